This is an optimization exercise on Yosys and OpenROAD, whose aim is small area, a short achievable clock period and few clock cycles, not a production implementation.
Function was checked by simulation only, so behaviour that the tests miss may differ from the original.
The runs stand in the order in which they began. Some may have run side by side, so a run need not build on the results above it, and the first need not be the original design.
Some runs may be left out. An edit can pass the tests and still lose a function that they never use.

==> flow/design.v <==
module shaper_slice (
    input  wire         clk,
    input  wire         rst,           
    input  wire [15:0]  ped_hi,
    input  wire [15:0]  ped_lo,
    input  wire         gr,
    input  wire [2:0]   nsec,
    input  wire [399:0] coef,          
    input  wire         emode,
    input  wire [4:0]   pick_idx,
    input  wire [15:0]  egain,
    input  wire [4:0]   eshift,
    input  wire [15:0]  zs_thr,
    input  wire         zs_trig,
    input  wire [2:0]   m_code,        
    input  wire [1:0]   k,             
    input  wire         s_valid,
    output wire         s_ready,
    input  wire [15:0]  s_word,
    input  wire [6:0]   s_tick,
    input  wire         s_last,
    input  wire [1:0]   s_status,
    input  wire         s_clr,
    input  wire         s_cal,
    input  wire         s_test,
    output reg          r_valid,
    output reg  [31:0]  r_word
);
    localparam S_IDLE = 3'd0, S_FILT = 3'd1, S_FIN1 = 3'd2, S_FIN2 = 3'd3, S_FIN3 = 3'd4, S_FIN4 = 3'd5;
    reg [2:0] state;
    reg [1:0] sec;
    reg signed [23:0] sx1 [0:3];
    reg signed [23:0] sx2 [0:3];
    reg signed [23:0] sy1 [0:3];
    reg signed [23:0] sy2 [0:3];
    reg signed [23:0] last_y;          
    reg               last_ok;
    reg [2:0]         wake_left;
    reg               in_xing;         
    reg               x_last;          
    reg [5:0]         x_n;             
    reg signed [23:0] x_cur;           
    reg [6:0]         x_tick;          
    reg               f_sat, f_susp, f_cal, f_test;
    reg signed [23:0] prev_y;          
    reg               prev_ok;
    reg signed [23:0] sel_y;           
    reg [6:0]         sel_tick;
    reg signed [23:0] sel_a;           
    reg               sel_a_ok;
    reg signed [23:0] sel_c;           
    reg               sel_c_ok;
    reg [5:0]         sel_n;           
    reg [15:0]        fin_e;
    reg               fin_esat;
    reg               fin_tval;
    reg signed [5:0]  fin_x16;
    reg [31:0]        fin_qnum;
    reg [31:0]        fin_qden;
    reg signed [15:0] fin_p;
    reg               fin_nneg;        
    integer i;
    wire               g_rng = s_word[15];
    wire signed [17:0] d_val = $signed({2'b00, s_word[13:0], 2'b00})
                               - $signed({2'b00, (g_rng ? ped_lo : ped_hi)});
    wire signed [23:0] m_val = !g_rng ? {{6{d_val[17]}}, d_val}
                             : (gr ? {{2{d_val[17]}}, d_val, 4'b0} : {{3{d_val[17]}}, d_val, 3'b0});
    wire signed [19:0] cb0 = coef[100*sec +  0 +: 20];
    wire signed [19:0] cb1 = coef[100*sec + 20 +: 20];
    wire signed [19:0] cb2 = coef[100*sec + 40 +: 20];
    wire signed [19:0] ca1 = coef[100*sec + 60 +: 20];
    wire signed [19:0] ca2 = coef[100*sec + 80 +: 20];
    wire signed [47:0] acc = cb0 * x_cur + cb1 * sx1[sec] + cb2 * sx2[sec]
                           - ca1 * sy1[sec] - ca2 * sy2[sec];
    wire signed [47:0] acc_r = (acc + 48'sd32768) >>> 16;
    wire               y_hi = acc_r > 48'sd8388607;
    wire               y_lo = acc_r < -48'sd8388608;
    wire signed [23:0] y_sec = y_hi ? 24'sh7FFFFF : y_lo ? -24'sh800000 : acc_r[23:0];
    wire               out_now = (state == S_FILT) && ({1'b0, sec} == nsec - 3'd1);
    wire               rec_now = (state == S_FILT) && (nsec == 3'd0 || out_now);
    wire signed [23:0] rec_y   = (nsec == 3'd0) ? x_cur : y_sec;
    wire signed [40:0] e_prod = sel_y * $signed({1'b0, egain});
    wire signed [40:0] e_rnd  = (eshift == 5'd0) ? 41'sd0 : (41'sd1 <<< (eshift - 5'd1));
    wire signed [40:0] e_sh   = (e_prod + e_rnd) >>> eshift;
    wire               e_neg  = e_sh < 0;
    wire               e_big  = e_sh > 41'sd65535;
    wire [15:0]        e_val  = e_neg ? 16'd0 : e_big ? 16'hFFFF : e_sh[15:0];
    wire               tval_c = emode && sel_c_ok && sel_a_ok && (sel_a < sel_y);
    wire signed [25:0] num = ($signed({{2{sel_a[23]}}, sel_a}) - $signed({{2{sel_c[23]}}, sel_c}));
    wire signed [26:0] den = $signed({{3{sel_a[23]}}, sel_a}) - ($signed({{3{sel_y[23]}}, sel_y}) <<< 1)
                           + $signed({{3{sel_c[23]}}, sel_c});
    wire [26:0]        num_abs = num[25] ? -{num[25], num} : {num[25], num};
    wire [26:0]        den_abs = -den;
    wire [31:0]        q_num = {1'b0, num_abs, 4'b0} + {5'b0, den_abs};    
    wire [31:0]        q_den = {4'b0, den_abs, 1'b0};                       
    reg  [31:0]        q_rem;
    reg  [3:0]         x16_mag;
    integer j;
    always @(*) begin
        q_rem = fin_qnum;
        for (j = 3; j >= 0; j = j - 1) begin
            if (q_rem >= (fin_qden << j)) begin
                q_rem      = q_rem - (fin_qden << j);
                x16_mag[j] = 1'b1;
            end else begin
                x16_mag[j] = 1'b0;
            end
        end
    end
    wire signed [5:0]  x16 = !fin_nneg ? -$signed({2'b00, x16_mag}) : $signed({2'b00, x16_mag});
    wire signed [5:0]  x16_u = x16;
    wire signed [15:0] p_pos = $signed({5'b0, sel_tick, 4'b0})
                             + (fin_tval ? ($signed(fin_x16) * $signed({1'b0, 6'd32 >> k})) : 16'sd0);
    wire [11:0]        p_u = fin_p[11:0];
    reg  [11:0]        t_div;
    always @(*) begin
        case (m_code)
            3'd0:    t_div = p_u / 12'd8;
            3'd1:    t_div = p_u / 12'd12;
            3'd2:    t_div = p_u / 12'd16;
            3'd3:    t_div = p_u / 12'd24;
            default: t_div = p_u / 12'd32;
        endcase
    end
    wire [5:0] t_val = fin_p[15] ? 6'd0 : (t_div > 12'd63) ? 6'd63 : t_div[5:0];
    assign s_ready = (state == S_IDLE);
    wire   take = s_valid && s_ready;
    always @(posedge clk) begin
        r_valid <= 1'b0;
        if (rst) begin
            state     <= S_IDLE;
            sec       <= 2'd0;
            in_xing   <= 1'b0;
            last_ok   <= 1'b0;
            last_y    <= 24'sd0;
            wake_left <= 3'd4;
            for (i = 0; i < 4; i = i + 1) begin
                sx1[i] <= 24'sd0; sx2[i] <= 24'sd0; sy1[i] <= 24'sd0; sy2[i] <= 24'sd0;
            end
            r_word    <= 32'd0;
        end else begin
            case (state)
            S_IDLE: if (take) begin
                if (!in_xing) begin
                    x_n    <= 6'd0;
                    f_sat  <= 1'b0;
                    f_susp <= 1'b0;
                    f_cal  <= 1'b0;
                    f_test <= 1'b0;
                end
                if (s_status != 2'd0) begin
                    for (i = 0; i < 4; i = i + 1) begin
                        sx1[i] <= 24'sd0; sx2[i] <= 24'sd0; sy1[i] <= 24'sd0; sy2[i] <= 24'sd0;
                    end
                    last_ok   <= 1'b0;
                    wake_left <= 3'd4;
                    in_xing   <= 1'b0;
                    r_valid   <= 1'b1;
                    r_word    <= (s_status == 2'd1) ? 32'h0000_0100
                               : (s_status == 2'd2) ? 32'h0000_0200 : 32'h0;
                end else begin
                    in_xing <= !s_last;
                    x_last  <= s_last;
                    x_tick  <= s_tick;
                    f_susp  <= (in_xing ? f_susp : 1'b0) | s_word[14];
                    f_cal   <= (in_xing ? f_cal  : 1'b0) | s_cal;
                    f_test  <= (in_xing ? f_test : 1'b0) | s_test;
                    if (!in_xing) begin
                        if (s_clr) begin
                            prev_ok   <= 1'b0;
                            wake_left <= 3'd4;
                        end else begin
                            prev_y    <= last_y;
                            prev_ok   <= last_ok;
                        end
                    end
                    for (i = 0; i < 4; i = i + 1)
                        if ((!in_xing && s_clr) || i >= nsec) begin
                            sx1[i] <= 24'sd0; sx2[i] <= 24'sd0; sy1[i] <= 24'sd0; sy2[i] <= 24'sd0;
                        end
                    x_cur <= m_val;
                    sec   <= 2'd0;
                    state <= S_FILT;
                end
            end
            S_FILT: begin
                if (nsec != 3'd0) begin
                    sx1[sec] <= x_cur;
                    sx2[sec] <= sx1[sec];
                    sy1[sec] <= y_sec;
                    sy2[sec] <= sy1[sec];
                    if (y_hi || y_lo) f_sat <= 1'b1;
                    x_cur <= y_sec;
                    sec   <= sec + 2'd1;
                end
                if (rec_now) begin
                    if (!emode) begin
                        if (x_n <= {1'b0, pick_idx}) begin
                            sel_y    <= rec_y;
                            sel_tick <= x_tick;
                        end
                        sel_a_ok <= 1'b0;
                        sel_c_ok <= 1'b0;
                    end else if (x_n == 6'd0 || rec_y > sel_y) begin
                        sel_y    <= rec_y;
                        sel_tick <= x_tick;
                        sel_n    <= x_n;
                        sel_a    <= prev_y;
                        sel_a_ok <= prev_ok;
                        sel_c_ok <= 1'b0;
                    end else if (!sel_c_ok && x_n == sel_n + 6'd1) begin
                        sel_c    <= rec_y;
                        sel_c_ok <= 1'b1;
                    end
                    prev_y  <= rec_y;
                    prev_ok <= 1'b1;
                    x_n     <= x_n + 6'd1;
                    state   <= x_last ? S_FIN1 : S_IDLE;
                end
            end
            S_FIN1: begin
                last_y   <= prev_y;
                last_ok  <= 1'b1;
                fin_e    <= e_val;
                fin_esat <= e_big;
                fin_tval <= tval_c;
                fin_qnum <= q_num;
                fin_qden <= q_den;
                fin_nneg <= num[25];
                state    <= S_FIN2;
            end
            S_FIN2: begin
                fin_x16 <= x16_u;
                state   <= S_FIN3;
            end
            S_FIN3: begin
                fin_p   <= p_pos;
                state   <= S_FIN4;
            end
            S_FIN4: begin
                r_valid   <= 1'b1;
                r_word    <= { (zs_trig && fin_e < zs_thr) ? 16'd0 : fin_e,
                               (zs_trig && fin_e < zs_thr) ? 6'd0 : t_val,
                               2'b00, f_cal, f_test, f_susp, f_sat | fin_esat,
                               wake_left != 3'd0, 1'b0, fin_e >= zs_thr, fin_tval };
                if (wake_left != 3'd0) wake_left <= wake_left - 3'd1;
                state     <= S_IDLE;
            end
            default: state <= S_IDLE;
            endcase
        end
    end
endmodule
==> flow/run.sh <==
#!/bin/bash
# synth_recipe.tcl (not shown) runs the flow's synth.tcl, then flattens the netlist and writes it again
# the make line also repeats each setting of config.mk as NAME=value (left out here)
make -C /OpenROAD-flow-scripts/flow DESIGN_CONFIG=/design/flow/config.mk WORK_HOME=/design/flow/orfs CLKGATE_MAP_FILE= SYNTH_SCRIPT=/design/flow/synth_recipe.tcl finish
==> flow/config.mk <==
export PLATFORM = sky130hd
export DESIGN_NAME = shaper_slice
export DESIGN_NICKNAME = shaper_slice
export VERILOG_FILES = /design/flow/design.v
export SDC_FILE = /design/flow/constraint.sdc
export NUM_CORES = 4
export LEC_CHECK = 0
export CAP_MARGIN = 20
export CORE_MARGIN = 2
export CORE_UTILIZATION = 40
export PLACE_DENSITY = 0.6
export SLEW_MARGIN = 20
==> flow/constraint.sdc <==
create_clock -name core_clock -period 25.0 [get_ports {clk}]
set_input_delay 5.0000 -clock core_clock [delete_from_list [all_inputs] [get_ports {clk}]]
set_output_delay 5.0000 -clock core_clock [all_outputs]
set_load 0.01 [all_outputs]
==> impl_metrics.ini, run 1 <==
[critical_path]
critical_path_buf_inv_count = 9
critPathMaxFanout = 24
worstPathRequired_ns = 25.41
crit_arrival_ns = 22.58
startpoint = coef[185]
cpLargestDelayFamily = adder cells
endpoint_kind = flip-flop
crit_top_cell = fa_1
worstSetupPathType = primary input to flip-flop
slowest_stage = a221oi_1
reg2reg_from = sec[0]
slowest_delay_ns = 0.82
cp-start-kind = primary input

[timing]
rsz0062_at_grt = no
fin_crit_sh_pct = 88.7
setup_violations = 0
fin_skew_ns = 0.0590
slew_viol_final = 0
layout_min_cycle_time_ns = 22.18
fin_tns_setup_ns = 0
hold_viol_final = 0
max_freq_ghz = 0.0451
max-slew-margin-rel_pct = 16.9
tightest_slew_ns = 1.25

[placed_design]
port_buffers = 549
dp_hpwl_um = 550000
gp_congestion = 1.03

[synth]
ys_ff_latch = 697
syn_avg_cell_area_um2 = 9.38
async_reset_ff_share_pct = 0
synthFlopType = edfxtp_1
synth_area_um2 = 174000
ys_types = 100
yosysWarnings = 1
synth_edf_count = 629
yosysSeqAreaShare_pct = 11.6
netlist_instances = 18500

[drt]
dr.pass1.iters = 6
highest_layer = met5
wl_um = 666000
ant_nets = 0
met2_length_um = 299000
via_per_inst = 5.73
drt-met1-wl_um = 241000
drc = 0
via_count = 140000
drtIter0Drc = 13600
dr_wl_met3_um = 67900
avgRoutedWirePerCell_um = 27.3

[grt]
grt_pass1_wl_um = 978000
grt_max_degree = 223
track_usage_pct = 30.3
grt_pass1_vias = 143000
grt_overflow = 0
antenna_found_initial = 129

[die]
core_area_um2 = 434000
row_count = 242
die_w_um = 663
die_h_um = 663
io_pins = 551
die_area_um2 = 440000
start_util_pct = 40.1

[cts]
worstSkewPairLatency_ns = 0.78
cts_tree = built
cts_max_path_buffers = 3
cts_resized = 0
cts_sinks = 697
holdBufCountCts = 0
cts_max_level = 3
root_buffer = clkbuf_16
cts_made_buffers = 89
cts.clk_slew.worst_paths_ns = 0.06
postCtsSetupBuffers = 0

[cells_and_area]
nets = 23300
drive_gt1_share_pct = 7.53
nFillCells = 42300
seq_area_um2 = 20300
area_growth_pct = 8.90
multi_input_area_um2 = 138000

[status]
status = timing/DRC/antenna clean

[worst_hold_path]
min_from = x_tick[3]
min_path_type = flip-flop to flip-flop

[flow_run]
drv_cap = 0
[worst register-to-register path, delay by kind of cell, from the launching register on]
kind                       cells  cell delay, ns
adders and majority gates     14            7.63
AOI/OAI and AO/OA             17            3.72
buffers and inverters         10            3.50
and+or+nand+nor               13            3.26
muxes                          2            0.65
DFF                            1            0.55
xor gates and xnor gates       1            0.33
[state kept, by name, indices dropped and copies added (netlist names), 24 cells and up, named ones only]
signal	cells
sx1	96
sx2	96
sy1	96
sy2	96
fin_qnum	32
r_word	31
last_y	24
prev_y	24
sel_a	24
sel_c	24
sel_y	24
x_cur	24
[layout make-up]
type	count	area share, %
Antenna cell	70	0.0925
Clock buffer	111	1.28
Clock inverter	52	0.307
Inverter	3345	6.64
Multi-Input combinational cell	13500	72.8
Sequential cell	697	10.7
Tap cell	5734	3.79
Timing Repair Buffer	910	4.40
[layout by cell type, fill, tap and decap left out, drive strengths merged, types with 153 or more instances in the layout]
master | netlist | layout
a21oi | 449 | 449
mux4 | 488 | 488
buf | 180 | 365
nor3 | 197 | 197
xnor2 | 215 | 215
nand2 | 2438 | 2438
nand2b | 291 | 291
clkdlybuf4s50 | 0 | 545
o211ai | 270 | 270
mux2 | 153 | 153
edfxtp | 629 | 629
ha | 917 | 917
and2 | 508 | 508
inv | 3339 | 3351
nor2 | 1488 | 1488
o21ai | 834 | 834
fa | 3365 | 3365
mux2i | 370 | 370
[synthesized netlist by cell type (38+ instances only)]
master	number	area share (%)
or3_1	68	0.24
xor2_1	82	0.41
buf_1	175	0.38
nor3_1	195	0.56
mux2i_1	370	2.1
nand2_1	2438	5.3
fa_1	3365	39
ha_1	917	6.6
o311ai_0	44	0.22
and3_1	84	0.30
dfxtp_1	68	0.78
a211oi_1	72	0.31
edfxtp_1	629	11
o211ai_1	270	1.2
nor2_1	1488	3.2
o21ai_0	789	2.3
inv_1	3336	7.2
o31ai_1	58	0.25
or2_2	80	0.29
o21ai_1	45	0.13
mux2_2	152	0.98
nand2b_1	291	1.0
o21a_1	114	0.49
a31oi_1	54	0.19
a21oi_1	449	1.3
nor2b_1	86	0.31
clkbuf_1	852	1.8
o21bai_1	79	0.34
nand4_1	38	0.14
mux4_2	488	6.3
and2_1	506	1.8
nand3_1	97	0.28
a21o_1	127	0.55
xnor2_1	215	1.1
[stage by stage]
| stage | setup WS, ns | instances | cell area [µm²] | hold WS [ns] | utilization [%] |
|---|---|---|---|---|---|
| floorplan | 4.75 | 18500 | 174000 | 0.400 | - |
| global placement | 2.40 | 24100 | 186000 | 0.408 | 42.9 |
| detailed placement | 2.42 | 24100 | 186000 | 0.405 | 42.9 |
| CTS | 3.16 | 24300 | 189000 | 0.418 | 43.6 |
| global route | 2.25 | 24300 | 189000 | 0.430 | 43.6 |
| finish | 2.82 | 24400 | 189000 | 0.418 | 43.7 |
[worst paths after layout]
check	to	slack, ns	cells after the start
max	sel_y[2]	2.82	60
min	sel_tick[3]	0.42	0
max reg2reg	sel_y[2]	4.97	57
min reg2reg	sel_tick[3]	0.42	0
[kinds of logic (layout without fill, tap and decap cells)]
group	count (synthesis)	count (layout)	share of synthesized area (%)
AOI/OAI and AO/OA	2382	2382	8.64
xor gates and xnor gates	297	297	1.50
adders and majority gates	4283	4283	45.4
buffers and inverters	4377	4418	9.46
DFF	697	697	11.6
muxes	1011	1011	9.45
other	1	73	0.00216
and+or+nand+nor	5476	5476	14.0
[routing by layer]
layer	vias to the layer above	track usage [%]
met5	-	0.260
met4	92	21.3
met3	1847	7.89
met2	7191	47.1
met1	71400	36.7
li1	59200	-
Testbench counts, summed over its fixed seeds: cycles 259,843.
Power of run 1 is not shown: default switching activity piles up to over one toggle a cycle in this logic, so the estimate is an artifact.
--- run 2: outline of the changes from run 1 ---
flow/design.v: 253 -> 4294 lines; modules unchanged: 0
  shaper_slice: edited, 253 -> 426 lines
  shaper_slice_mac5: new, 3868 lines, shown in part
==> module shaper_slice as of run 2 <==
module shaper_slice (
    input  wire         clk,
    input  wire         rst,           
    input  wire [15:0]  ped_hi,
    input  wire [15:0]  ped_lo,
    input  wire         gr,
    input  wire [2:0]   nsec,
    input  wire [399:0] coef,          
    input  wire         emode,
    input  wire [4:0]   pick_idx,
    input  wire [15:0]  egain,
    input  wire [4:0]   eshift,
    input  wire [15:0]  zs_thr,
    input  wire         zs_trig,
    input  wire [2:0]   m_code,        
    input  wire [1:0]   k,             
    input  wire         s_valid,
    output reg          s_ready,
    input  wire [15:0]  s_word,
    input  wire [6:0]   s_tick,
    input  wire         s_last,
    input  wire [1:0]   s_status,
    input  wire         s_clr,
    input  wire         s_cal,
    input  wire         s_test,
    output reg          r_valid,
    output reg  [31:0]  r_word
);
    integer i;
    localparam GAP = 4;
    reg  [2:0]  nsec_r;
    reg         gr_r, emode_r, zs_trig_r;
    reg  [4:0]  pick_r, eshift_r;
    reg  [15:0] egain_r, zs_thr_r;
    reg  [2:0]  mcode_r;
    reg  [1:0]  k_r;
    always @(posedge clk) begin
        nsec_r    <= nsec;
        gr_r      <= gr;
        emode_r   <= emode;
        zs_trig_r <= zs_trig;
        pick_r    <= pick_idx;
        eshift_r  <= eshift;
        egain_r   <= egain;
        zs_thr_r  <= zs_thr;
        mcode_r   <= m_code;
        k_r       <= k;
    end
    reg         ir_v;
    reg  [13:0] ir_code;
    reg         ir_g;
    reg  [15:0] ir_ped;
    reg  [6:0]  ir_tick;
    reg         ir_last, ir_tok, ir_clr, ir_susp, ir_cal, ir_test;
    reg  [1:0]  ir_st;
    reg         in_xing;
    reg         clr_pend;        
    wire take = s_valid && s_ready;
    reg  [3:0]         px_v;
    reg  signed [23:0] px_x [0:3];
    reg  [3:0]         px_last, px_clr, px_tok, px_sat, px_susp, px_cal, px_test;
    reg  [1:0]         px_st [0:3];
    reg  [6:0]         px_tick [0:3];
    reg  signed [23:0] sx1 [0:3];
    reg  signed [23:0] sx2 [0:3];
    reg  signed [23:0] sy1 [0:3];
    reg  signed [23:0] sy2 [0:3];
    reg  [1:0]  fs;
    wire [1:0]  fs_last = (nsec_r == 3'd0) ? 2'd0 : (nsec_r == 3'd1) ? 2'd1 : (nsec_r[1:0] - 2'd1);
    wire [1:0]  fs_nx   = (fs == fs_last || nsec_r == 3'd0) ? 2'd0 : fs + 2'd1;
    reg  [1:0]  gap;
    wire        gap_ok  = (gap == GAP - 1);
    reg         av;
    reg  [1:0]  as;
    reg  signed [23:0] a_x, a_x1, a_x2, a_y1, a_y2;
    reg         a_last, a_clr, a_tok, a_sat, a_susp, a_cal, a_test;
    reg  [1:0]  a_st;
    reg  [6:0]  a_tick;
    reg  [9:0]  co0, co1, co2, co3, co4;
    reg  [9:0]  ct0, ct1, ct2, ct3, ct4;
    reg  [9:0]  cg0, cg1, cg2, cg3, cg4;
    reg         bv;
    reg  [1:0]  bs;
    reg  [45:0] b_s, b_c;
    reg         b_last, b_clr, b_tok, b_sat, b_susp, b_cal, b_test;
    reg  [1:0]  b_st;
    reg  [6:0]  b_tick;
    reg         o_v;
    reg  signed [23:0] o_y;
    reg         o_last, o_clr, o_tok, o_sat, o_susp, o_cal, o_test;
    reg  [1:0]  o_st;
    reg  [6:0]  o_tick;
    wire        f_gate  = !px_last[fs] || gap_ok;
    wire        f_en    = (nsec_r != 3'd0) && ({1'b0, fs} < nsec_r) && px_v[fs] && (fs != 2'd0 || f_gate);
    wire        byp_en  = (nsec_r == 3'd0) && (fs == 2'd0) && px_v[0] && f_gate;
    wire        cons0   = px_v[0] && (fs == 2'd0) && f_gate;
    wire        px0_free = !px_v[0] || cons0;
    wire        move    = ir_v && px0_free;
    wire signed [17:0] d_val = $signed({2'b00, ir_code, 2'b00}) - $signed({2'b00, ir_ped});
    wire signed [23:0] m_val = !ir_g ? {{6{d_val[17]}}, d_val}
                             : (gr_r ? {{2{d_val[17]}}, d_val, 4'b0} : {{3{d_val[17]}}, d_val, 3'b0});
    wire        ir_v_nx   = take || (ir_v && !move);
    wire        px0_v_nx  = move || (px_v[0] && !cons0);
    wire        last0_nx  = move ? (ir_last || ir_tok) : px_last[0];
    wire [1:0]  gap_nx    = (cons0 && px_last[0]) ? 2'd0 : gap_ok ? gap : gap + 2'd1;
    wire        ready_nx  = !ir_v_nx || !px0_v_nx
                         || (fs_nx == 2'd0 && (!last0_nx || gap_nx == GAP - 1));
    wire [45:0]        b_sum = b_s + b_c;       
    wire               b_ovf = !((&b_sum[45:39]) || !(|b_sum[45:39]));
    wire signed [23:0] b_y   = b_ovf ? (b_sum[45] ? -24'sd8388608 : 24'sd8388607) : b_sum[39:16];
    wire               b_out = ({1'b0, bs} == nsec_r - 3'd1);
    wire               f_clr = px_clr[fs];
    wire signed [23:0] f_y1  = (bv && bs == fs) ? b_y : sy1[fs];
    wire [99:0] c_nx = coef[100*fs +: 100];
    reg  [9:0]  be_one [0:4];
    reg  [9:0]  be_two [0:4];
    reg  [9:0]  be_neg [0:4];
    reg  [20:0] be_c;
    integer     ep, ek;
    always @(*) begin
        for (ep = 0; ep < 5; ep = ep + 1) begin
            be_c = {c_nx[20*ep +: 20], 1'b0};
            for (ek = 0; ek < 10; ek = ek + 1) begin
                be_one[ep][ek] = be_c[2*ek+1] ^ be_c[2*ek];
                be_two[ep][ek] = (be_c[2*ek+2] & !be_c[2*ek+1] & !be_c[2*ek])
                               | (!be_c[2*ek+2] & be_c[2*ek+1] & be_c[2*ek]);
                be_neg[ep][ek] = (ep >= 3) ? !be_c[2*ek+2] : be_c[2*ek+2];
            end
        end
    end
    wire [45:0] t_s, t_c;
    shaper_slice_mac5 u_mac (
        .o0(co0), .o1(co1), .o2(co2), .o3(co3), .o4(co4),
        .t0(ct0), .t1(ct1), .t2(ct2), .t3(ct3), .t4(ct4),
        .g0(cg0), .g1(cg1), .g2(cg2), .g3(cg3), .g4(cg4),
        .v0(a_x), .v1(a_x1), .v2(a_x2), .v3(a_y1), .v4(a_y2),
        .rs(t_s), .rc(t_c));
    always @(posedge clk) begin
        co0 <= be_one[0]; co1 <= be_one[1]; co2 <= be_one[2]; co3 <= be_one[3]; co4 <= be_one[4];
        ct0 <= be_two[0]; ct1 <= be_two[1]; ct2 <= be_two[2]; ct3 <= be_two[3]; ct4 <= be_two[4];
        cg0 <= be_neg[0]; cg1 <= be_neg[1]; cg2 <= be_neg[2]; cg3 <= be_neg[3]; cg4 <= be_neg[4];
        as   <= fs;
        a_x  <= px_x[fs];
        a_x1 <= f_clr ? 24'sd0 : sx1[fs];
        a_x2 <= f_clr ? 24'sd0 : sx2[fs];
        a_y1 <= f_clr ? 24'sd0 : f_y1;
        a_y2 <= f_clr ? 24'sd0 : sy2[fs];
        a_last <= px_last[fs]; a_clr <= f_clr; a_tok <= px_tok[fs]; a_sat <= (fs != 2'd0) && px_sat[fs];
        a_susp <= px_susp[fs]; a_cal <= px_cal[fs]; a_test <= px_test[fs];
        a_st <= px_st[fs]; a_tick <= px_tick[fs];
        b_s <= t_s;
        b_c <= t_c;
        bs  <= as;
        b_last <= a_last; b_clr <= a_clr; b_tok <= a_tok; b_sat <= a_sat;
        b_susp <= a_susp; b_cal <= a_cal; b_test <= a_test;
        b_st <= a_st; b_tick <= a_tick;
        if (s_ready) begin
            ir_code <= s_word[13:0];
            ir_g    <= s_word[15];
            ir_ped  <= s_word[15] ? ped_lo : ped_hi;
            ir_tick <= s_tick;
            ir_last <= s_last;
            ir_tok  <= s_status != 2'd0;
            ir_st   <= s_status;
            ir_clr  <= (!in_xing && s_clr) || clr_pend;
            ir_susp <= s_word[14];
            ir_cal  <= s_cal;
            ir_test <= s_test;
        end
        if (move) begin
            px_x[0]    <= ir_tok ? 24'sd0 : m_val;
            px_last[0] <= ir_last || ir_tok;
            px_clr[0]  <= ir_clr || ir_tok;
            px_tok[0]  <= ir_tok;
            px_st[0]   <= ir_st;
            px_susp[0] <= ir_susp;
            px_cal[0]  <= ir_cal;
            px_test[0] <= ir_test;
            px_tick[0] <= ir_tick;
        end
        if (bv && !b_out) begin
            px_x[bs + 2'd1]    <= b_y;
            px_last[bs + 2'd1] <= b_last;
            px_clr[bs + 2'd1]  <= b_clr;
            px_tok[bs + 2'd1]  <= b_tok;
            px_st[bs + 2'd1]   <= b_st;
            px_sat[bs + 2'd1]  <= b_sat | b_ovf;
            px_susp[bs + 2'd1] <= b_susp;
            px_cal[bs + 2'd1]  <= b_cal;
            px_test[bs + 2'd1] <= b_test;
            px_tick[bs + 2'd1] <= b_tick;
        end
        if (byp_en) begin
            o_y <= px_x[0];
            o_last <= px_last[0]; o_clr <= px_clr[0]; o_tok <= px_tok[0]; o_sat <= 1'b0;
            o_susp <= px_susp[0]; o_cal <= px_cal[0]; o_test <= px_test[0];
            o_st <= px_st[0]; o_tick <= px_tick[0];
        end else begin
            o_y <= b_y;
            o_last <= b_last; o_clr <= b_clr; o_tok <= b_tok; o_sat <= b_sat | b_ovf;
            o_susp <= b_susp; o_cal <= b_cal; o_test <= b_test;
            o_st <= b_st; o_tick <= b_tick;
        end
        if (rst) begin
            ir_v    <= 1'b0;
            in_xing <= 1'b0;
            clr_pend <= 1'b1;
            s_ready <= 1'b1;
            fs      <= 2'd0;
            gap     <= GAP - 1;
            px_v    <= 4'd0;
            av      <= 1'b0;
            bv      <= 1'b0;
            o_v     <= 1'b0;
        end else begin
            ir_v    <= ir_v_nx;
            if (take) in_xing <= (s_status == 2'd0) && !s_last;
            if (take) clr_pend <= 1'b0;
            s_ready <= ready_nx;
            fs      <= fs_nx;
            gap     <= gap_nx;
            av      <= f_en;
            bv      <= av;
            o_v     <= byp_en || (bv && b_out);
            for (i = 0; i < 4; i = i + 1)
                px_v[i] <= (i == 0 && move) || (bv && !b_out && bs + 2'd1 == i)
                        || (px_v[i] && !((f_en || byp_en) && fs == i));
        end
    end
    always @(posedge clk) begin
        for (i = 0; i < 4; i = i + 1) begin
            if (i >= nsec_r) begin
                sx1[i] <= 24'sd0; sx2[i] <= 24'sd0; sy1[i] <= 24'sd0; sy2[i] <= 24'sd0;
            end else begin
                if (av && as == i) begin
                    sx1[i] <= a_x;
                    sx2[i] <= a_x1;
                    sy2[i] <= a_y1;
                end
                if (bv && bs == i)
                    sy1[i] <= b_y;
            end
        end
    end
    reg                sel_new;        
    reg  [5:0]         x_n;
    reg  signed [23:0] prev_y;
    reg                prev_ok;
    reg  [2:0]         wake_left;
    reg  signed [23:0] sel_y, sel_a, sel_c;
    reg  [6:0]         sel_tick;
    reg                sel_a_ok, sel_c_ok;
    reg  [5:0]         sel_n;
    reg                f_sat, f_susp, f_cal, f_test;
    reg                cv, c_tok, c_wake;
    reg  [1:0]         c_st;
    wire        o_first  = sel_new;
    wire [5:0]  o_n      = o_first ? 6'd0 : x_n;
    wire        o_pok    = (o_first && o_clr) ? 1'b0 : prev_ok;
    wire [2:0]  o_wake   = (o_first && o_clr) ? 3'd4 : wake_left;
    always @(posedge clk) begin
        if (rst) begin
            sel_new <= 1'b1;
            cv      <= 1'b0;
        end else begin
            sel_new <= o_v ? (o_tok || o_last) : sel_new;
            cv      <= o_v && (o_tok || o_last);
        end
    end
    always @(posedge clk) begin
        if (o_v) begin
            if (o_tok) begin
                prev_ok   <= 1'b0;
                wake_left <= 3'd4;
                c_tok     <= 1'b1;
                c_st      <= o_st;
            end else begin
                if (!emode_r) begin
                    if (o_n <= {1'b0, pick_r}) begin
                        sel_y    <= o_y;
                        sel_tick <= o_tick;
                    end
                    sel_a_ok <= 1'b0;
                    sel_c_ok <= 1'b0;
                end else if (o_first || o_y > sel_y) begin
                    sel_y    <= o_y;
                    sel_tick <= o_tick;
                    sel_n    <= o_n;
                    sel_a    <= prev_y;
                    sel_a_ok <= o_pok;
                    sel_c_ok <= 1'b0;
                end else if (!sel_c_ok && o_n == sel_n + 6'd1) begin
                    sel_c    <= o_y;
                    sel_c_ok <= 1'b1;
                end
                prev_y  <= o_y;
                prev_ok <= 1'b1;
                x_n     <= o_n + 6'd1;
                f_sat   <= (!o_first && f_sat)  | o_sat;
                f_susp  <= (!o_first && f_susp) | o_susp;
                f_cal   <= (!o_first && f_cal)  | o_cal;
                f_test  <= (!o_first && f_test) | o_test;
                if (o_last) begin
                    c_tok     <= 1'b0;
                    c_wake    <= o_wake != 3'd0;
                    wake_left <= (o_wake != 3'd0) ? o_wake - 3'd1 : 3'd0;
                end else begin
                    wake_left <= o_wake;
                end
            end
        end
    end
    reg                a2v, a3v, a4v, a5v;
    reg  signed [23:0] q_y;            
    reg  signed [23:0] q_h;            
    reg  [15:0]        q_lo;           
    reg  [31:0]        q_rem;          
    reg  [30:0]        q_d;            
    reg  [3:0]         q_mag;
    reg                q_nneg, q_tval, q_tok, q_wake, q_sat, q_susp, q_cal, q_test;
    reg  [1:0]         q_st;
    reg  [6:0]         q_tick;
    reg  signed [15:0] q_p;
    wire signed [23:0] m_y   = cv ? sel_y : q_y;
    wire signed [23:0] m_h   = cv ? 24'sd0 : q_h;
    wire [3:0]         m_g   = cv ? egain_r[3:0] : a2v ? egain_r[7:4] : a3v ? egain_r[11:8] : egain_r[15:12];
    wire signed [27:0] m_t   = m_h + m_y * $signed({1'b0, m_g});
    wire signed [25:0] num     = $signed({{2{sel_a[23]}}, sel_a}) - $signed({{2{sel_c[23]}}, sel_c});
    wire [26:0]        den_abs = ($signed({{3{sel_y[23]}}, sel_y}) <<< 1)
                               - $signed({{3{sel_a[23]}}, sel_a}) - $signed({{3{sel_c[23]}}, sel_c});
    wire [26:0]        num_abs = num[25] ? -{num[25], num} : {num[25], num};
    wire               dq_hi = q_rem >= {q_d, 1'b0};
    wire [31:0]        dr_hi = dq_hi ? q_rem - {q_d, 1'b0} : q_rem;
    wire               dq_lo = dr_hi >= {1'b0, q_d};
    wire [31:0]        dr_lo = dq_lo ? dr_hi - {1'b0, q_d} : dr_hi;
    wire signed [5:0]  x16   = !q_nneg ? -$signed({2'b00, q_mag}) : $signed({2'b00, q_mag});
    wire signed [15:0] p_pos = $signed({5'b0, q_tick, 4'b0})
                             + (q_tval ? (x16 * $signed({1'b0, 6'd32 >> k_r})) : 16'sd0);
    always @(posedge clk) begin
        if (rst) begin
            a2v <= 1'b0; a3v <= 1'b0; a4v <= 1'b0; a5v <= 1'b0;
        end else begin
            a2v <= cv; a3v <= a2v; a4v <= a3v; a5v <= a4v;
        end
        if (cv || a2v || a3v || a4v) begin
            q_h  <= m_t[27:4];
            q_lo <= {m_t[3:0], q_lo[15:4]};
        end
        if (cv) begin
            q_y    <= sel_y;
            q_rem  <= {1'b0, num_abs, 4'b0} + {5'b0, den_abs};
            q_d    <= {1'b0, den_abs, 3'b0};
            q_nneg <= num[25];
            q_tval <= emode_r && sel_c_ok && sel_a_ok && (sel_a < sel_y);
            q_tok  <= c_tok;
            q_st   <= c_st;
            q_wake <= c_wake;
            q_sat  <= f_sat;
            q_susp <= f_susp;
            q_cal  <= f_cal;
            q_test <= f_test;
            q_tick <= sel_tick;
        end
        if (a2v || a3v) begin
            q_rem <= dr_lo;
            q_d   <= {2'b00, q_d[30:2]};
            q_mag <= {q_mag[1:0], dq_hi, dq_lo};
        end
        if (a4v)
            q_p <= p_pos;
    end
    reg                r1v, r1_tok, r1_tval, r1_wake, r1_sat, r1_susp, r1_cal, r1_test;
    reg  [1:0]         r1_st;
    reg  [15:0]        r1_e;
    reg  [5:0]         r1_t;
    wire signed [39:0] e_prod = {q_h, q_lo};
    wire signed [40:0] e_rnd  = (eshift_r == 5'd0) ? 41'sd0 : (41'sd1 <<< (eshift_r - 5'd1));
    wire signed [40:0] e_sh   = (e_prod + e_rnd) >>> eshift_r;
    wire               e_neg  = e_sh < 0;
    wire               e_big  = e_sh > 41'sd65535;
    wire [15:0]        e_val  = e_neg ? 16'd0 : e_big ? 16'hFFFF : e_sh[15:0];
    wire [11:0] p_u = q_p[11:0];
    wire [9:0]  v3a = p_u[11:2];                  
    wire [8:0]  v3b = p_u[11:3];                  
    wire [17:0] m3a = v3a[7:0] * 9'd171;
    wire [17:0] m3b = v3b[7:0] * 9'd171;
    wire [5:0]  d3a = (v3a >= 10'd192) ? 6'd63 : m3a[14:9];
    wire [5:0]  d3b = (v3b >= 9'd192)  ? 6'd63 : m3b[14:9];
    wire [5:0]  d8  = (p_u[11:3] > 9'd63) ? 6'd63 : p_u[8:3];
    wire [5:0]  d16 = (p_u[11:4] > 8'd63) ? 6'd63 : p_u[9:4];
    wire [5:0]  d32 = (p_u[11:5] > 7'd63) ? 6'd63 : p_u[10:5];
    reg  [5:0]  t_sel;
    always @(*) begin
        case (mcode_r)
            3'd0:    t_sel = d8;
            3'd1:    t_sel = d3a;
            3'd2:    t_sel = d16;
            3'd3:    t_sel = d3b;
            default: t_sel = d32;
        endcase
    end
    always @(posedge clk) begin
        r1v     <= a5v && !rst;
        r1_tok  <= q_tok;
        r1_st   <= q_st;
        r1_tval <= q_tval;
        r1_wake <= q_wake;
        r1_sat  <= q_sat | e_big;
        r1_susp <= q_susp;
        r1_cal  <= q_cal;
        r1_test <= q_test;
        r1_e    <= e_val;
        r1_t    <= q_p[15] ? 6'd0 : t_sel;
    end
    wire        keep = r1_e >= zs_thr_r;
    wire        zero = zs_trig_r && !keep;
    always @(posedge clk) begin
        r_valid <= r1v && !rst;
        if (r1_tok)
            r_word <= (r1_st == 2'd1) ? 32'h0000_0100 : (r1_st == 2'd2) ? 32'h0000_0200 : 32'h0;
        else
            r_word <= { zero ? 16'd0 : r1_e, zero ? 6'd0 : r1_t,
                        2'b00, r1_cal, r1_test, r1_susp, r1_sat,
                        r1_wake, 1'b0, keep, r1_tval };
    end
endmodule
==> module shaper_slice_mac5 as of run 2, first 33 of 3868 lines <==
module shaper_slice_mac5 (
    input  wire [9:0]  o0, o1, o2, o3, o4,
    input  wire [9:0]  t0, t1, t2, t3, t4,
    input  wire [9:0]  g0, g1, g2, g3, g4,
    input  wire [23:0] v0, v1, v2, v3, v4,
    output wire [45:0] rs, rc
);
    wire p1 = (o0[0] & v0[0]) ^ g0[0];
    wire p2 = ((o0[0] & v0[1]) | (t0[0] & v0[0])) ^ g0[0];
    wire p3 = ((o0[0] & v0[2]) | (t0[0] & v0[1])) ^ g0[0];
    wire p4 = ((o0[0] & v0[3]) | (t0[0] & v0[2])) ^ g0[0];
    wire p5 = ((o0[0] & v0[4]) | (t0[0] & v0[3])) ^ g0[0];
    wire p6 = ((o0[0] & v0[5]) | (t0[0] & v0[4])) ^ g0[0];
    wire p7 = ((o0[0] & v0[6]) | (t0[0] & v0[5])) ^ g0[0];
    wire p8 = ((o0[0] & v0[7]) | (t0[0] & v0[6])) ^ g0[0];
    wire p9 = ((o0[0] & v0[8]) | (t0[0] & v0[7])) ^ g0[0];
    wire p10 = ((o0[0] & v0[9]) | (t0[0] & v0[8])) ^ g0[0];
    wire p11 = ((o0[0] & v0[10]) | (t0[0] & v0[9])) ^ g0[0];
    wire p12 = ((o0[0] & v0[11]) | (t0[0] & v0[10])) ^ g0[0];
    wire p13 = ((o0[0] & v0[12]) | (t0[0] & v0[11])) ^ g0[0];
    wire p14 = ((o0[0] & v0[13]) | (t0[0] & v0[12])) ^ g0[0];
    wire p15 = ((o0[0] & v0[14]) | (t0[0] & v0[13])) ^ g0[0];
    wire p16 = ((o0[0] & v0[15]) | (t0[0] & v0[14])) ^ g0[0];
    wire p17 = ((o0[0] & v0[16]) | (t0[0] & v0[15])) ^ g0[0];
    wire p18 = ((o0[0] & v0[17]) | (t0[0] & v0[16])) ^ g0[0];
    wire p19 = ((o0[0] & v0[18]) | (t0[0] & v0[17])) ^ g0[0];
    wire p20 = ((o0[0] & v0[19]) | (t0[0] & v0[18])) ^ g0[0];
    wire p21 = ((o0[0] & v0[20]) | (t0[0] & v0[19])) ^ g0[0];
    wire p22 = ((o0[0] & v0[21]) | (t0[0] & v0[20])) ^ g0[0];
    wire p23 = ((o0[0] & v0[22]) | (t0[0] & v0[21])) ^ g0[0];
    wire p24 = ((o0[0] & v0[23]) | (t0[0] & v0[22])) ^ g0[0];
    wire p25 = ~(((o0[0] & v0[23]) | (t0[0] & v0[23])) ^ g0[0]);
    wire p26 = (o0[1] & v0[0]) ^ g0[1];
==> run 2 against run 1 <==
  * Still clean
  * Worst setup slack gained 14 ns
  * Fmax grew to 2.8 times the previous value
  * Clock skew is 0.046 ns higher
==> impl_metrics.ini, run 2 <==
[status]
status = timing/DRC/antenna clean

[timing]
fin_skew_ns = 0.105
layout_min_cycle_time_ns = 7.95
slew_viol_final = 0
rsz0062_at_grt = no
fin_crit_sh_pct = 31.8
fin_tns_setup_ns = 0
setup_violations = 0
max_freq_ghz = 0.126
tightest_slew_ns = 1.27
hold_viol_final = 0
max-slew-margin-rel_pct = 15.0

[synth]
synthSimpleGateAreaFrac_pct = 8.49
ys_types = 101
synth_top_area_share_pct = 20.8
yosysMostFrequentCell = fa_1
synth_common_cells = 1315 x fa_1, 1306 x inv_1, 1159 x a22oi_1, 1033 x nand2_1, 989 x dfxtp_1
muxShareOfSynthArea_pct = 4.45
yosysSeqAreaShare_pct = 26.7
synthFlopType = dfxtp_1
post_synth_xor_area_fraction_pct = 10.9
synthTopCellsByArea = fa_1 21%, dfxtp_1 16%, edfxtp_1 11%, a22oi_1 6.9%, xor2_1 6.5%
synth_compound_area_share_pct = 16.3
netlist_instances = 13100
synth_edf_count = 462
async_reset_ff_share_pct = 0
yosysWarnings = 8
syn_avg_cell_area_um2 = 9.67
synth_comb_area_leader = adder cells
yosysTopAreaCell = fa_1
yosys.area_share.adder_pct = 26.2
ys_ff_latch = 1451
synth_area_um2 = 126000

[grt]
grt_max_degree = 97
grt_overflow = 0
grt_pass1_vias = 102000
antenna_found_initial = 25
grt_pass1_wl_um = 689000
track_usage_pct = 28.6

[flow_run]
drv_cap = 0

[critical_path]
reg2reg_from = eshift_r[0]
crit_arrival_ns = 8.67
endpoint_kind = flip-flop
r2r_setup_slack_ns = 17.05
critPathMaxFanout = 41
cp_cell_sequence = buf_4 > clkinv_1 > buf_4 > nand2_1 > clkinv_1 > ha_1 > nand2_1 > nor2_1 > ha_1 > inv_1 > fa_1 > nand2b_1 > a21oi_1 > o21bai_2 > o21ai_2 > a21o_1 > o21ai_1 > o21ai_0 > a21oi_1 > a221oi_1 > nand4_1 > nor4_1 > o32a_2 > o21ai_0
worstSetupPathType = flip-flop to flip-flop
worstPathRequired_ns = 25.72
rr_worst_depth = 24
r2r_end = r1_e[2]
cpLargestDelayFamily = compound AO/OA/AOI/OAI gates
slowest_stage = ha_1
cp-start-kind = flip-flop
critical_path_buf_inv_count = 5
slowest_delay_ns = 0.80

[cts]
holdBufCountCts = 0
root_buffer = clkbuf_16
worstSkewPairLatency_ns = 0.91
cts.clk_slew.worst_paths_ns = 0.06
cts_max_path_buffers = 4
cts_sinks = 1451
cts_resized = 0
cts_made_buffers = 171
cts_max_level = 4
postCtsSetupBuffers = 0
cts_tree = built

[placed_design]
port_buffers = 549
gp_congestion = 0.981
dp_hpwl_um = 341000

[cells_and_area]
area_growth_pct = 12.0
layout.cells.most_common = fa_1
layout_common_cells = 1315 x fa_1, 1304 x inv_1, 1159 x a22oi_1
drive_gt1_share_pct = 7.49
nets = 15400
nFillCells = 30200

[drt]
ant_nets = 0
dr.pass1.iters = 10
avgRoutedWirePerCell_um = 27.1
via_per_inst = 5.91
drc = 0
wl_um = 471000
via_count = 103000
drtIter0Drc = 12400

[worst_hold_path]
hold_end = b_tok
min_path_type = flip-flop to flip-flop
holdPathStages = 0
min_from = a_tok

[die]
start_util_pct = 40.1
io_pins = 551
die_area_um2 = 320000
die_h_um = 566
core_area_um2 = 315000
row_count = 206
die_w_um = 566
==> run 2: area by class of cell <==
cell class	count	area [µm²]	share of cell area [%]
multi-input cells	9275	84100	59.4
repair buffers	858	7820	5.53
well taps	4160	5200	3.68
inverters	1314	4930	3.48
clock inverters	90	973	0.688
clock buffers	225	4770	3.37
flip-flops and latches	1451	33800	23.9
diodes	9	22.5	0.0159
==> run 2: how the worst max path moves through the flow <==
stage	from	to	slack [ns]	cells after the start
after floorplan	s_ready	s_ready	18.65	0
after global placement	q_d[1]	q_rem[1]	17.11	24
after detailed placement	q_rem[11]	q_rem[1]	17.10	22
after CTS	q_rem[11]	q_rem[1]	17.06	22
after global routing	eshift_r[0]	r1_e[2]	16.42	24
final	eshift_r[0]	r1_e[2]	17.05	24
==> run 2: layer usage <==
| layer | up-vias | GRT usage, % | share of wire (%) |
|---|---|---|---|
| met5 | - | 0.283 | 0.079 |
| met2 | 6239 | 43.6 | 43 |
| met3 | 1514 | 9.97 | 12 |
| met4 | 20 | 12.0 | 5.1 |
| li1 | 44300 | - | - |
| met1 | 50600 | 36.9 | 39 |
==> run 2: kinds of logic after synthesis <==
family,Yosys count
adder cells (fa/ha/maj),1853
buffers and inverters,2341
multiplexers,381
other,1
AND/OR/NAND/NOR,2459
XOR/XNOR,1579
AO/OA/AOI/OAI,3002
flip-flops,1451
==> run 2: stage by stage <==
step | setup WS, ns | area [µm²] | hold WS (ns) | util, % | instances
global route | 16.42 | 142000 | 0.331 | 45.0 | 17400
CTS | 17.06 | 142000 | 0.326 | 45.0 | 17400
detailed placement | 17.10 | 136000 | 0.312 | 43.1 | 17100
finish | 17.05 | 142000 | 0.325 | 45.0 | 17400
floorplan | 18.65 | 126000 | 0.310 | - | 13100
global placement | 17.11 | 136000 | 0.310 | 43.1 | 17100
Testbench counts for the RTL of run 2, summed over its fixed seeds: cycles 182,706.
Power of run 2 is left out for the same reason.
==> inputs of run 3 (changes only) <==
--- a/flow/design.v
+++ b/flow/design.v
@@ -96,6 +96,7 @@
     wire        cons0   = px_v[0] && (fs == 2'd0) && f_gate;
     wire        px0_free = !px_v[0] || cons0;
     wire        move    = ir_v && px0_free;
+    wire        ir_free = !ir_v || move;         
     wire signed [17:0] d_val = $signed({2'b00, ir_code, 2'b00}) - $signed({2'b00, ir_ped});
     wire signed [23:0] m_val = !ir_g ? {{6{d_val[17]}}, d_val}
                              : (gr_r ? {{2{d_val[17]}}, d_val, 4'b0} : {{3{d_val[17]}}, d_val, 3'b0});
@@ -154,7 +155,7 @@
         b_last <= a_last; b_clr <= a_clr; b_tok <= a_tok; b_sat <= a_sat;
         b_susp <= a_susp; b_cal <= a_cal; b_test <= a_test;
         b_st <= a_st; b_tick <= a_tick;
-        if (s_ready) begin
+        if (ir_free) begin
             ir_code <= s_word[13:0];
             ir_g    <= s_word[15];
             ir_ped  <= s_word[15] ? ped_lo : ped_hi;
@@ -310,7 +311,7 @@
             end
         end
     end
-    reg                a2v, a3v, a4v, a5v;
+    reg                a2v, a3v, a4v, a5v, a6v;
     reg  signed [23:0] q_y;            
     reg  signed [23:0] q_h;            
     reg  [15:0]        q_lo;           
@@ -321,28 +322,29 @@
     reg  [1:0]         q_st;
     reg  [6:0]         q_tick;
     reg  signed [15:0] q_p;
-    wire signed [23:0] m_y   = cv ? sel_y : q_y;
-    wire signed [23:0] m_h   = cv ? 24'sd0 : q_h;
-    wire [3:0]         m_g   = cv ? egain_r[3:0] : a2v ? egain_r[7:4] : a3v ? egain_r[11:8] : egain_r[15:12];
-    wire signed [27:0] m_t   = m_h + m_y * $signed({1'b0, m_g});
+    wire signed [23:0] m_h   = a2v ? 24'sd0 : q_h;
+    wire [3:0]         m_g   = a2v ? egain_r[3:0] : a3v ? egain_r[7:4] : a4v ? egain_r[11:8] : egain_r[15:12];
+    wire signed [27:0] m_t   = m_h + q_y * $signed({1'b0, m_g});
     wire signed [25:0] num     = $signed({{2{sel_a[23]}}, sel_a}) - $signed({{2{sel_c[23]}}, sel_c});
     wire [26:0]        den_abs = ($signed({{3{sel_y[23]}}, sel_y}) <<< 1)
                                - $signed({{3{sel_a[23]}}, sel_a}) - $signed({{3{sel_c[23]}}, sel_c});
     wire [26:0]        num_abs = num[25] ? -{num[25], num} : {num[25], num};
-    wire               dq_hi = q_rem >= {q_d, 1'b0};
-    wire [31:0]        dr_hi = dq_hi ? q_rem - {q_d, 1'b0} : q_rem;
-    wire               dq_lo = dr_hi >= {1'b0, q_d};
-    wire [31:0]        dr_lo = dq_lo ? dr_hi - {1'b0, q_d} : dr_hi;
+    wire [32:0]        dd_hi = {1'b0, q_rem} - {1'b0, q_d, 1'b0};
+    wire               dq_hi = !dd_hi[32];
+    wire [31:0]        dr_hi = dq_hi ? dd_hi[31:0] : q_rem;
+    wire [32:0]        dd_lo = {1'b0, dr_hi} - {2'b00, q_d};
+    wire               dq_lo = !dd_lo[32];
+    wire [31:0]        dr_lo = dq_lo ? dd_lo[31:0] : dr_hi;
     wire signed [5:0]  x16   = !q_nneg ? -$signed({2'b00, q_mag}) : $signed({2'b00, q_mag});
     wire signed [15:0] p_pos = $signed({5'b0, q_tick, 4'b0})
                              + (q_tval ? (x16 * $signed({1'b0, 6'd32 >> k_r})) : 16'sd0);
     always @(posedge clk) begin
         if (rst) begin
-            a2v <= 1'b0; a3v <= 1'b0; a4v <= 1'b0; a5v <= 1'b0;
+            a2v <= 1'b0; a3v <= 1'b0; a4v <= 1'b0; a5v <= 1'b0; a6v <= 1'b0;
         end else begin
-            a2v <= cv; a3v <= a2v; a4v <= a3v; a5v <= a4v;
+            a2v <= cv; a3v <= a2v; a4v <= a3v; a5v <= a4v; a6v <= a5v;
         end
-        if (cv || a2v || a3v || a4v) begin
+        if (a2v || a3v || a4v || a5v) begin
             q_h  <= m_t[27:4];
             q_lo <= {m_t[3:0], q_lo[15:4]};
         end
@@ -369,16 +371,29 @@
         if (a4v)
             q_p <= p_pos;
     end
+    reg                f2_tok, f2_tval, f2_wake, f2_sat, f2_susp, f2_cal, f2_test;
+    reg  [1:0]         f2_st;
+    always @(posedge clk) begin
+        if (a5v) begin
+            f2_tok  <= q_tok;
+            f2_st   <= q_st;
+            f2_tval <= q_tval;
+            f2_wake <= q_wake;
+            f2_sat  <= q_sat;
+            f2_susp <= q_susp;
+            f2_cal  <= q_cal;
+            f2_test <= q_test;
+        end
+    end
     reg                r1v, r1_tok, r1_tval, r1_wake, r1_sat, r1_susp, r1_cal, r1_test;
     reg  [1:0]         r1_st;
-    reg  [15:0]        r1_e;
+    reg  [15:0]        r1_elo;         
+    reg                r1_ehz;         
+    reg                r1_eng;         
+    reg                r1_erb;         
     reg  [5:0]         r1_t;
     wire signed [39:0] e_prod = {q_h, q_lo};
-    wire signed [40:0] e_rnd  = (eshift_r == 5'd0) ? 41'sd0 : (41'sd1 <<< (eshift_r - 5'd1));
-    wire signed [40:0] e_sh   = (e_prod + e_rnd) >>> eshift_r;
-    wire               e_neg  = e_sh < 0;
-    wire               e_big  = e_sh > 41'sd65535;
-    wire [15:0]        e_val  = e_neg ? 16'd0 : e_big ? 16'hFFFF : e_sh[15:0];
+    wire signed [40:0] e_w    = $signed({e_prod, 1'b0}) >>> eshift_r;
     wire [11:0] p_u = q_p[11:0];
     wire [9:0]  v3a = p_u[11:2];                  
     wire [8:0]  v3b = p_u[11:3];                  
@@ -400,27 +415,33 @@
         endcase
     end
     always @(posedge clk) begin
-        r1v     <= a5v && !rst;
-        r1_tok  <= q_tok;
-        r1_st   <= q_st;
-        r1_tval <= q_tval;
-        r1_wake <= q_wake;
-        r1_sat  <= q_sat | e_big;
-        r1_susp <= q_susp;
-        r1_cal  <= q_cal;
-        r1_test <= q_test;
-        r1_e    <= e_val;
+        r1v     <= a6v && !rst;
+        r1_tok  <= f2_tok;
+        r1_st   <= f2_st;
+        r1_tval <= f2_tval;
+        r1_wake <= f2_wake;
+        r1_sat  <= f2_sat;
+        r1_susp <= f2_susp;
+        r1_cal  <= f2_cal;
+        r1_test <= f2_test;
+        r1_elo  <= e_w[16:1];
+        r1_ehz  <= !(|e_w[40:17]);
+        r1_eng  <= e_w[40];
+        r1_erb  <= e_w[0];
         r1_t    <= q_p[15] ? 6'd0 : t_sel;
     end
-    wire        keep = r1_e >= zs_thr_r;
-    wire        zero = zs_trig_r && !keep;
+    wire [16:0] e_inc = {1'b0, r1_elo} + {16'd0, r1_erb};
+    wire        e_big = !r1_eng && (!r1_ehz || e_inc[16]);
+    wire [15:0] e_val = r1_eng ? 16'd0 : e_big ? 16'hFFFF : e_inc[15:0];
+    wire        keep  = e_val >= zs_thr_r;
+    wire        zero  = zs_trig_r && !keep;
     always @(posedge clk) begin
         r_valid <= r1v && !rst;
         if (r1_tok)
             r_word <= (r1_st == 2'd1) ? 32'h0000_0100 : (r1_st == 2'd2) ? 32'h0000_0200 : 32'h0;
         else
-            r_word <= { zero ? 16'd0 : r1_e, zero ? 6'd0 : r1_t,
-                        2'b00, r1_cal, r1_test, r1_susp, r1_sat,
+            r_word <= { zero ? 16'd0 : e_val, zero ? 6'd0 : r1_t,
+                        2'b00, r1_cal, r1_test, r1_susp, r1_sat | e_big,
                         r1_wake, 1'b0, keep, r1_tval };
     end
 endmodule
==> run 3 against run 2 <==
  * Worst setup slack improved by 0.51 ns
  * Cell count fell by 3.3%
  * Still clean
  * Final area fell by 1.6%
  * Largest cell class unchanged
  * Highest routed layer unchanged
  * Global-route usage fell by 0.38 points
  * Critical path depth rose by 2
  * Clock-buffer cell count rose by 4
  * Fmax rose by 6.9%
  * Via count fell by 4.0%
  * Synthesized cell count fell by 4.2%
  * Utilization rose by 0.066 points
  * Hold slack got worse by 0.043 ns
  * Register-to-register slack improved by 0.51 ns
==> impl_metrics.ini, run 3 <==
[status]
status = timing/DRC/antenna clean

[cts]
cts.clk_slew.worst_paths_ns = 0.06
cts_sinks = 1464
cts_max_path_buffers = 4
root_buffer = clkbuf_16
worstSkewPairLatency_ns = 0.90
cts_tree = built
postCtsSetupBuffers = 0
cts_made_buffers = 168
cts_resized = 0
holdBufCountCts = 0
cts_max_level = 4

[critical_path]
critical_path_buf_inv_count = 4
crit_arrival_ns = 8.02
worstPathRequired_ns = 25.58
slowest_stage = a2111oi_1
endpoint_kind = flip-flop
critPathMaxFanout = 51
worstSetupPathType = flip-flop to flip-flop
slowest_delay_ns = 0.74
cp-start-kind = flip-flop
cpLargestDelayFamily = compound AO/OA/AOI/OAI gates
crit_top_cell = a21oi_1

[drt]
avgRoutedWirePerCell_um = 27.1
drtIter0Drc = 12500
wl_um = 455000
dr.pass1.iters = 10
ant_nets = 0
drc = 0
via_per_inst = 5.86
via_count = 98600

[synth]
synthTopCellsByArea = fa_1 21%, dfxtp_1 16%, edfxtp_1 12%, a22oi_1 7.0%, xor2_1 6.0%
netlist_instances = 12500
synth_common_cells = 1314 x fa_1, 1263 x inv_1, 1153 x a22oi_1, 1019 x nand2_1, 969 x dfxtp_1
yosysSeqAreaShare_pct = 27.6
yosysMostFrequentCell = fa_1
synthFlopType = dfxtp_1
synth_area_um2 = 124000
async_reset_ff_share_pct = 0
ys_ff_latch = 1464
yosysTopAreaCell = fa_1
ys_types = 100
synth_edf_count = 495
syn_avg_cell_area_um2 = 9.94
yosysWarnings = 8
synth_top_area_share_pct = 21.2

[timing]
tightest_slew_ns = 1.21
fin_skew_ns = 0.0981
hold_viol_final = 0
slew_viol_final = 0
layout_min_cycle_time_ns = 7.44
setup_violations = 0
final.setup.worst_slack_ns = 17.56
rsz0062_at_grt = no
fin_crit_sh_pct = 29.8
max_freq_ghz = 0.134
fin_tns_setup_ns = 0
max-slew-margin-rel_pct = 19.1

[grt]
antenna_found_initial = 23
grt_pass1_vias = 97800
grt_pass1_wl_um = 665000
grt_overflow = 0
track_usage_pct = 28.3
grt_max_degree = 95

[cells_and_area]
area_growth_pct = 12.0
nFillCells = 29200
drive_gt1_share_pct = 8.18
multi_input_area_um2 = 81700
layout.cells.most_common = fa_1
seq_area_um2 = 34300
layout_common_cells = 1314 x fa_1, 1263 x inv_1, 1153 x a22oi_1
nets = 14900
fin_area_um2 = 139000

[worst_hold_path]
min_path_type = flip-flop to flip-flop

[placed_design]
dp_hpwl_um = 324000
place_area_um2 = 134000
port_buffers = 549
gp_congestion = 1.01
dp_slack_ns = 17.66

[die]
die_h_um = 562
io_pins = 551
die_area_um2 = 315000
core_area_um2 = 309000
die_w_um = 562
start_util_pct = 40.2
row_count = 204

[flow_run]
drv_cap = 0
-- run 3: cell count changes after synthesis, sizes merged, moves of 42 or more --
cell / previous run / this run
a211oi: 149 / 50
a21oi: 660 / 702
mux2i: 146 / 96
nor2: 775 / 457
o21ai: 332 / 435
xor2: 931 / 845
-- run 3: logic make-up (layout without fill, tap and decap cells) --
| logic type | after synthesis | count (layout) | synth area share [%] |
|---|---|---|---|
| muxes | 363 | 363 | 4.59 |
| buffers and inverters | 2270 | 2430 | 6.94 |
| adders and majority gates | 1820 | 1820 | 26.2 |
| AOI/OAI and AO/OA | 2948 | 2948 | 16.2 |
| DFF | 1464 | 1464 | 27.6 |
| other | 1 | 16 | 0.00302 |
| and+or+nand+nor | 2114 | 2114 | 7.64 |
| xor gates and xnor gates | 1534 | 1534 | 10.8 |
-- run 3: final cells by class --
class / instances / share of cell area, %
diodes: 15 / 0.0270
clock buffers: 229 / 3.40
clock inverters: 72 / 0.496
inverters: 1273 / 3.43
multi-input cells: 8780 / 58.6
flip-flops and latches: 1464 / 24.7
well taps: 4120 / 3.70
repair buffers: 856 / 5.63
-- run 3: worst register-to-register path: cells and delay by family, from the launching register on --
family | cells | cell delay, ns
compound gates | 14 | 3.63
buf+inv | 4 | 1.32
mux | 2 | 0.62
simple gates | 4 | 0.61
fa+ha+maj | 2 | 0.57
flops | 1 | 0.41
-- run 3: final timing paths --
path	startpoint	endpoint	slack, ns	cells after the start
max reg2reg	q_d[1]	q_rem[20]	17.56	26
min reg2reg	a_st[0]	b_st[0]	0.28	0
min	a_st[0]	b_st[0]	0.28	0
max	q_d[1]	q_rem[20]	17.56	26
-- run 3: layer usage --
| layer | global-route usage (%) | vias up | part of all wire (%) |
|---|---|---|---|
| met5 | 0.889 | - | 0.084 |
| met4 | 11.3 | 8 | 4.8 |
| met3 | 11.5 | 1337 | 14 |
| met2 | 40.7 | 6221 | 41 |
| met1 | 37.5 | 48500 | 40 |
| li1 | - | 42500 | - |
-- run 3: metrics by stage --
stage               cells  hold slack [ns]  utilization [%]
finish              16800            0.283             45.0
global route        16800            0.283             45.0
CTS                 16800            0.283             45.0
detailed placement  16500            0.312             43.3
global placement    16500            0.310             43.3
floorplan           12500            0.310                -
Testbench counts for the RTL of run 3, summed over its fixed seeds: cycles 183,253.
Power of run 3 is left out for the same reason.
==> inputs of run 4 (changes only) <==
--- a/flow/design.v
+++ b/flow/design.v
@@ -56,26 +56,24 @@
     reg         in_xing;
     reg         clr_pend;        
     wire take = s_valid && s_ready;
-    reg  [3:0]         px_v;
-    reg  signed [23:0] px_x [0:3];
-    reg  [3:0]         px_last, px_clr, px_tok, px_sat, px_susp, px_cal, px_test;
-    reg  [1:0]         px_st [0:3];
-    reg  [6:0]         px_tick [0:3];
-    reg  signed [23:0] sx1 [0:3];
-    reg  signed [23:0] sx2 [0:3];
-    reg  signed [23:0] sy1 [0:3];
-    reg  signed [23:0] sy2 [0:3];
-    reg  [1:0]  fs;
-    wire [1:0]  fs_last = (nsec_r == 3'd0) ? 2'd0 : (nsec_r == 3'd1) ? 2'd1 : (nsec_r[1:0] - 2'd1);
-    wire [1:0]  fs_nx   = (fs == fs_last || nsec_r == 3'd0) ? 2'd0 : fs + 2'd1;
+    reg  signed [23:0] r_x1 [0:3];
+    reg  signed [23:0] r_x2 [0:3];
+    reg  signed [23:0] r_y1 [0:3];
+    reg  signed [23:0] r_y2 [0:3];
+    reg  signed [23:0] r_px [0:3];
+    reg  [3:0]         r_v, r_last, r_clr, r_tok, r_sat, r_susp, r_cal, r_test;
+    reg  [1:0]         r_st [0:3];
+    reg  [6:0]         r_tick [0:3];
+    reg  [1:0]  rph;                    
+    reg  [1:0]  rph_nx;                 
+    reg  [2:0]  rnu_r;                  
+    wire [2:0]  rnu  = (rph == 2'd0) ? nsec_r : rnu_r;
+    wire [1:0]  rlm1 = (rnu == 3'd4) ? 2'd3 : (rnu == 3'd3) ? 2'd2 : 2'd1;    
+    wire [2:0]  rnu_n  = (rph_nx == 2'd0) ? nsec : rnu;
+    wire [1:0]  rlm1_n = (rnu_n == 3'd4) ? 2'd3 : (rnu_n == 3'd3) ? 2'd2 : 2'd1;
+    wire [1:0]  rph_nn = (rph_nx == rlm1_n) ? 2'd0 : rph_nx + 2'd1;
     reg  [1:0]  gap;
     wire        gap_ok  = (gap == GAP - 1);
-    reg         av;
-    reg  [1:0]  as;
-    reg  signed [23:0] a_x, a_x1, a_x2, a_y1, a_y2;
-    reg         a_last, a_clr, a_tok, a_sat, a_susp, a_cal, a_test;
-    reg  [1:0]  a_st;
-    reg  [6:0]  a_tick;
     reg  [9:0]  co0, co1, co2, co3, co4;
     reg  [9:0]  ct0, ct1, ct2, ct3, ct4;
     reg  [9:0]  cg0, cg1, cg2, cg3, cg4;
@@ -90,29 +88,25 @@
     reg         o_last, o_clr, o_tok, o_sat, o_susp, o_cal, o_test;
     reg  [1:0]  o_st;
     reg  [6:0]  o_tick;
-    wire        f_gate  = !px_last[fs] || gap_ok;
-    wire        f_en    = (nsec_r != 3'd0) && ({1'b0, fs} < nsec_r) && px_v[fs] && (fs != 2'd0 || f_gate);
-    wire        byp_en  = (nsec_r == 3'd0) && (fs == 2'd0) && px_v[0] && f_gate;
-    wire        cons0   = px_v[0] && (fs == 2'd0) && f_gate;
-    wire        px0_free = !px_v[0] || cons0;
-    wire        move    = ir_v && px0_free;
-    wire        ir_free = !ir_v || move;         
+    wire        ir_end  = ir_last || ir_tok;
+    wire        i_gate  = !ir_end || gap_ok;
+    wire        byp     = ir_v && (nsec_r == 3'd0) && i_gate;              
+    wire        move    = ir_v && (nsec_r != 3'd0) && (rph == 2'd0) && i_gate;    
+    wire        ir_free = !ir_v || move || byp;                           
     wire signed [17:0] d_val = $signed({2'b00, ir_code, 2'b00}) - $signed({2'b00, ir_ped});
-    wire signed [23:0] m_val = !ir_g ? {{6{d_val[17]}}, d_val}
+    wire signed [23:0] m_val = ir_tok ? 24'sd0
+                             : !ir_g ? {{6{d_val[17]}}, d_val}
                              : (gr_r ? {{2{d_val[17]}}, d_val, 4'b0} : {{3{d_val[17]}}, d_val, 3'b0});
-    wire        ir_v_nx   = take || (ir_v && !move);
-    wire        px0_v_nx  = move || (px_v[0] && !cons0);
-    wire        last0_nx  = move ? (ir_last || ir_tok) : px_last[0];
-    wire [1:0]  gap_nx    = (cons0 && px_last[0]) ? 2'd0 : gap_ok ? gap : gap + 2'd1;
-    wire        ready_nx  = !ir_v_nx || !px0_v_nx
-                         || (fs_nx == 2'd0 && (!last0_nx || gap_nx == GAP - 1));
+    wire        ir_v_nx   = take || (ir_v && !move && !byp);
+    wire        end_nx    = take ? (s_last || s_status != 2'd0) : ir_end;
+    wire [1:0]  gap_nx    = ((move || byp) && ir_end) ? 2'd0 : gap_ok ? gap : gap + 2'd1;
+    wire        ready_nx  = !ir_v_nx
+                         || ((nsec == 3'd0 || rph_nx == 2'd0) && (!end_nx || gap_nx == GAP - 1));
     wire [45:0]        b_sum = b_s + b_c;       
     wire               b_ovf = !((&b_sum[45:39]) || !(|b_sum[45:39]));
     wire signed [23:0] b_y   = b_ovf ? (b_sum[45] ? -24'sd8388608 : 24'sd8388607) : b_sum[39:16];
-    wire               b_out = ({1'b0, bs} == nsec_r - 3'd1);
-    wire               f_clr = px_clr[fs];
-    wire signed [23:0] f_y1  = (bv && bs == fs) ? b_y : sy1[fs];
-    wire [99:0] c_nx = coef[100*fs +: 100];
+    wire               b_out = ({1'b0, bs} == rnu_r - 3'd1);
+    wire [99:0] c_nx = coef[100*rph_nx +: 100];
     reg  [9:0]  be_one [0:4];
     reg  [9:0]  be_two [0:4];
     reg  [9:0]  be_neg [0:4];
@@ -129,32 +123,68 @@
             end
         end
     end
+    wire        a_op = r_v[0];
     wire [45:0] t_s, t_c;
     shaper_slice_mac5 u_mac (
         .o0(co0), .o1(co1), .o2(co2), .o3(co3), .o4(co4),
         .t0(ct0), .t1(ct1), .t2(ct2), .t3(ct3), .t4(ct4),
         .g0(cg0), .g1(cg1), .g2(cg2), .g3(cg3), .g4(cg4),
-        .v0(a_x), .v1(a_x1), .v2(a_x2), .v3(a_y1), .v4(a_y2),
+        .v0(r_px[0]), .v1(r_x1[0]), .v2(r_x2[0]), .v3(r_y1[0]), .v4(r_y2[0]),
         .rs(t_s), .rc(t_c));
+    wire               w_v    = (rph == 2'd0) ? move : (bv && !b_out);
+    wire signed [23:0] w_px   = (rph == 2'd0) ? m_val : b_y;
+    wire               w_clr  = (rph == 2'd0) ? (ir_clr || ir_tok) : b_clr;
+    wire               w_last = (rph == 2'd0) ? ir_end : b_last;
+    wire               w_tok  = (rph == 2'd0) ? ir_tok : b_tok;
+    wire [1:0]         w_st   = (rph == 2'd0) ? ir_st : b_st;
+    wire               w_sat  = (rph != 2'd0) && (b_sat | b_ovf);
+    wire               w_susp = (rph == 2'd0) ? ir_susp : b_susp;
+    wire               w_cal  = (rph == 2'd0) ? ir_cal : b_cal;
+    wire               w_test = (rph == 2'd0) ? ir_test : b_test;
+    wire [6:0]         w_tick = (rph == 2'd0) ? ir_tick : b_tick;
+    wire               w_zero = ({1'b0, rph} >= rnu) || (w_v && w_clr);
+    wire signed [23:0] w_x1   = w_zero ? 24'sd0 : a_op ? r_px[0] : r_x1[0];
+    wire signed [23:0] w_x2   = w_zero ? 24'sd0 : a_op ? r_x1[0] : r_x2[0];
+    wire signed [23:0] w_y2   = w_zero ? 24'sd0 : a_op ? r_y1[0] : r_y2[0];
+    wire signed [23:0] w_y1   = w_zero ? 24'sd0 : r_y1[0];
+    wire signed [23:0] y_new  = (r_v[rlm1] && r_clr[rlm1]) ? 24'sd0 : b_y;
+    integer q;
+    always @(posedge clk) begin
+        for (q = 0; q < 4; q = q + 1) begin
+            if (q == rlm1) begin
+                r_x1[q] <= w_x1; r_x2[q] <= w_x2; r_y1[q] <= w_y1; r_y2[q] <= w_y2;
+                r_px[q] <= w_px;
+                r_last[q] <= w_last; r_clr[q] <= w_clr; r_tok[q] <= w_tok; r_st[q] <= w_st;
+                r_sat[q] <= w_sat; r_susp[q] <= w_susp; r_cal[q] <= w_cal; r_test[q] <= w_test;
+                r_tick[q] <= w_tick;
+            end else if (q < rlm1) begin
+                r_x1[q] <= r_x1[q+1]; r_x2[q] <= r_x2[q+1]; r_y2[q] <= r_y2[q+1];
+                r_y1[q] <= (bv && q + 1 == rlm1) ? y_new : r_y1[q+1];
+                r_px[q] <= r_px[q+1];
+                r_last[q] <= r_last[q+1]; r_clr[q] <= r_clr[q+1]; r_tok[q] <= r_tok[q+1];
+                r_st[q] <= r_st[q+1]; r_sat[q] <= r_sat[q+1]; r_susp[q] <= r_susp[q+1];
+                r_cal[q] <= r_cal[q+1]; r_test[q] <= r_test[q+1]; r_tick[q] <= r_tick[q+1];
+            end else begin
+                r_x1[q] <= 24'sd0; r_x2[q] <= 24'sd0; r_y1[q] <= 24'sd0; r_y2[q] <= 24'sd0;
+            end
+        end
+        if (rst) begin
+            r_v <= 4'd0;
+        end else begin
+            for (q = 0; q < 4; q = q + 1)
+                r_v[q] <= (q == rlm1) ? w_v : (q < rlm1) ? r_v[q+1] : 1'b0;
+        end
+    end
     always @(posedge clk) begin
         co0 <= be_one[0]; co1 <= be_one[1]; co2 <= be_one[2]; co3 <= be_one[3]; co4 <= be_one[4];
         ct0 <= be_two[0]; ct1 <= be_two[1]; ct2 <= be_two[2]; ct3 <= be_two[3]; ct4 <= be_two[4];
         cg0 <= be_neg[0]; cg1 <= be_neg[1]; cg2 <= be_neg[2]; cg3 <= be_neg[3]; cg4 <= be_neg[4];
-        as   <= fs;
-        a_x  <= px_x[fs];
-        a_x1 <= f_clr ? 24'sd0 : sx1[fs];
-        a_x2 <= f_clr ? 24'sd0 : sx2[fs];
-        a_y1 <= f_clr ? 24'sd0 : f_y1;
-        a_y2 <= f_clr ? 24'sd0 : sy2[fs];
-        a_last <= px_last[fs]; a_clr <= f_clr; a_tok <= px_tok[fs]; a_sat <= (fs != 2'd0) && px_sat[fs];
-        a_susp <= px_susp[fs]; a_cal <= px_cal[fs]; a_test <= px_test[fs];
-        a_st <= px_st[fs]; a_tick <= px_tick[fs];
         b_s <= t_s;
         b_c <= t_c;
-        bs  <= as;
-        b_last <= a_last; b_clr <= a_clr; b_tok <= a_tok; b_sat <= a_sat;
-        b_susp <= a_susp; b_cal <= a_cal; b_test <= a_test;
-        b_st <= a_st; b_tick <= a_tick;
+        bs  <= rph;
+        b_last <= r_last[0]; b_clr <= r_clr[0]; b_tok <= r_tok[0]; b_sat <= r_sat[0];
+        b_susp <= r_susp[0]; b_cal <= r_cal[0]; b_test <= r_test[0];
+        b_st <= r_st[0]; b_tick <= r_tick[0];
         if (ir_free) begin
             ir_code <= s_word[13:0];
             ir_g    <= s_word[15];
@@ -168,49 +198,26 @@
             ir_cal  <= s_cal;
             ir_test <= s_test;
         end
-        if (move) begin
-            px_x[0]    <= ir_tok ? 24'sd0 : m_val;
-            px_last[0] <= ir_last || ir_tok;
-            px_clr[0]  <= ir_clr || ir_tok;
-            px_tok[0]  <= ir_tok;
-            px_st[0]   <= ir_st;
-            px_susp[0] <= ir_susp;
-            px_cal[0]  <= ir_cal;
-            px_test[0] <= ir_test;
-            px_tick[0] <= ir_tick;
-        end
-        if (bv && !b_out) begin
-            px_x[bs + 2'd1]    <= b_y;
-            px_last[bs + 2'd1] <= b_last;
-            px_clr[bs + 2'd1]  <= b_clr;
-            px_tok[bs + 2'd1]  <= b_tok;
-            px_st[bs + 2'd1]   <= b_st;
-            px_sat[bs + 2'd1]  <= b_sat | b_ovf;
-            px_susp[bs + 2'd1] <= b_susp;
-            px_cal[bs + 2'd1]  <= b_cal;
-            px_test[bs + 2'd1] <= b_test;
-            px_tick[bs + 2'd1] <= b_tick;
-        end
-        if (byp_en) begin
-            o_y <= px_x[0];
-            o_last <= px_last[0]; o_clr <= px_clr[0]; o_tok <= px_tok[0]; o_sat <= 1'b0;
-            o_susp <= px_susp[0]; o_cal <= px_cal[0]; o_test <= px_test[0];
-            o_st <= px_st[0]; o_tick <= px_tick[0];
+        if (byp) begin
+            o_y <= m_val;
+            o_last <= ir_end; o_clr <= ir_clr || ir_tok; o_tok <= ir_tok; o_sat <= 1'b0;
+            o_susp <= ir_susp; o_cal <= ir_cal; o_test <= ir_test;
+            o_st <= ir_st; o_tick <= ir_tick;
         end else begin
             o_y <= b_y;
             o_last <= b_last; o_clr <= b_clr; o_tok <= b_tok; o_sat <= b_sat | b_ovf;
             o_susp <= b_susp; o_cal <= b_cal; o_test <= b_test;
             o_st <= b_st; o_tick <= b_tick;
         end
+        rnu_r <= rnu;
         if (rst) begin
             ir_v    <= 1'b0;
             in_xing <= 1'b0;
             clr_pend <= 1'b1;
             s_ready <= 1'b1;
-            fs      <= 2'd0;
+            rph     <= 2'd0;
+            rph_nx  <= 2'd1;
             gap     <= GAP - 1;
-            px_v    <= 4'd0;
-            av      <= 1'b0;
             bv      <= 1'b0;
             o_v     <= 1'b0;
         end else begin
@@ -218,29 +225,11 @@
             if (take) in_xing <= (s_status == 2'd0) && !s_last;
             if (take) clr_pend <= 1'b0;
             s_ready <= ready_nx;
-            fs      <= fs_nx;
+            rph     <= rph_nx;
+            rph_nx  <= rph_nn;
             gap     <= gap_nx;
-            av      <= f_en;
-            bv      <= av;
-            o_v     <= byp_en || (bv && b_out);
-            for (i = 0; i < 4; i = i + 1)
-                px_v[i] <= (i == 0 && move) || (bv && !b_out && bs + 2'd1 == i)
-                        || (px_v[i] && !((f_en || byp_en) && fs == i));
-        end
-    end
-    always @(posedge clk) begin
-        for (i = 0; i < 4; i = i + 1) begin
-            if (i >= nsec_r) begin
-                sx1[i] <= 24'sd0; sx2[i] <= 24'sd0; sy1[i] <= 24'sd0; sy2[i] <= 24'sd0;
-            end else begin
-                if (av && as == i) begin
-                    sx1[i] <= a_x;
-                    sx2[i] <= a_x1;
-                    sy2[i] <= a_y1;
-                end
-                if (bv && bs == i)
-                    sy1[i] <= b_y;
-            end
+            bv      <= a_op;
+            o_v     <= byp || (bv && b_out);
         end
     end
     reg                sel_new;        
@@ -321,7 +310,6 @@
     reg                q_nneg, q_tval, q_tok, q_wake, q_sat, q_susp, q_cal, q_test;
     reg  [1:0]         q_st;
     reg  [6:0]         q_tick;
-    reg  signed [15:0] q_p;
     wire signed [23:0] m_h   = a2v ? 24'sd0 : q_h;
     wire [3:0]         m_g   = a2v ? egain_r[3:0] : a3v ? egain_r[7:4] : a4v ? egain_r[11:8] : egain_r[15:12];
     wire signed [27:0] m_t   = m_h + q_y * $signed({1'b0, m_g});
@@ -329,15 +317,8 @@
     wire [26:0]        den_abs = ($signed({{3{sel_y[23]}}, sel_y}) <<< 1)
                                - $signed({{3{sel_a[23]}}, sel_a}) - $signed({{3{sel_c[23]}}, sel_c});
     wire [26:0]        num_abs = num[25] ? -{num[25], num} : {num[25], num};
-    wire [32:0]        dd_hi = {1'b0, q_rem} - {1'b0, q_d, 1'b0};
-    wire               dq_hi = !dd_hi[32];
-    wire [31:0]        dr_hi = dq_hi ? dd_hi[31:0] : q_rem;
-    wire [32:0]        dd_lo = {1'b0, dr_hi} - {2'b00, q_d};
-    wire               dq_lo = !dd_lo[32];
-    wire [31:0]        dr_lo = dq_lo ? dd_lo[31:0] : dr_hi;
-    wire signed [5:0]  x16   = !q_nneg ? -$signed({2'b00, q_mag}) : $signed({2'b00, q_mag});
-    wire signed [15:0] p_pos = $signed({5'b0, q_tick, 4'b0})
-                             + (q_tval ? (x16 * $signed({1'b0, 6'd32 >> k_r})) : 16'sd0);
+    wire [32:0]        dd    = {1'b0, q_rem} - {2'b00, q_d};
+    wire               dq    = !dd[32];
     always @(posedge clk) begin
         if (rst) begin
             a2v <= 1'b0; a3v <= 1'b0; a4v <= 1'b0; a5v <= 1'b0; a6v <= 1'b0;
@@ -351,7 +332,7 @@
         if (cv) begin
             q_y    <= sel_y;
             q_rem  <= {1'b0, num_abs, 4'b0} + {5'b0, den_abs};
-            q_d    <= {1'b0, den_abs, 3'b0};
+            q_d    <= {den_abs, 4'b0};
             q_nneg <= num[25];
             q_tval <= emode_r && sel_c_ok && sel_a_ok && (sel_a < sel_y);
             q_tok  <= c_tok;
@@ -363,16 +344,16 @@
             q_test <= f_test;
             q_tick <= sel_tick;
         end
-        if (a2v || a3v) begin
-            q_rem <= dr_lo;
-            q_d   <= {2'b00, q_d[30:2]};
-            q_mag <= {q_mag[1:0], dq_hi, dq_lo};
+        if (a2v || a3v || a4v) begin
+            if (dq) q_rem <= dd[31:0];
+            q_d   <= {1'b0, q_d[30:1]};
         end
-        if (a4v)
-            q_p <= p_pos;
+        if (a2v || a3v || a4v || a5v)
+            q_mag <= {q_mag[2:0], dq};
     end
-    reg                f2_tok, f2_tval, f2_wake, f2_sat, f2_susp, f2_cal, f2_test;
+    reg                f2_tok, f2_tval, f2_wake, f2_sat, f2_susp, f2_cal, f2_test, f2_nneg;
     reg  [1:0]         f2_st;
+    reg  [6:0]         f2_tick;
     always @(posedge clk) begin
         if (a5v) begin
             f2_tok  <= q_tok;
@@ -383,6 +364,8 @@
             f2_susp <= q_susp;
             f2_cal  <= q_cal;
             f2_test <= q_test;
+            f2_nneg <= q_nneg;
+            f2_tick <= q_tick;
         end
     end
     reg                r1v, r1_tok, r1_tval, r1_wake, r1_sat, r1_susp, r1_cal, r1_test;
@@ -394,7 +377,10 @@
     reg  [5:0]         r1_t;
     wire signed [39:0] e_prod = {q_h, q_lo};
     wire signed [40:0] e_w    = $signed({e_prod, 1'b0}) >>> eshift_r;
-    wire [11:0] p_u = q_p[11:0];
+    wire signed [5:0]  x16   = !f2_nneg ? -$signed({2'b00, q_mag}) : $signed({2'b00, q_mag});
+    wire signed [15:0] p_pos = $signed({5'b0, f2_tick, 4'b0})
+                             + (f2_tval ? (x16 * $signed({1'b0, 6'd32 >> k_r})) : 16'sd0);
+    wire [11:0] p_u = p_pos[11:0];
     wire [9:0]  v3a = p_u[11:2];                  
     wire [8:0]  v3b = p_u[11:3];                  
     wire [17:0] m3a = v3a[7:0] * 9'd171;
@@ -428,7 +414,7 @@
         r1_ehz  <= !(|e_w[40:17]);
         r1_eng  <= e_w[40];
         r1_erb  <= e_w[0];
-        r1_t    <= q_p[15] ? 6'd0 : t_sel;
+        r1_t    <= p_pos[15] ? 6'd0 : t_sel;
     end
     wire [16:0] e_inc = {1'b0, r1_elo} + {16'd0, r1_erb};
     wire        e_big = !r1_eng && (!r1_ehz || e_inc[16]);
--- a/flow/config.mk
+++ b/flow/config.mk
@@ -8,5 +8,7 @@
 export CAP_MARGIN = 20
 export CORE_MARGIN = 2
 export CORE_UTILIZATION = 40
+export CTS_CLUSTER_DIAMETER = 100
+export CTS_CLUSTER_SIZE = 24
 export PLACE_DENSITY = 0.6
 export SLEW_MARGIN = 20
==> run 4 against run 3 <==
  * Worst setup slack got worse by 1.7 ns
  * First-iteration DRC count shrank 8.0%
  * Final area down 9.4%
  * Sequential share of layout area decreased by 0.13 points
  * Critical path type unchanged
  * Area after synthesis down 7.8%
  * Non-clock buffer count down 27
  * Hold slack gained 0.026 ns
==> impl_metrics.ini, run 4 <==
[placed_design]
port_buffers = 549
dp_hpwl_um = 356000
gp_congestion = 1.07

[drt]
via_count = 90600
drc = 0
wl_um = 478000
drtIter0Drc = 11500
via_per_inst = 5.99
avgRoutedWirePerCell_um = 31.6
dr.pass1.iters = 7
ant_nets = 0

[timing]
rsz0062_at_grt = no
layout_min_cycle_time_ns = 9.09
slew_viol_final = 0
hold_viol_final = 0
tightest_slew_ns = 1.38
fin_crit_sh_pct = 36.4
fin_tns_setup_ns = 0
fin_skew_ns = 0.0532
setup_violations = 0
max-slew-margin-rel_pct = 7.21
max_freq_ghz = 0.110

[cts]
worstSkewPairLatency_ns = 0.85
cts_made_buffers = 81
cts_max_level = 3
cts_max_path_buffers = 4
cts_resized = 0
cts.clk_slew.worst_paths_ns = 0.10
holdBufCountCts = 0
root_buffer = clkbuf_16
cts_sinks = 1328
postCtsSetupBuffers = 0
cts_tree = built

[die]
row_count = 196
die_w_um = 539
die_area_um2 = 291000
start_util_pct = 40.2
io_pins = 551
die_h_um = 539
core_area_um2 = 285000

[cells_and_area]
area_growth_pct = 10.1
nets = 13600
drive_gt1_share_pct = 6.50
layout.cells.most_common = fa_1
nFillCells = 27000
layout_common_cells = 1313 x fa_1, 1222 x inv_1, 1203 x a22oi_1

[grt]
grt_overflow = 0
grt_pass1_wl_um = 677000
antenna_found_initial = 54
track_usage_pct = 32.2
grt_pass1_vias = 91300
grt_max_degree = 103

[critical_path]
slowest_stage = o41ai_1
reg2reg_from = q_mag[0]
rr_worst_depth = 34
slowest_delay_ns = 0.57
endpoint_kind = flip-flop
r2r_end = r1_t[5]
cp-start-kind = flip-flop
worstSetupPathType = flip-flop to flip-flop
worstPathRequired_ns = 25.74
critPathMaxFanout = 10
startpoint = q_mag[0]
r2r_setup_slack_ns = 15.91
setup.worst_path.end = r1_t[5]
crit_arrival_ns = 9.83

[synth]
yosysSeqAreaShare_pct = 26.9
yosysMostFrequentCell = fa_1
async_reset_ff_share_pct = 0
yosysTopAreaCell = fa_1
yosysWarnings = 37
syn_avg_cell_area_um2 = 10.1
synth_area_um2 = 115000
synthFlopType = dfxtp_1
synth_top_area_share_pct = 22.9
ys_types = 101
synth_common_cells = 1313 x fa_1, 1224 x inv_1, 1203 x a22oi_1, 903 x xor2_1, 901 x dfxtp_1
ys_ff_latch = 1328
netlist_instances = 11300
synthTopCellsByArea = fa_1 23%, dfxtp_1 16%, edfxtp_1 11%, a22oi_1 7.9%, xor2_1 6.9%
synth_edf_count = 427

[worst_hold_path]
min_path_type = flip-flop to flip-flop

[status]
status = timing/DRC/antenna clean

[flow_run]
drv_cap = 0
run 4: critical path, delay by kind of cell, from the launching register on:
| kind | cells | cell delay, ns |
|---|---|---|
| fa+ha+maj | 12 | 4.54 |
| compound gates | 11 | 2.42 |
| buf+inv | 6 | 0.73 |
| simple gates | 3 | 0.56 |
| flops | 1 | 0.42 |
| xor+xnor | 2 | 0.31 |
run 4: how the worst min path moves through the flow:
| stage | start | to | slack, ns | cells past startpoint |
|---|---|---|---|---|
| CTS | r_tick[0][3] | b_tick[3] | 0.30 | 0 |
| global placement | r_y2[1][8] | r_y2[0][8] | 0.31 | 0 |
| floorplan | r_cal[0] | b_cal | 0.31 | 0 |
| finish | r_tick[0][4] | b_tick[4] | 0.31 | 0 |
| detailed placement | r_x1[1][6] | r_x1[0][6] | 0.31 | 0 |
| global route | r_tick[0][3] | b_tick[3] | 0.32 | 0 |
run 4: final cells by class:
type,instances,area (µm²),area share (%)
flip-flops and latches,1328,31000,24.5
multi-input cells,7801,75700,60.0
clock inverters,25,367,0.290
diodes,47,118,0.0932
well taps,3762,4710,3.73
inverters,1229,4620,3.66
repair buffers,829,7600,6.02
clock buffers,107,2130,1.69
run 4: cells by family after synthesis:
kind of cell | share of synthesized area, %
simple gates | 6.46
xor+xnor | 11.5
buf+inv | 7.26
fa+ha+maj | 28.0
mux | 4.81
compound gates | 14.9
flops | 26.9
other cells | 0.00655
run 4: layer usage:
| metal | share of wire, % | GRT usage, % | vias to the layer above |
|---|---|---|---|
| met4 | 7.2 | 18.9 | 28 |
| met5 | 0.038 | 0 | - |
| li1 | - | - | 37900 |
| met2 | 42 | 46.6 | 5563 |
| met3 | 13 | 12.0 | 1396 |
| met1 | 39 | 41.0 | 45700 |
run 4: metrics by stage:
step | hold WS, ns | instances | utilization [%] | area [µm²] | setup WS (ns)
floorplan | 0.310 | 11300 | - | 115000 | 16.67
global placement | 0.310 | 14900 | 43.4 | 124000 | 15.86
detailed placement | 0.312 | 14900 | 43.4 | 124000 | 15.95
CTS | 0.305 | 15100 | 44.2 | 126000 | 15.80
global route | 0.316 | 15100 | 44.3 | 126000 | 15.20
finish | 0.308 | 15100 | 44.3 | 126000 | 15.91
Testbench counts for the RTL of run 4, summed over its fixed seeds: cycles 183,221.
Power of run 4 is left out for the same reason.
==> inputs of run 5 (changes only) <==
--- a/flow/design.v
+++ b/flow/design.v
@@ -311,12 +311,14 @@
     reg  [1:0]         q_st;
     reg  [6:0]         q_tick;
     wire signed [23:0] m_h   = a2v ? 24'sd0 : q_h;
-    wire [3:0]         m_g   = a2v ? egain_r[3:0] : a3v ? egain_r[7:4] : a4v ? egain_r[11:8] : egain_r[15:12];
+    reg  [15:0]        q_g;            
+    wire [3:0]         m_g   = q_g[3:0];
     wire signed [27:0] m_t   = m_h + q_y * $signed({1'b0, m_g});
     wire signed [25:0] num     = $signed({{2{sel_a[23]}}, sel_a}) - $signed({{2{sel_c[23]}}, sel_c});
     wire [26:0]        den_abs = ($signed({{3{sel_y[23]}}, sel_y}) <<< 1)
                                - $signed({{3{sel_a[23]}}, sel_a}) - $signed({{3{sel_c[23]}}, sel_c});
-    wire [26:0]        num_abs = num[25] ? -{num[25], num} : {num[25], num};
+    wire signed [25:0] numr    = $signed({{2{sel_c[23]}}, sel_c}) - $signed({{2{sel_a[23]}}, sel_a});
+    wire [26:0]        num_abs = {1'b0, num[25] ? numr : num};
     wire [32:0]        dd    = {1'b0, q_rem} - {2'b00, q_d};
     wire               dq    = !dd[32];
     always @(posedge clk) begin
@@ -329,7 +331,10 @@
             q_h  <= m_t[27:4];
             q_lo <= {m_t[3:0], q_lo[15:4]};
         end
+        if (a2v || a3v || a4v || a5v)
+            q_g <= {4'd0, q_g[15:4]};
         if (cv) begin
+            q_g    <= egain_r;
             q_y    <= sel_y;
             q_rem  <= {1'b0, num_abs, 4'b0} + {5'b0, den_abs};
             q_d    <= {den_abs, 4'b0};
@@ -374,17 +379,21 @@
     reg                r1_ehz;         
     reg                r1_eng;         
     reg                r1_erb;         
-    reg  [5:0]         r1_t;
+    reg  [12:0]        r1_p;           
     wire signed [39:0] e_prod = {q_h, q_lo};
     wire signed [40:0] e_w    = $signed({e_prod, 1'b0}) >>> eshift_r;
     wire signed [5:0]  x16   = !f2_nneg ? -$signed({2'b00, q_mag}) : $signed({2'b00, q_mag});
-    wire signed [15:0] p_pos = $signed({5'b0, f2_tick, 4'b0})
-                             + (f2_tval ? (x16 * $signed({1'b0, 6'd32 >> k_r})) : 16'sd0);
-    wire [11:0] p_u = p_pos[11:0];
+    wire signed [15:0] x16e  = {{10{x16[5]}}, x16};
+    wire signed [15:0] x16s  = (k_r == 2'd0) ? (x16e <<< 5) : (k_r == 2'd1) ? (x16e <<< 4)
+                             : (k_r == 2'd2) ? (x16e <<< 3) : (x16e <<< 2);
+    wire signed [15:0] p_pos = $signed({5'b0, f2_tick, 4'b0}) + (f2_tval ? x16s : 16'sd0);
+    wire [11:0] p_u = r1_p[11:0];
     wire [9:0]  v3a = p_u[11:2];                  
     wire [8:0]  v3b = p_u[11:3];                  
-    wire [17:0] m3a = v3a[7:0] * 9'd171;
-    wire [17:0] m3b = v3b[7:0] * 9'd171;
+    wire [15:0] m3a = {v3a[7:0], 7'b0} + {2'b0, v3a[7:0], 5'b0} + {4'b0, v3a[7:0], 3'b0}
+                    + {6'b0, v3a[7:0], 1'b0} + {7'b0, v3a[7:0]};
+    wire [15:0] m3b = {v3b[7:0], 7'b0} + {2'b0, v3b[7:0], 5'b0} + {4'b0, v3b[7:0], 3'b0}
+                    + {6'b0, v3b[7:0], 1'b0} + {7'b0, v3b[7:0]};
     wire [5:0]  d3a = (v3a >= 10'd192) ? 6'd63 : m3a[14:9];
     wire [5:0]  d3b = (v3b >= 9'd192)  ? 6'd63 : m3b[14:9];
     wire [5:0]  d8  = (p_u[11:3] > 9'd63) ? 6'd63 : p_u[8:3];
@@ -414,12 +423,13 @@
         r1_ehz  <= !(|e_w[40:17]);
         r1_eng  <= e_w[40];
         r1_erb  <= e_w[0];
-        r1_t    <= p_pos[15] ? 6'd0 : t_sel;
+        r1_p    <= {p_pos[15], p_pos[11:0]};
     end
     wire [16:0] e_inc = {1'b0, r1_elo} + {16'd0, r1_erb};
     wire        e_big = !r1_eng && (!r1_ehz || e_inc[16]);
     wire [15:0] e_val = r1_eng ? 16'd0 : e_big ? 16'hFFFF : e_inc[15:0];
     wire        keep  = e_val >= zs_thr_r;
+    wire [5:0]  r1_t  = r1_p[12] ? 6'd0 : t_sel;
     wire        zero  = zs_trig_r && !keep;
     always @(posedge clk) begin
         r_valid <= r1v && !rst;
==> run 5 against run 4 <==
  * Still clean
  * Hold slack lost 0.0048 ns
  * Sequential share of layout area grew 0.36 points
  * Cell count is essentially flat
  * Non-clock buffer count grew 14
  * Area after synthesis is essentially flat
  * Wire length shrank 10%
  * Clock-buffer cell count grew 4
  * Clock skew grew 0.028 ns
  * Flip-flop and latch count grew 21
  * Largest cell class unchanged
  * Highest routed layer unchanged
==> impl_metrics.ini, run 5 <==
[status]
status = timing/DRC/antenna clean

[cts]
cts_resized = 0
postCtsSetupBuffers = 0
cts_made_buffers = 84
cts_sinks = 1349
cts_tree = built
cts.clk_slew.worst_paths_ns = 0.10
worstSkewPairLatency_ns = 0.81
cts_max_level = 3
cts_max_path_buffers = 3
root_buffer = clkbuf_16
holdBufCountCts = 0

[die]
die_h_um = 539
io_pins = 551
die_w_um = 539
row_count = 196
die_area_um2 = 291000
core_area_um2 = 285000
start_util_pct = 40.2

[drt]
dr.pass1.iters = 8
via_count = 90100
drc = 0
wl_um = 429000
avgRoutedWirePerCell_um = 28.3
via_per_inst = 5.96
ant_nets = 0
drtIter0Drc = 10700

[worst_hold_path]
min_path_type = flip-flop to flip-flop

[grt]
grt_pass1_wl_um = 629000
track_usage_pct = 29.1
grt_pass1_vias = 94300
antenna_found_initial = 17
grt_overflow = 0
grt_max_degree = 132

[cells_and_area]
layout.cells.most_common = fa_1
layout_common_cells = 1301 x fa_1, 1192 x inv_1, 1159 x a22oi_1
nFillCells = 26900
area_growth_pct = 10.4
nets = 13600
drive_gt1_share_pct = 6.38

[critical_path]
endpoint_kind = flip-flop
worstSetupPathType = flip-flop to flip-flop
worstPathRequired_ns = 25.70
cp-start-kind = flip-flop
slowest_stage = a2111oi_0
critPathMaxFanout = 18
slowest_delay_ns = 0.66
crit_arrival_ns = 8.08

[synth]
yosysWarnings = 37
yosysTopAreaCell = fa_1
synthFlopType = dfxtp_1
async_reset_ff_share_pct = 0
yosysSeqAreaShare_pct = 27.4
ys_ff_latch = 1349
yosysMostFrequentCell = fa_1
syn_avg_cell_area_um2 = 10.1
synth_common_cells = 1301 x fa_1, 1193 x inv_1, 1159 x a22oi_1, 906 x dfxtp_1, 885 x xor2_1
synth_area_um2 = 115000
synth_top_area_share_pct = 22.7
ys_types = 100
synthTopCellsByArea = fa_1 23%, dfxtp_1 16%, edfxtp_1 12%, a22oi_1 7.6%, xor2_1 6.8%
netlist_instances = 11300
synth_edf_count = 443

[timing]
max-slew-margin-rel_pct = 18.4
tightest_slew_ns = 1.22
fin_crit_sh_pct = 29.5
setup_violations = 0
fin_skew_ns = 0.0810
max_freq_ghz = 0.136
final.setup.worst_slack_ns = 17.62
fin_tns_setup_ns = 0
rsz0062_at_grt = no
hold_viol_final = 0
slew_viol_final = 0
layout_min_cycle_time_ns = 7.38

[flow_run]
drv_cap = 0

[placed_design]
dp_hpwl_um = 315000
port_buffers = 549
gp_congestion = 0.980
dp_slack_ns = 17.81
-- run 5: changes by cell type in the layout (fill, tap and decap cells not counted), moves of 22 or more --
cell | before | now
a211oi_1 | 53 | 23
a21o_1 | 86 | 116
a21oi_1 | 299 | 325
a22oi_1 | 1203 | 1159
and2_1 | 57 | 87
dfxtp_1 | 833 | 864
dfxtp_2 | 64 | 38
diode_2 | 47 | 9
inv_1 | 1222 | 1192
nor2_1 | 350 | 393
nor2b_1 | 113 | 83
o22a_1 | 1 | 23
-- run 5: critical path: cells and delay by family (launching register included) --
family	cells	cell delay [ns]
and+or+nand+nor	7	0.90
muxes	1	0.32
adders and majority gates	3	0.92
xor gates and xnor gates	1	0.15
AOI/OAI and AO/OA	13	4.05
DFF	1	0.42
buffers and inverters	3	0.48
-- run 5: layout make-up --
type / count / area, µm² / area share, %
Antenna cell: 9 / 22.5 / 0.0178
Clock buffer: 111 / 2260 / 1.78
Clock inverter: 36 / 658 / 0.520
Inverter: 1202 / 4520 / 3.57
Multi-Input combinational cell: 7818 / 75200 / 59.4
Sequential cell: 1349 / 31500 / 24.9
Tap cell: 3762 / 4710 / 3.72
Timing Repair Buffer: 843 / 7710 / 6.09
-- run 5: path summary, 6_finish.rpt --
| path | start | to | slack, ns | cells past startpoint |
|---|---|---|---|---|
| hold / removal | r_x2[1][4] | r_x2[0][4] | 0.30 | 0 |
| setup reg to reg | sel_a[0] | q_rem[28] | 17.62 | 28 |
| setup / recovery | sel_a[0] | q_rem[28] | 17.62 | 28 |
| hold reg to reg | r_x2[1][4] | r_x2[0][4] | 0.30 | 0 |
-- run 5: cells by family after synthesis --
logic type	after synthesis	share of synthesized area (%)
xor gates and xnor gates	1502	11.5
AOI/OAI and AO/OA	2507	15.0
adders and majority gates	1753	27.6
DFF	1349	27.4
and+or+nand+nor	1639	6.63
other	2	0.00655
muxes	376	4.57
buffers and inverters	2196	7.21
-- run 5: stage by stage --
step           std cells  util [%]  hold WS (ns)  instance area, µm²
2_1_floorplan      11400         -         0.310              115000
6_report           15100      44.4         0.304              127000
5_1_grt            15100      44.4         0.306              127000
3_3_place_gp       15000      43.3         0.310              124000
3_5_place_dp       15000      43.3         0.312              124000
4_1_cts            15100      44.4         0.281              127000
-- run 5: metal layers --
metal	global-route usage [%]	routed length (µm)	up-vias
met5	0.510	122	-
met2	44.3	187000	5754
met3	7.35	45500	1548
met4	20.2	36200	10
met1	36.1	160000	44900
li1	-	-	37900
Testbench counts for the RTL of run 5, summed over its fixed seeds: cycles 183,221.
Power of run 5 is left out for the same reason.
==> inputs of run 6 (changes only) <==
==> flow/flow/run.sh (new file) <==
#!/bin/bash
set -euo pipefail
bash standard.sh synth floorplan place > std_place.log 2>&1
SETUP_SLACK_MARGIN=18.5 bash standard.sh cts > std_cts.log 2>&1
bash standard.sh finish > std_finish.log 2>&1
==> flow/standard.sh (new file) <==
#!/bin/bash
# synth_recipe.tcl (not shown) runs the flow's synth.tcl, then flattens the netlist and writes it again
# the make line also repeats each setting of config.mk as NAME=value (left out here)
make -C /OpenROAD-flow-scripts/flow DESIGN_CONFIG=/design/flow/config.mk WORK_HOME=/design/flow/orfs CLKGATE_MAP_FILE= SYNTH_SCRIPT=/design/flow/synth_recipe.tcl "${@:-finish}"
removed: flow/run.sh
==> run 6 against run 5 <==
  * Non-clock buffer count unchanged
  * Fmax up 12%
  * Still clean
  * Wire length about the same
  * Highest routed layer unchanged
  * Clock-buffer cell count unchanged
  * Critical path depth down 1
  * Clock skew up 0.0022 ns
  * Utilization about the same
  * Worst setup slack better by 0.78 ns
  * Register-to-register slack better by 0.78 ns
  * Hold slack worse by 0.0026 ns
==> impl_metrics.ini, run 6 <==
[placed_design]
dp_hpwl_um = 315000
gp_congestion = 0.980
dp_slack_ns = 17.81
port_buffers = 549

[cts]
worstSkewPairLatency_ns = 0.81
cts_max_path_buffers = 3
postCtsSetupBuffers = 0
cts_max_level = 3
cts_tree = built
holdBufCountCts = 0
cts_made_buffers = 84
cts_sinks = 1349
root_buffer = clkbuf_16
cts.clk_slew.worst_paths_ns = 0.10

[synth]
synth_top_area_share_pct = 22.7
syn_avg_cell_area_um2 = 10.1
yosysTopAreaCell = fa_1
yosysSeqAreaShare_pct = 27.4
async_reset_ff_share_pct = 0
synthTopCellsByArea = fa_1 23%, dfxtp_1 16%, edfxtp_1 12%, a22oi_1 7.6%, xor2_1 6.8%
ys_types = 100
synth_common_cells = 1301 x fa_1, 1193 x inv_1, 1159 x a22oi_1, 906 x dfxtp_1, 885 x xor2_1
yosysMostFrequentCell = fa_1
synth_area_um2 = 115000
yosysWarnings = 37
netlist_instances = 11300
synthFlopType = dfxtp_1
ys_ff_latch = 1349
synth_edf_count = 443

[critical_path]
crit_arrival_ns = 7.31
worstPathRequired_ns = 25.71
setup.worst_path.end = q_rem[28]
rr_worst_depth = 27
worstSetupPathType = flip-flop to flip-flop
critPathMaxFanout = 18
r2r_end = q_rem[28]
cp-start-kind = flip-flop
r2r_setup_slack_ns = 18.40
endpoint_kind = flip-flop
reg2reg_from = sel_a[9]
startpoint = sel_a[9]

[drt]
wl_um = 429000
ant_nets = 0
avgRoutedWirePerCell_um = 28.3
drtIter0Drc = 10800
via_count = 90300
via_per_inst = 5.97
drc = 0
dr.pass1.iters = 9

[status]
status = timing/DRC/antenna clean

[flow_run]
drv_cap = 0

[cells_and_area]
layout.cells.most_common = fa_1
area_growth_pct = 10.4
layout_common_cells = 1301 x fa_1, 1192 x inv_1, 1159 x a22oi_1
nFillCells = 27000
nets = 13600
drive_gt1_share_pct = 6.44

[die]
die_w_um = 539
row_count = 196
start_util_pct = 40.2
die_h_um = 539
io_pins = 551
die_area_um2 = 291000
core_area_um2 = 285000

[grt]
grt_overflow = 0
grt_pass1_wl_um = 630000
grt_pass1_vias = 94400
grt_max_degree = 132
antenna_found_initial = 18
track_usage_pct = 29.1

[timing]
rsz0062_at_grt = no
fin_crit_sh_pct = 26.4
layout_min_cycle_time_ns = 6.60
fin_skew_ns = 0.0832
hold_viol_final = 0
max_freq_ghz = 0.152
setup_violations = 0
tightest_slew_ns = 1.23
slew_viol_final = 0
fin_tns_setup_ns = 0
final.setup.worst_slack_ns = 18.40
max-slew-margin-rel_pct = 17.7

[worst_hold_path]
min_path_type = flip-flop to flip-flop
run 6: worst min path at each step:
stage | cells after the start | startpoint | slack [ns] | end
after floorplan | 0 | r_cal[0] | 0.31 | b_cal
after global placement | 0 | r_y2[1][23] | 0.31 | r_y2[0][23]
after detailed placement | 0 | r_x1[1][3] | 0.31 | r_x1[0][3]
after CTS | 0 | r_y2[1][3] | 0.28 | r_y2[0][3]
after global routing | 0 | r_y2[1][3] | 0.31 | r_y2[0][3]
final | 0 | r_y2[1][3] | 0.30 | r_y2[0][3]
run 6: cells by family (layout without fill, tap and decap cells):
kind of cell | Yosys count | after routing | share of synthesized area, %
compound gates | 2507 | 2507 | 15.0
other cells | 2 | 51 | 0.00655
simple gates | 1639 | 1639 | 6.63
flops | 1349 | 1349 | 27.4
fa+ha+maj | 1753 | 1753 | 27.6
mux | 376 | 376 | 4.57
buf+inv | 2196 | 2192 | 7.21
xor+xnor | 1502 | 1502 | 11.5
run 6: layer usage:
metal  vias up  part of all wire [%]  global-route usage, %
met3      1579                    11                   7.38
met2      5867                    44                   44.3
met1     45000                    37                   36.1
met4        10                   8.5                   20.1
li1      37900                     -                      -
met5         -                 0.027                  0.493
run 6: through the flow:
stage | cell area (µm²) | util [%] | cells | hold slack (ns)
2_1_floorplan | 115000 | - | 11400 | 0.310
3_3_place_gp | 124000 | 43.3 | 15000 | 0.310
3_5_place_dp | 124000 | 43.3 | 15000 | 0.312
4_1_cts | 127000 | 44.4 | 15100 | 0.281
5_1_grt | 127000 | 44.4 | 15100 | 0.306
6_report | 127000 | 44.4 | 15100 | 0.301
run 6: timing repair:
action / in CTS / in global routing
gates resized for setup: 45 / 0
hold endpoints to repair: 0 / 0
endpoints found under the setup margin: 46 / 0
run 6: critical path, cell delays in order (launching register included):
cell and delay [ns]:
edfxtp_1 0.45, inv_1 0.14, ha_1 0.35, nor2b_1 0.18, nor2_1 0.06, o31ai_1 0.58
a221oi_4 0.21, o211a_4 0.32, nor2_8 0.34, inv_4 0.16, nor3_1 0.22, nor3_1 0.08
a211oi_1 0.26, xnor2_1 0.11, ha_1 0.37, o21a_1 0.15, nor2_1 0.05, nor3_1 0.35
a2111oi_2 0.13, o41ai_2 0.59, nand2_1 0.12, a21oi_1 0.19, a21oi_1 0.10, o211ai_1 0.26
a311oi_1 0.14, nor2_1 0.12, mux2_1 0.34, o211ai_1 0.09
run 6: final cells by class:
| class | count | area [µm²] | share of cell area [%] |
|---|---|---|---|
| clock buffer | 111 | 2260 | 1.78 |
| clock inverter | 36 | 658 | 0.520 |
| inverter | 1202 | 4520 | 3.57 |
| sequential | 1349 | 31500 | 24.9 |
| timing repair buffer | 843 | 7670 | 6.06 |
| antenna | 10 | 25.0 | 0.0198 |
| multi-input combinational | 7818 | 75200 | 59.4 |
| tap | 3762 | 4710 | 3.72 |
Power of run 6 is left out for the same reason.
==> inputs of run 7 (changes only) <==
--- a/flow/design.v
+++ b/flow/design.v
@@ -238,6 +238,13 @@
     reg                prev_ok;
     reg  [2:0]         wake_left;
     reg  signed [23:0] sel_y, sel_a, sel_c;
+    reg  [25:0]        sel_nabs;
+    reg                sel_nneg;
+    reg  [26:0]        sel_dabs;
+    wire signed [25:0] t_ac = $signed({{2{sel_a[23]}}, sel_a}) - $signed({{2{o_y[23]}}, o_y});
+    wire signed [25:0] t_ca = $signed({{2{o_y[23]}}, o_y}) - $signed({{2{sel_a[23]}}, sel_a});
+    wire [26:0]        t_den = ($signed({{3{sel_y[23]}}, sel_y}) <<< 1)
+                             - $signed({{3{sel_a[23]}}, sel_a}) - $signed({{3{o_y[23]}}, o_y});
     reg  [6:0]         sel_tick;
     reg                sel_a_ok, sel_c_ok;
     reg  [5:0]         sel_n;
@@ -281,6 +288,9 @@
                     sel_c_ok <= 1'b0;
                 end else if (!sel_c_ok && o_n == sel_n + 6'd1) begin
                     sel_c    <= o_y;
+                    sel_nabs <= t_ac[25] ? t_ca : t_ac;
+                    sel_nneg <= t_ac[25];
+                    sel_dabs <= t_den;
                     sel_c_ok <= 1'b1;
                 end
                 prev_y  <= o_y;
@@ -314,11 +324,6 @@
     reg  [15:0]        q_g;            
     wire [3:0]         m_g   = q_g[3:0];
     wire signed [27:0] m_t   = m_h + q_y * $signed({1'b0, m_g});
-    wire signed [25:0] num     = $signed({{2{sel_a[23]}}, sel_a}) - $signed({{2{sel_c[23]}}, sel_c});
-    wire [26:0]        den_abs = ($signed({{3{sel_y[23]}}, sel_y}) <<< 1)
-                               - $signed({{3{sel_a[23]}}, sel_a}) - $signed({{3{sel_c[23]}}, sel_c});
-    wire signed [25:0] numr    = $signed({{2{sel_c[23]}}, sel_c}) - $signed({{2{sel_a[23]}}, sel_a});
-    wire [26:0]        num_abs = {1'b0, num[25] ? numr : num};
     wire [32:0]        dd    = {1'b0, q_rem} - {2'b00, q_d};
     wire               dq    = !dd[32];
     always @(posedge clk) begin
@@ -336,9 +341,9 @@
         if (cv) begin
             q_g    <= egain_r;
             q_y    <= sel_y;
-            q_rem  <= {1'b0, num_abs, 4'b0} + {5'b0, den_abs};
-            q_d    <= {den_abs, 4'b0};
-            q_nneg <= num[25];
+            q_rem  <= {1'b0, sel_nabs, 4'b0} + {5'b0, sel_dabs};
+            q_d    <= {sel_dabs, 4'b0};
+            q_nneg <= sel_nneg;
             q_tval <= emode_r && sel_c_ok && sel_a_ok && (sel_a < sel_y);
             q_tok  <= c_tok;
             q_st   <= c_st;
==> flow/run.sh (new file) <==
#!/bin/bash
# synth_recipe.tcl (not shown) runs the flow's synth.tcl, then flattens the netlist and writes it again
# the make line also repeats each setting of config.mk as NAME=value (left out here)
make -C /OpenROAD-flow-scripts/flow DESIGN_CONFIG=/design/flow/config.mk WORK_HOME=/design/flow/orfs CLKGATE_MAP_FILE= SYNTH_SCRIPT=/design/flow/synth_recipe.tcl finish
removed: flow/flow/run.sh
removed: flow/standard.sh
==> run 7 against run 6 <==
  * Area after synthesis is 1.1% higher
  * Register-to-register slack worse by 0.17 ns
  * Sequential share of layout area is 0.47 points higher
  * Cell count is 0.65% higher
  * Critical endpoint is now b_s[23]
  * Still clean on timing, DRC and antenna
  * Fmax is 2.6% lower
  * Die area is 1.1% higher
  * Via count is 1.5% higher
  * Flip-flop and latch count is 29 higher
  * Critical path type unchanged
  * Synthesized cell count is 0.74% higher
  * Non-clock buffer count is 13 lower
  * Hold slack better by 0.019 ns
==> impl_metrics.ini, run 7 <==
[synth]
yosysMostFrequentCell = fa_1
yosysSeqAreaShare_pct = 27.9
synth_area_um2 = 116000
yosysWarnings = 37
yosysTopAreaCell = fa_1
synth_edf_count = 472
syn_avg_cell_area_um2 = 10.2
synth_common_cells = 1301 x fa_1, 1218 x a22oi_1, 1186 x inv_1, 906 x dfxtp_1, 889 x xor2_1
netlist_instances = 11400
synthFlopType = dfxtp_1
ys_ff_latch = 1378
synth_top_area_share_pct = 22.5
synthTopCellsByArea = fa_1 22%, dfxtp_1 16%, edfxtp_1 12%, a22oi_1 7.9%, xor2_1 6.7%
ys_types = 96
async_reset_ff_share_pct = 0

[drt]
via_per_inst = 6.02
avgRoutedWirePerCell_um = 32.3
drc = 0
via_count = 91600
ant_nets = 0
drtIter0Drc = 11800
wl_um = 492000
dr.pass1.iters = 10

[critical_path]
r2r_setup_slack_ns = 18.23
worstPathRequired_ns = 25.73
startpoint = ct1[8]
worstSetupPathType = flip-flop to flip-flop
r2r_end = b_s[23]
rr_worst_depth = 14
critPathMaxFanout = 24
endpoint_kind = flip-flop
crit_arrival_ns = 7.50
reg2reg_from = ct1[8]
setup.worst_path.end = b_s[23]
cp-start-kind = flip-flop

[grt]
antenna_found_initial = 31
grt_max_degree = 127
grt_pass1_vias = 91500
track_usage_pct = 32.9
grt_overflow = 0
grt_pass1_wl_um = 691000

[cells_and_area]
fin_area_um2 = 128000
nets = 13600
layout.cells.most_common = fa_1
area_growth_pct = 10.3
layout_common_cells = 1301 x fa_1, 1218 x a22oi_1, 1185 x inv_1
drive_gt1_share_pct = 6.52
finalNonFillerCells = 15200

[worst_hold_path]
min_path_type = flip-flop to flip-flop

[timing]
setup_violations = 0
rsz0062_at_grt = no
fin_skew_ns = 0.115
layout_min_cycle_time_ns = 6.77
max_freq_ghz = 0.148
fin_tns_setup_ns = 0
slew_viol_final = 0
hold_viol_final = 0
max-slew-margin-rel_pct = 22.1
fin_hold_ws_ns = 0.320
tightest_slew_ns = 1.16
fin_crit_sh_pct = 27.1

[die]
start_util_pct = 40.2
io_pins = 551
die_w_um = 542
die_area_um2 = 294000
row_count = 197
die_h_um = 542
core_area_um2 = 288000

[placed_design]
dp.cells = 15100
port_buffers = 549
place_area_um2 = 125000
gp_congestion = 1.11
dp_hpwl_um = 368000

[cts]
cts.clk_slew.worst_paths_ns = 0.09
root_buffer = clkbuf_16
worstSkewPairLatency_ns = 0.91
cts_sinks = 1378
cts_made_buffers = 88
cts_max_path_buffers = 4
cts_resized = 0
postCtsSetupBuffers = 0
cts_tree = built
holdBufCountCts = 0
cts_max_level = 3

[flow_run]
drv_cap = 0

[status]
status = timing/DRC/antenna clean
## run 7: cell types whose count changed in the layout (fill, tap and decap cells not counted), sizes merged, moves of 19 or more
cell and change:
o22a -19, o21ai -39, edfxtp +29, a221o -20, a21o -25, a21oi +20
nand2 -35, o22ai +27, a22oi +59, clkdlybuf4s50 +32, dlygate4sd2 -31, a211oi +41
nor2b -20
## run 7: metrics by stage
stage | util [%] | setup WS (ns)
floorplan | - | 18.78
finish | 44.4 | 18.23
detailed placement | 43.3 | 18.25
global placement | 43.3 | 18.26
global route | 44.4 | 18.06
CTS | 44.3 | 18.17
## run 7: per-layer routing
| metal | global-route usage (%) | up-vias | part of all wire, % |
|---|---|---|---|
| li1 | - | 38300 | - |
| met1 | 42.7 | 46300 | 39 |
| met2 | 47.0 | 5798 | 41 |
| met3 | 12.3 | 1182 | 13 |
| met4 | 18.3 | 16 | 6.7 |
| met5 | 0 | - | 0.027 |
## run 7: how the worst min path moves through the flow
stage	start	endpoint	slack (ns)	depth (start not counted)
after floorplan	r_cal[0]	b_cal	0.31	0
after global routing	r_x1[1][9]	r_x1[0][9]	0.32	0
after detailed placement	r_cal[0]	b_cal	0.31	0
after global placement	r_y2[1][13]	r_y2[0][13]	0.31	0
after CTS	r_x1[1][20]	r_x1[0][20]	0.32	0
final	r_x1[1][20]	r_x1[0][20]	0.32	0
## run 7: cell families after synthesis
kind of cell	after synthesis	synth area share, %
compound gates	2570	15.2
xor+xnor	1495	11.3
fa+ha+maj	1756	27.4
buf+inv	2199	7.15
flops	1378	27.9
mux	391	4.66
other cells	2	0.00648
simple gates	1617	6.49
## run 7: area by class of cell
class / instances / area [µm²]
antenna: 28 / 70.1
clock buffer: 114 / 2370
clock inverter: 37 / 539
fill: 27100 / 160000
inverter: 1192 / 4480
multi-input combinational: 7870 / 75600
sequential: 1378 / 32400
tap: 3781 / 4730
timing repair buffer: 830 / 7600
## run 7: worst max-delay path, stage by stage (launching register included)
cell     delay, ns
dfxtp_1       1.02
a22oi_1       0.18
xor2_1        0.23
fa_1          0.78
inv_1         0.24
fa_1          0.60
inv_1         0.06
fa_1          0.49
fa_1          0.54
fa_1          0.44
fa_1          0.51
fa_1          0.53
fa_1          0.55
inv_1         0.05
fa_1          0.44
Testbench counts for the RTL of run 7, summed over its fixed seeds: cycles 183,221.
Power of run 7 is left out for the same reason.
==> inputs of run 8 (changes only) <==
==> flow/flow/run.sh (new file) <==
#!/bin/bash
set -euo pipefail
bash standard.sh synth floorplan place > std_place.log 2>&1
SETUP_SLACK_MARGIN=18.5 bash standard.sh cts > std_cts.log 2>&1
bash standard.sh finish > std_finish.log 2>&1
==> flow/standard.sh (new file) <==
#!/bin/bash
# synth_recipe.tcl (not shown) runs the flow's synth.tcl, then flattens the netlist and writes it again
# the make line also repeats each setting of config.mk as NAME=value (left out here)
make -C /OpenROAD-flow-scripts/flow DESIGN_CONFIG=/design/flow/config.mk WORK_HOME=/design/flow/orfs CLKGATE_MAP_FILE= SYNTH_SCRIPT=/design/flow/synth_recipe.tcl "${@:-finish}"
removed: flow/run.sh
==> run 8 against run 7 <==
  * Still clean on timing, DRC and antenna
  * Cell count about the same
  * Final area about the same
  * First-iteration DRC count up 2.0%
  * Die area stayed put
  * Critical path type unchanged
==> impl_metrics.ini, run 8 <==
[status]
status = timing/DRC/antenna clean

[synth]
ys_types = 96
ys_ff_latch = 1378
synth_common_cells = 1301 x fa_1, 1218 x a22oi_1, 1186 x inv_1, 906 x dfxtp_1, 889 x xor2_1
netlist_instances = 11400
yosysTopAreaCell = fa_1
async_reset_ff_share_pct = 0
synth_edf_count = 472
synth_area_um2 = 116000
yosysMostFrequentCell = fa_1
yosysWarnings = 37
synth_top_area_share_pct = 22.5
syn_avg_cell_area_um2 = 10.2
synthTopCellsByArea = fa_1 22%, dfxtp_1 16%, edfxtp_1 12%, a22oi_1 7.9%, xor2_1 6.7%
synthFlopType = dfxtp_1
yosysSeqAreaShare_pct = 27.9

[timing]
hold_viol_final = 0
max-slew-margin-rel_pct = 21.0
fin_skew_ns = 0.116
slew_viol_final = 0
rsz0062_at_grt = no
max_freq_ghz = 0.153
fin_hold_ws_ns = 0.321
tightest_slew_ns = 1.18
layout_min_cycle_time_ns = 6.52
setup_violations = 0
fin_crit_sh_pct = 26.1
fin_tns_setup_ns = 0

[drt]
via_per_inst = 5.99
wl_um = 492000
ant_nets = 0
avgRoutedWirePerCell_um = 32.3
drtIter0Drc = 12000
drc = 0
dr.pass1.iters = 10
via_count = 91300

[die]
start_util_pct = 40.2
row_count = 197
core_area_um2 = 288000
die_h_um = 542
io_pins = 551
die_w_um = 542
die_area_um2 = 294000

[cells_and_area]
layout.cells.most_common = fa_1
nets = 13600
area_growth_pct = 10.3
layout_common_cells = 1301 x fa_1, 1218 x a22oi_1, 1185 x inv_1
drive_gt1_share_pct = 6.61
finalNonFillerCells = 15200
post-route-util_pct = 44.4

[cts]
root_buffer = clkbuf_16
cts_max_level = 3
cts_sinks = 1378
cts_max_path_buffers = 4
worstSkewPairLatency_ns = 0.91
cts_made_buffers = 88
cts.clk_slew.worst_paths_ns = 0.09
cts_tree = built

[critical_path]
cp-start-kind = flip-flop
worstSetupPathType = flip-flop to flip-flop
crit_arrival_ns = 7.22
critPathMaxFanout = 24
worstPathRequired_ns = 25.70
endpoint_kind = flip-flop

[placed_design]
port_buffers = 549
dp.cells = 15100
gp_congestion = 1.11
dp_hpwl_um = 368000

[worst_hold_path]
min_path_type = flip-flop to flip-flop

[grt]
track_usage_pct = 32.9
grt_pass1_vias = 91500
grt_pass1_wl_um = 691000
antenna_found_initial = 31
grt_overflow = 0
grt_max_degree = 127

[flow_run]
drv_cap = 0
run 8: critical path, stage by stage, from the launching register on:
cell and delay (ns):
dfxtp_2 1.00, a22oi_1 0.26, xor2_1 0.28, fa_1 0.49, fa_1 0.87, inv_1 0.13, fa_1 0.52, inv_1 0.06
fa_1 0.61, fa_1 0.49, fa_1 0.52, fa_1 0.56, inv_1 0.06, fa_1 0.44
run 8: stage by stage:
stage          instance area (µm²)  setup slack, ns
3_5_place_dp                125000            18.25
5_1_grt                     128000            18.42
6_report                    128000            18.48
3_3_place_gp                125000            18.26
2_1_floorplan               116000            18.78
4_1_cts                     128000            18.45
run 8: path summary, 6_finish.rpt:
kind	startpoint	to	slack [ns]	cells past startpoint
hold / removal	r_x1[1][20]	r_x1[0][20]	0.32	0
setup reg to reg	ct4[2]	b_s[25]	18.48	13
setup / recovery	ct4[2]	b_s[25]	18.48	13
hold reg to reg	r_x1[1][20]	r_x1[0][20]	0.32	0
run 8: routing by layer:
metal,GRT usage [%],share of wire (%),wire length (µm),vias up
met4,18.3,7.0,34300,14
met5,0,0.019,95,-
li1,-,-,-,38300
met2,47.0,41,201000,5698
met3,12.3,13,62900,1210
met1,42.7,39,194000,46100
run 8: final cells by class:
type	instances	area, µm²
Sequential cell	1378	32400
Multi-Input combinational cell	7870	75600
Antenna cell	32	80.1
Clock inverter	37	539
Clock buffer	114	2370
Tap cell	3781	4730
Fill cell	27100	160000
Timing Repair Buffer	830	7580
Inverter	1192	4480
run 8: repair_timing:
action                     4_1_cts  5_1_grt
setup endpoints to repair       42        0
gates resized for setup         52        0
setup buffers                    0        0
hold buffers                     0        0
run 8: logic make-up (layout without fill, tap and decap cells):
kind of cell | count (synthesis) | in the layout | share of synthesized area [%]
flops | 1378 | 1378 | 27.9
mux | 391 | 391 | 4.66
compound gates | 2570 | 2570 | 15.2
fa+ha+maj | 1756 | 1756 | 27.4
buf+inv | 2199 | 2173 | 7.15
other cells | 2 | 73 | 0.00648
xor+xnor | 1495 | 1495 | 11.3
simple gates | 1617 | 1617 | 6.49
Power of run 8 is left out for the same reason.
==> inputs of run 9 (changes only) <==
==> flow/flow/run.sh (replaced) <==
#!/bin/bash
# Own layout flow: the standard flow (standard synthesis, floorplan,
# placement, CTS, routing) run step by step, unchanged except that the
# timing repair of the CTS and global-route steps aims at a setup slack of
# SETUP_SLACK_MARGIN ns instead of 0, so the resizer also works on the paths
# that set the achieved period. The clock, the SDC and every constraint stay
# the design's. Each step's make output goes to its own log here; ORFS
# keeps each tool's full log under orfs/logs/.
set -euo pipefail
bash standard.sh synth floorplan place > std_place.log 2>&1
SETUP_SLACK_MARGIN=19.0 bash standard.sh cts > std_cts.log 2>&1
SETUP_SLACK_MARGIN=19.0 bash standard.sh finish > std_finish.log 2>&1
==> run 9 against run 8 <==
  * Still clean on timing, DRC and antenna
  * Via count is 1.7% higher
  * Critical path depth decreased by 12
  * Area after synthesis did not move
  * Flip-flop and latch count stayed put
  * Clock-buffer cell count unchanged
  * First-iteration DRC count up 5.2%
  * Final area grew 2.9%
  * Synthesized cell count unchanged
  * Wire length rose by 2.9%
  * Utilization rose by 1.3 points
  * Global-route usage grew 0.32 points
==> impl_metrics.ini, run 9 <==
[worst_hold_path]
min_from = r_x1[1][20]
hold_end = r_x1[0][20]
holdPathStages = 0
min_path_type = flip-flop to flip-flop

[cts]
cts.clk_slew.worst_paths_ns = 0.09
cts_made_buffers = 88
cts_tree = built
worstSkewPairLatency_ns = 0.95
cts_max_level = 3
cts_sinks = 1378
root_buffer = clkbuf_16
cts_max_path_buffers = 4

[drt]
avgRoutedWirePerCell_um = 33.0
drc = 0
drtIter0Drc = 12600
dr.pass1.iters = 13
ant_nets = 0
via_count = 92900
wl_um = 506000
via_per_inst = 6.06

[timing]
max_freq_ghz = 0.157
layout_min_cycle_time_ns = 6.36
fin_skew_ns = 0.121
rsz0062_at_grt = yes
fin_crit_sh_pct = 25.4
hold_viol_final = 0
tightest_slew_ns = 1.24
slew_viol_final = 0
max-slew-margin-rel_pct = 17.0
setup_violations = 0
fin_tns_setup_ns = 0

[synth]
yosysTopAreaCell = fa_1
yosysWarnings = 37
synth_edf_count = 472
yosysMostFrequentCell = fa_1
ys_types = 96
ys_ff_latch = 1378
synth_top_area_share_pct = 22.5
synthFlopType = dfxtp_1
synth_common_cells = 1301 x fa_1, 1218 x a22oi_1, 1186 x inv_1, 906 x dfxtp_1, 889 x xor2_1
synthTopCellsByArea = fa_1 22%, dfxtp_1 16%, edfxtp_1 12%, a22oi_1 7.9%, xor2_1 6.7%
async_reset_ff_share_pct = 0
netlist_instances = 11400
yosysSeqAreaShare_pct = 27.9
synth_area_um2 = 116000
syn_avg_cell_area_um2 = 10.2

[cells_and_area]
nFillCells = 26800
area_growth_pct = 13.5
finalNonFillerCells = 15300
nets = 13700
drive_gt1_share_pct = 9.91
layout_common_cells = 1211 x fa_1, 1156 x inv_1, 1156 x a22oi_1
layout.cells.most_common = fa_1

[die]
row_count = 197
die_area_um2 = 294000
io_pins = 551
core_area_um2 = 288000
die_w_um = 542
start_util_pct = 40.2
die_h_um = 542

[grt]
antenna_found_initial = 35
track_usage_pct = 33.2
grt_pass1_wl_um = 696000
grt_overflow = 0
grt_pass1_vias = 91700
grt_max_degree = 127

[critical_path]
worstPathRequired_ns = 20.00
slowest_delay_ns = 0.33
cp_cell_sequence = buf_6
worstSetupPathType = flip-flop to output port
cp-start-kind = flip-flop
reg2reg_from = r_px[0][7]
slowest_stage = dfxtp_2
r2r_end = b_s[26]
critical_path_buf_inv_count = 1
crit_arrival_ns = 1.36
endpoint_kind = output port
cpLargestDelayFamily = flip-flops
critPathMaxFanout = 2
rr_worst_depth = 14
r2r_setup_slack_ns = 18.89

[placed_design]
gp_congestion = 1.11
dp.cells = 15100
dp_hpwl_um = 368000
port_buffers = 549

[status]
status = timing/DRC/antenna clean

[flow_run]
drv_cap = 0
-- run 9: cell families after synthesis --
| family | count (synthesis) | synth area share [%] |
|---|---|---|
| xor gates and xnor gates | 1495 | 11.3 |
| AOI/OAI and AO/OA | 2570 | 15.2 |
| and+or+nand+nor | 1617 | 6.49 |
| DFF | 1378 | 27.9 |
| muxes | 391 | 4.66 |
| adders and majority gates | 1756 | 27.4 |
| buffers and inverters | 2199 | 7.15 |
| other | 2 | 0.00648 |
-- run 9: final cells by class --
| type | count | area, µm² | area share [%] |
|---|---|---|---|
| multi-input cells | 7870 | 76500 | 58.1 |
| flip-flops and latches | 1378 | 32600 | 24.8 |
| inverters | 1192 | 4520 | 3.44 |
| well taps | 3781 | 4730 | 3.60 |
| clock buffers | 114 | 2370 | 1.80 |
| diodes | 38 | 95.1 | 0.0723 |
| repair buffers | 924 | 10200 | 7.75 |
| clock inverters | 37 | 539 | 0.410 |
-- run 9: per-layer routing --
| metal | global-route usage (%) | vias to the layer above | share of wire [%] |
|---|---|---|---|
| li1 | - | 38500 | - |
| met1 | 43.0 | 46800 | 39 |
| met2 | 47.4 | 6039 | 41 |
| met3 | 12.5 | 1421 | 13 |
| met4 | 18.7 | 28 | 7.5 |
| met5 | 0 | - | 0.039 |
-- run 9: what timing repair did --
| item | CTS | global route |
|---|---|---|
| endpoints found under the hold margin | 0 | 0 |
| endpoints found under the setup margin | 73 | 72 |
| setup buffers | 12 | 49 |
| hold buffers | 0 | 0 |
| gates cloned | 12 | 21 |
| pin swaps | 35 | 175 |
| gates resized for setup | 477 | 296 |
-- run 9: worst max-delay path by stage --
stage,start,end,slack (ns),depth (start not counted)
2_1_floorplan,s_word[15],ir_ped[10],18.78,3
3_5_place_dp,coef[217],co0[9],18.25,3
5_1_grt,r_word[12],r_word[12],18.60,1
6_report,s_ready,s_ready,18.64,1
4_1_cts,r_word[11],r_word[11],18.59,1
3_3_place_gp,coef[317],co0[9],18.26,3
-- run 9: per-stage QoR --
stage	worst slack, ns	util (%)	hold WS [ns]	cell area, µm²
floorplan	18.78	-	0.310	116000
global placement	18.26	43.3	0.310	125000
detailed placement	18.25	43.3	0.312	125000
CTS	18.59	44.9	0.322	129000
global route	18.60	45.7	0.318	132000
finish	18.64	45.7	0.320	132000
Power of run 9 is left out for the same reason.

port drivers added, routing unchanged:
No port has a modelled driver above. Below, the same layouts with a new extraction and two added sets of constraints.
Step 1 (the two cells are an assumption about what drives the block):
set clk [get_ports {clk}]
set_driving_cell -lib_cell sky130_fd_sc_hd__clkbuf_16 $clk
set_driving_cell -lib_cell sky130_fd_sc_hd__buf_2 [delete_from_list [all_inputs] $clk]
Step 2 moves the port delays by t, midway between the first and last clock arrival at a register: inputs arrive t later, outputs are due t later. That takes back most of the time a late clock gives input paths.
Three values: ideal ports, drivers, drivers and shift; two values: the first two.
run	t, ns	setup WS [ns]	worst hold slack (ns)
run 1	0.867	2.823 / 2.915 / 2.048	0.418 / 0.418 / 0.418
run 2	0.978	17.050 / 17.050 / 17.050	0.325 / 0.325 / 0.325
run 3	0.964	17.562 / 17.562 / 17.562	0.283 / 0.283 / 0.283
run 4	0.924	15.911 / 15.911 / 15.911	0.308 / 0.308 / 0.308
run 5	0.864	17.625 / 17.625 / 17.625	0.304 / 0.304 / 0.304
run 6	0.868	18.403 / 18.403 / 18.337	0.301 / 0.301 / 0.301
run 7	0.953	18.230 / 18.148 / 18.151	0.320 / 0.320 / 0.320
run 8	0.949	18.478 / 18.435 / 18.149	0.321 / 0.321 / 0.321
run 9	0.980	18.643 / 18.553 / 18.306	0.320 / 0.320 / 0.320
After both steps setup and hold are still met in every run listed. The setup slack of run 1, which loses most, moves by +0.092 ns with the drivers and by -0.775 ns with both steps.
